What follows belongs to an exercise in optimizing a design on an open flow for small area, a short achievable clock period and few clock cycles; a production flow would make more cautious choices.
Where RTL was checked, it was by simulation tests only, not by an equivalence proof against the original.
Order is by start time. A run may have started before the one above it ended, and the first run may already hold edits.
Some runs may be left out. An edit can pass the tests and still lose a function that they never use.
The RTL of run 2 was laid out without a check of its function.

===== flow/constraint.sdc =====
create_clock -name core_clock -period 7.0 [get_ports {clk}]
set_input_delay 1.4000 -clock core_clock [delete_from_list [all_inputs] [get_ports {clk}]]
set_output_delay 1.4000 -clock core_clock [all_outputs]
set_load 0.01 [all_outputs]

===== flow/design.v =====
module ck_unit (
    input  wire        clk,
    input  wire        rst,
    input  wire        req_valid,
    output wire        req_ready,
    input  wire        req_write,
    input  wire [7:0]  req_addr,
    input  wire [31:0] req_wdata,
    output reg         rsp_valid,
    output reg  [31:0] rsp_rdata,
    output wire        irq,
    output reg         evt_mismatch,
    output reg         evt_alive
);
    localparam [7:0] A_ID        = 8'h00;
    localparam [7:0] A_CTRL      = 8'h04;
    localparam [7:0] A_POLY      = 8'h08;
    localparam [7:0] A_POLYVAL   = 8'h0C;
    localparam [7:0] A_INIT      = 8'h10;
    localparam [7:0] A_XOROUT    = 8'h14;
    localparam [7:0] A_BLOCK     = 8'h18;
    localparam [7:0] A_ALIVE     = 8'h1C;
    localparam [7:0] A_EXPECTED  = 8'h2C;
    localparam [7:0] A_RESULT    = 8'h30;
    localparam [7:0] A_FLAGS     = 8'h34;
    localparam [7:0] A_IRQ_EN    = 8'h38;
    localparam [7:0] A_BLOCKS    = 8'h40;
    localparam [7:0] A_MISMATCH  = 8'h44;
    localparam [7:0] A_REPEATS   = 8'h48;
    localparam [7:0] A_GAPS      = 8'h4C;
    localparam [7:0] A_ALIVE_REF = 8'h50;
    localparam [7:0] A_FEED      = 8'h58;
    localparam [7:0] A_FEED1     = 8'h5C;
    localparam [7:0] A_CMD       = 8'h60;
    localparam [31:0] ID_VALUE   = 32'h000D_0100;
    localparam F_MISMATCH = 0;
    localparam F_REPEAT   = 1;
    localparam F_GAP      = 2;
    localparam F_SHORT    = 3;
    localparam F_LOST     = 4;
    localparam F_SOFT     = 5;
    localparam F_CFG      = 6;
    reg        en;
    reg [2:0]  src;
    reg [7:0]  id;
    reg [1:0]  end_mode;
    reg [1:0]  exp_src;
    reg [1:0]  alive_w;
    reg        nibble;
    reg [2:0]  preset;
    reg [5:0]  width;
    reg        refin;
    reg        refout;
    reg [31:0] polyval;
    reg [31:0] initval;
    reg [31:0] xorout;
    reg [23:0] block_len;
    reg [7:0]  delim;
    reg [23:0] alive_off;
    reg [31:0] expected;
    reg [31:0] result;
    reg [6:0]  flags;
    reg [6:0]  irq_en;
    reg [31:0] cnt_blocks;
    reg [31:0] cnt_mismatch;
    reg [31:0] cnt_repeats;
    reg [31:0] cnt_gaps;
    reg [15:0] alive_ref;
    reg        alive_valid;
    reg [31:0] crc;         
    reg [31:0] tail;        
    reg [24:0] nbytes;      
    reg [7:0]  alive_lo;    
    reg [31:0] fbuf;
    reg [2:0]  fcnt;
    reg        end_pending;
    assign req_ready = (fcnt == 3'd0) && !end_pending;
    reg [5:0]  e_w;
    reg [31:0] e_poly;
    reg [31:0] e_init;
    reg [31:0] e_xor;
    reg        e_refin;
    reg        e_refout;
    always @(*) begin
        case (preset)
            3'd1: begin
                e_w = 6'd32; e_poly = 32'h04C1_1DB7; e_init = 32'hFFFF_FFFF;
                e_xor = 32'hFFFF_FFFF; e_refin = 1'b1; e_refout = 1'b1;
            end
            3'd2: begin
                e_w = 6'd32; e_poly = 32'h1EDC_6F41; e_init = 32'hFFFF_FFFF;
                e_xor = 32'hFFFF_FFFF; e_refin = 1'b1; e_refout = 1'b1;
            end
            3'd3: begin
                e_w = 6'd16; e_poly = 32'h0000_1021; e_init = 32'h0000_FFFF;
                e_xor = 32'h0000_0000; e_refin = 1'b0; e_refout = 1'b0;
            end
            3'd4: begin
                e_w = 6'd8; e_poly = 32'h0000_0007; e_init = 32'h0000_0000;
                e_xor = 32'h0000_0000; e_refin = 1'b0; e_refout = 1'b0;
            end
            default: begin
                e_w = width; e_poly = polyval; e_init = initval;
                e_xor = xorout; e_refin = refin; e_refout = refout;
            end
        endcase
    end
    wire [5:0]  lshift = 6'd32 - e_w;
    wire [31:0] wmask  = 32'hFFFF_FFFF >> lshift;
    wire [31:0] poly_al = (e_poly & wmask) << lshift;
    wire [31:0] init_al = (e_init & wmask) << lshift;
    wire [2:0] e_bytes = (e_w > 6'd24) ? 3'd4 :
                         (e_w > 6'd16) ? 3'd3 :
                         (e_w > 6'd8)  ? 3'd2 : 3'd1;
    function [31:0] reflect32;
        input [31:0] v;
        integer i;
        begin
            for (i = 0; i < 32; i = i + 1)
                reflect32[i] = v[31 - i];
        end
    endfunction
    function [31:0] crc_byte;
        input [31:0] r;
        input [7:0]  b;
        input [31:0] p;
        input        ref_in;
        integer i;
        reg bit_in;
        reg top;
        begin
            crc_byte = r;
            for (i = 0; i < 8; i = i + 1) begin
                bit_in = ref_in ? b[i] : b[7 - i];
                top = crc_byte[31] ^ bit_in;
                crc_byte = {crc_byte[30:0], 1'b0} ^ (top ? p : 32'd0);
            end
        end
    endfunction
    wire [31:0] crc_final = (e_refout ? reflect32(crc) : (crc >> lshift))
                            ^ (e_xor & wmask);
    reg [31:0] tail_be;
    reg [31:0] tail_le;
    always @(*) begin
        case (e_bytes)
            3'd1: begin tail_be = {24'd0, tail[7:0]};  tail_le = {24'd0, tail[7:0]}; end
            3'd2: begin tail_be = {16'd0, tail[15:0]}; tail_le = {16'd0, tail[7:0], tail[15:8]}; end
            3'd3: begin tail_be = {8'd0, tail[23:0]};  tail_le = {8'd0, tail[7:0], tail[15:8], tail[23:16]}; end
            default: begin tail_be = tail; tail_le = {tail[7:0], tail[15:8], tail[23:16], tail[31:24]}; end
        endcase
    end
    wire        trailer   = (exp_src == 2'd1) || (exp_src == 2'd2);
    wire        short_crc = trailer && (nbytes <= {22'd0, e_bytes});
    wire [25:0] alive_need = {2'd0, alive_off} + ((alive_w == 2'd3) ? 26'd2 : 26'd1);
    wire        short_alive = (alive_w != 2'd0) && ({1'b0, nbytes} < alive_need);
    wire [31:0] exp_value = (exp_src == 2'd1) ? tail_le :
                            (exp_src == 2'd2) ? tail_be : expected;
    wire        compare   = (exp_src == 2'd0) || (trailer && !short_crc);
    wire        mismatch  = compare && ((crc_final & wmask) != (exp_value & wmask));
    wire [7:0]  cur_byte  = fbuf[7:0];
    reg  [7:0]  crc_in;
    reg         crc_take;
    always @(*) begin
        if (trailer) begin
            case (e_bytes)
                3'd1: crc_in = tail[7:0];
                3'd2: crc_in = tail[15:8];
                3'd3: crc_in = tail[23:16];
                default: crc_in = tail[31:24];
            endcase
            crc_take = (nbytes >= {22'd0, e_bytes});
        end else begin
            crc_in   = cur_byte;
            crc_take = 1'b1;
        end
    end
    wire [31:0] crc_next = crc_byte(crc, crc_in, poly_al, e_refin);
    wire [24:0] nbytes_inc = (nbytes == 25'h1FF_FFFF) ? nbytes : nbytes + 25'd1;
    wire byte_ends = ((end_mode == 2'd0) && (nbytes_inc == {1'b0, block_len})) ||
                     ((end_mode == 2'd2) && (cur_byte == delim));
    reg        alive_hit;
    reg [15:0] alive_v;
    reg [15:0] alive_mod;
    always @(*) begin
        alive_hit = 1'b0;
        alive_v   = 16'd0;
        alive_mod = 16'hFFFF;
        case (alive_w)
            2'd1: begin
                alive_hit = (nbytes == {1'b0, alive_off});
                alive_v   = {12'd0, nibble ? cur_byte[7:4] : cur_byte[3:0]};
                alive_mod = 16'h000F;
            end
            2'd2: begin
                alive_hit = (nbytes == {1'b0, alive_off});
                alive_v   = {8'd0, cur_byte};
                alive_mod = 16'h00FF;
            end
            2'd3: begin
                alive_hit = (nbytes == {1'b0, alive_off} + 25'd1);
                alive_v   = {cur_byte, alive_lo};
                alive_mod = 16'hFFFF;
            end
            default: ;
        endcase
    end
    wire [15:0] alive_succ = (alive_ref + 16'd1) & alive_mod;
    function [31:0] sat_inc;
        input [31:0] v;
        begin
            sat_inc = (v == 32'hFFFF_FFFF) ? v : v + 32'd1;
        end
    endfunction
    wire [7:0] wa = {req_addr[7:2], 2'b00};
    wire       acc    = req_valid && req_ready;
    wire       acc_wr = acc && req_write;
    wire       acc_rd = acc && !req_write;
    wire [2:0] w_src      = req_wdata[3:1];
    wire [7:0] w_id       = req_wdata[15:8];
    wire [1:0] w_end_mode = req_wdata[17:16];
    reg [7:0] id_allowed;
    always @(*) begin
        case (w_src)
            3'd1, 3'd2: id_allowed = 8'h3F;
            3'd4:       id_allowed = 8'h0F;
            3'd5:       id_allowed = 8'h1F;
            3'd6:       id_allowed = 8'h01;
            3'd7:       id_allowed = 8'h07;
            default:    id_allowed = 8'h00;
        endcase
    end
    wire ctrl_others_same = (w_src == src) && (w_id == id) && (w_end_mode == end_mode) &&
                            (req_wdata[19:18] == exp_src) && (req_wdata[21:20] == alive_w) &&
                            (req_wdata[22] == nibble);
    wire ctrl_bad = ((w_id & ~id_allowed) != 8'd0) ||
                    ((w_end_mode == 2'd1) && ((w_src == 3'd0) || (w_src == 3'd3))) ||
                    ((w_end_mode == 2'd0) && (block_len == 24'd0)) ||
                    (en && !ctrl_others_same);
    wire poly_bad  = en || (req_wdata[2:0] > 3'd4) || (req_wdata[13:8] == 6'd0) ||
                     (req_wdata[13:8] > 6'd32);
    wire block_bad = en || ((req_wdata[23:0] == 24'd0) && (end_mode == 2'd0));
    always @(posedge clk) begin
        if (rst) begin
            en <= 1'b0; src <= 3'd0; id <= 8'd0; end_mode <= 2'd0; exp_src <= 2'd0;
            alive_w <= 2'd0; nibble <= 1'b0;
            preset <= 3'd2; width <= 6'd32; refin <= 1'b1; refout <= 1'b1;
            polyval <= 32'd0; initval <= 32'd0; xorout <= 32'd0;
            block_len <= 24'd64; delim <= 8'd0; alive_off <= 24'd0;
            expected <= 32'd0; result <= 32'd0;
            flags <= 7'd0; irq_en <= 7'h77;
            cnt_blocks <= 32'd0; cnt_mismatch <= 32'd0; cnt_repeats <= 32'd0; cnt_gaps <= 32'd0;
            alive_ref <= 16'd0; alive_valid <= 1'b0;
            crc <= 32'd0; tail <= 32'd0; nbytes <= 25'd0; alive_lo <= 8'd0;
            fbuf <= 32'd0; fcnt <= 3'd0; end_pending <= 1'b0;
            rsp_valid <= 1'b0; rsp_rdata <= 32'd0;
            evt_mismatch <= 1'b0; evt_alive <= 1'b0;
        end else begin
            rsp_valid    <= 1'b0;
            evt_mismatch <= 1'b0;
            evt_alive    <= 1'b0;
            if (end_pending) begin
                end_pending <= 1'b0;
                if (nbytes != 25'd0) begin
                    cnt_blocks <= sat_inc(cnt_blocks);
                    result     <= crc_final & wmask;
                    if (short_crc || short_alive)
                        flags[F_SHORT] <= 1'b1;
                    if (mismatch) begin
                        cnt_mismatch <= sat_inc(cnt_mismatch);
                        flags[F_MISMATCH] <= 1'b1;
                        evt_mismatch <= 1'b1;
                    end
                    crc    <= init_al;
                    tail   <= 32'd0;
                    nbytes <= 25'd0;
                end
            end else if (fcnt != 3'd0) begin
                fbuf   <= {8'd0, fbuf[31:8]};
                fcnt   <= fcnt - 3'd1;
                tail   <= {tail[23:0], cur_byte};
                nbytes <= nbytes_inc;
                if (crc_take)
                    crc <= crc_next;
                if (nbytes == {1'b0, alive_off})
                    alive_lo <= cur_byte;
                if (alive_hit) begin
                    if (!alive_valid) begin
                        alive_ref   <= alive_v;
                        alive_valid <= 1'b1;
                    end else if (alive_v == alive_succ) begin
                        alive_ref <= alive_v;
                    end else if (alive_v == alive_ref) begin
                        flags[F_REPEAT] <= 1'b1;
                        cnt_repeats <= sat_inc(cnt_repeats);
                        evt_alive <= 1'b1;
                    end else begin
                        flags[F_GAP] <= 1'b1;
                        cnt_gaps  <= sat_inc(cnt_gaps);
                        alive_ref <= alive_v;
                        evt_alive <= 1'b1;
                    end
                end
                if (byte_ends)
                    end_pending <= 1'b1;
            end else if (acc_rd) begin
                rsp_valid <= 1'b1;
                case (wa)
                    A_ID:        rsp_rdata <= ID_VALUE;
                    A_CTRL:      rsp_rdata <= {9'd0, nibble, alive_w, exp_src, end_mode, id, 4'd0, src, en};
                    A_POLY:      rsp_rdata <= {16'd0, refout, refin, width, 5'd0, preset};
                    A_POLYVAL:   rsp_rdata <= polyval;
                    A_INIT:      rsp_rdata <= initval;
                    A_XOROUT:    rsp_rdata <= xorout;
                    A_BLOCK:     rsp_rdata <= {delim, block_len};
                    A_ALIVE:     rsp_rdata <= {8'd0, alive_off};
                    A_EXPECTED:  rsp_rdata <= expected;
                    A_RESULT:    rsp_rdata <= result;
                    A_FLAGS:     rsp_rdata <= {25'd0, flags};
                    A_IRQ_EN:    rsp_rdata <= {25'd0, irq_en};
                    A_BLOCKS:    rsp_rdata <= cnt_blocks;
                    A_MISMATCH:  rsp_rdata <= cnt_mismatch;
                    A_REPEATS:   rsp_rdata <= cnt_repeats;
                    A_GAPS:      rsp_rdata <= cnt_gaps;
                    A_ALIVE_REF: rsp_rdata <= {15'd0, alive_valid, alive_ref};
                    default:     rsp_rdata <= 32'd0;
                endcase
            end else if (acc_wr) begin
                case (wa)
                    A_CTRL: begin
                        if (ctrl_bad) begin
                            flags[F_CFG] <= 1'b1;
                        end else begin
                            en       <= req_wdata[0];
                            src      <= w_src;
                            id       <= w_id;
                            end_mode <= w_end_mode;
                            exp_src  <= req_wdata[19:18];
                            alive_w  <= req_wdata[21:20];
                            nibble   <= req_wdata[22];
                            if (req_wdata[0] && !en) begin
                                crc         <= init_al;
                                tail        <= 32'd0;
                                nbytes      <= 25'd0;
                                alive_ref   <= 16'd0;
                                alive_valid <= 1'b0;
                            end
                        end
                    end
                    A_POLY: begin
                        if (poly_bad) begin
                            flags[F_CFG] <= 1'b1;
                        end else begin
                            preset <= req_wdata[2:0];
                            width  <= req_wdata[13:8];
                            refin  <= req_wdata[14];
                            refout <= req_wdata[15];
                        end
                    end
                    A_POLYVAL: if (en) flags[F_CFG] <= 1'b1; else polyval <= req_wdata;
                    A_INIT:    if (en) flags[F_CFG] <= 1'b1; else initval <= req_wdata;
                    A_XOROUT:  if (en) flags[F_CFG] <= 1'b1; else xorout  <= req_wdata;
                    A_BLOCK: begin
                        if (block_bad) begin
                            flags[F_CFG] <= 1'b1;
                        end else begin
                            block_len <= req_wdata[23:0];
                            delim     <= req_wdata[31:24];
                        end
                    end
                    A_ALIVE:    if (en) flags[F_CFG] <= 1'b1; else alive_off <= req_wdata[23:0];
                    A_EXPECTED: expected <= req_wdata;
                    A_FLAGS:    flags <= flags & ~req_wdata[6:0];
                    A_IRQ_EN:   if (en) flags[F_CFG] <= 1'b1; else irq_en <= req_wdata[6:0];
                    A_BLOCKS:   cnt_blocks   <= req_wdata;
                    A_MISMATCH: cnt_mismatch <= req_wdata;
                    A_REPEATS:  cnt_repeats  <= req_wdata;
                    A_GAPS:     cnt_gaps     <= req_wdata;
                    A_FEED, A_FEED1: begin
                        if (src != 3'd0) begin
                            flags[F_SOFT] <= 1'b1;
                        end else if (en) begin
                            fbuf <= req_wdata;
                            fcnt <= (wa == A_FEED) ? 3'd4 : 3'd1;
                        end
                    end
                    A_CMD: begin
                        if (req_wdata[1:0] == 2'd1) begin
                            end_pending <= 1'b1;
                        end else if (req_wdata[1:0] == 2'd2) begin
                            crc         <= init_al;
                            tail        <= 32'd0;
                            nbytes      <= 25'd0;
                            alive_ref   <= 16'd0;
                            alive_valid <= 1'b0;
                        end
                    end
                    default: ;
                endcase
            end
        end
    end
    assign irq = |(flags & irq_en);
endmodule

===== flow/config.mk =====
export PLATFORM = sky130hd
export DESIGN_NAME = ck_unit
export DESIGN_NICKNAME = ck_unit
export VERILOG_FILES = /design/flow/design.v
export SDC_FILE = /design/flow/constraint.sdc
export NUM_CORES = 4
export LEC_CHECK = 0
export CAP_MARGIN = 20
export CORE_MARGIN = 2
export CORE_UTILIZATION = 40
export SLEW_MARGIN = 20

===== flow/run.sh =====
#!/bin/bash
# synth_recipe.tcl (not shown) runs the flow's synth.tcl, then flattens the netlist and writes it again
# the make line also repeats each setting of config.mk as NAME=value (left out here)
make -C /OpenROAD-flow-scripts/flow DESIGN_CONFIG=/design/flow/config.mk WORK_HOME=/design/flow/orfs CLKGATE_MAP_FILE= SYNTH_SCRIPT=/design/flow/synth_recipe.tcl finish

==> flow_metrics.py, run 1 <==
metrics = {
    "setup_path": {
        "end_kind": "flop",
        "cp_max_fo": 16,
        "worstSetupStartpointType": "flop",
        "required_ps": 7560,
        "critPathMaxStageDelay_ps": 410,
        "cpMostUsedCell": "buf_4",
        "slowest_stage": "o21ai_0",
        "path_class": "flop to flop",
        "critPathArrivalTime_ps": 7370,
    },
    "floorplan": {
        "die_area_sq_um": 116000,
        "die_h_um": 341,
        "io_pins": 81,
        "die_w_um": 341,
        "rows": 123,
        "start_util": 0.404,
        "core_area_sq_um": 113000,
    },
    "global_route": {
        "antenna_found_initial": 20,
        "grt_pass1_wl_um": 385000,
        "grt_max_degree": 133,
        "grt_pass1_vias": 49100,
        "use_met2": 0.619,
        "met3_usage": 0.180,
        "top_usage_layer": "met2",
        "grt.total_usage": 0.461,
        "use_met1": 0.607,
        "overflow": 0,
    },
    "detailed_routing": {
        "drtIter0Drc": 8880,
        "drt_wl_total_um": 279000,
        "viasPerCell": 6.73,
        "via_count": 54900,
        "drt-pass1-iter-count": 12,
        "wl_per_cell_um": 34.2,
        "ant_nets": 0,
        "drc_errors": 0,
    },
    "clock_tree": {
        "cts-root-buf": "clkbuf_16",
        "clkSlewWorstSetupHoldPaths_ps": 60,
        "cts_sinks": 573,
        "clk_path_buf_depth": 3,
        "clock_latency_ps": 700,
        "ctsHoldBuffers": 0,
        "htreeDepth": 3,
        "cts_buffers": 73,
        "cts_tree": "built",
    },
    "placed_design": {
        "gp_congestion": 1.13,
        "dp_hpwl_um": 217000,
        "portBuffers": 78,
    },
    "logic_synthesis": {
        "synth-edff-count": 0,
        "avgSynthCellArea_sq_um": 7.17,
        "yosys-top-cells-area": "dfxtp_1, nand2_1, a21oi_1",
        "synth_top_area_cell": "dfxtp_1",
        "syn_area_sq_um": 45500,
        "synth_top_area_frac": 0.252,
        "synth_fp_nets": 6443,
        "ys_async_sr_fraction": 0,
        "syn-instance-count": 6349,
        "ys_seq_area_frac": 0.252,
        "ys_warn_count": 1,
        "yosys_most_used_dff": "dfxtp_1",
        "synth_seq_cells": 573,
        "ys_types": 112,
    },
    "sta": {
        "skew_ps": 42.2,
        "slew_headroom": 0.0632,
        "max_freq_mhz": 147,
        "finalHoldViolations": 0,
        "finalSetupViolCount": 0,
        "worst_pin_slew_ps": 1410,
        "finalSetupTns_ps": 0,
        "period_needed_ps": 6820,
        "slew_viol_final": 0,
        "period_share": 0.974,
    },
    "layout": {
        "fin_nets": 6677,
        "drive_gt1_frac": 0.160,
        "syn_to_final_growth_pct": 19.8,
        "final_common_cell": "nand2_1",
        "mostFrequentLayoutCells": "nand2_1, buf_4, nor2_1",
    },
    "run": {
        "maxCapViolCount": 0,
    },
    "min_path": {
        "hp-class": "flop to flop",
    },
    "status": {
        "status": "timing/DRC/antenna clean",
    },
}
## cell usage after synthesis, types with 24 or more instances
master and n:
mux4_2 34, o31ai_1 41, o211ai_1 38, a21o_1 44, a221oi_1 48, nor2b_1 46
o22ai_1 60, a311oi_1 35, buf_2 40, xor2_1 133, a222oi_1 32, nand3_1 205
nor4_1 66, and3_1 78, a22oi_1 208, inv_1 71, nor3_1 114, or3_1 28
clkbuf_1 472, nand2_1 952, nand2b_1 31, o221ai_1 31, nor2_1 653, a31oi_1 61
mux2i_1 175, dfxtp_1 573, nand4_1 87, buf_1 57, a21oi_1 607, a211oi_1 130
a22o_1 28, and2_1 39, ha_1 49, o21ai_0 340, a2111oi_0 24, xnor2_1 326
## critical path: cells and delay by family (launching register included)
family,cells,cell delay [ps]
AOI/OAI and AO/OA,8,1640
xor gates and xnor gates,5,1530
adders and majority gates,1,260
buffers and inverters,9,1520
DFF,1,400
and+or+nand+nor,8,1270
## state kept, by name (all words and copies together) (netlist names), 8 cells and up
name,count
id,8
nbytes,25
cnt_blocks,32
alive_ref,16
alive_off,24
cnt_gaps,32
block_len,24
cnt_mismatch,32
tail,32
crc,32
result,32
initval,32
expected,32
alive_lo,8
fbuf,32
xorout,32
polyval,32
rsp_rdata,32
cnt_repeats,32
delim,8
## repair_timing
item | CTS | global route
pin swaps | 1 | 16
setup buffers | 2 | 4
endpoints found under the setup margin | 31 | 64
hold endpoints to repair | 0 | 0
resized for setup | 11 | 50
## cell families after synthesis
kind of cell,after synthesis,synth area share
and+or+nand+nor,2404,0.237
AOI/OAI and AO/OA,1958,0.283
buffers and inverters,654,0.0562
DFF,573,0.252
xor gates and xnor gates,476,0.0958
muxes,227,0.0599
adders and majority gates,57,0.0155
## stage by stage
stage | setup WS (ps) | instance area (sq um) | std cells | utilization | hold slack [ps]
floorplan | 4.62 | 45900 | 6349 | - | 431
global placement | -365 | 51600 | 8002 | 0.458 | 440
detailed placement | -395 | 51600 | 8002 | 0.458 | 444
CTS | 8.79 | 54200 | 8132 | 0.481 | 454
global route | -6.99 | 54500 | 8145 | 0.484 | 474
finish | 180 | 54500 | 8152 | 0.484 | 455
## final timing paths
check	startpoint	end	slack, ps	cells after the start
max	preset[2]	crc[8]	180	31
min reg2reg	fbuf[31]	fbuf[31]	450	2
min	fbuf[31]	fbuf[31]	450	2
max reg2reg	preset[2]	crc[8]	180	31
## cell type report
cell class | count | area, sq um
well taps | 1500 | 1880
fillers | 11400 | 58100
clock inverters | 31 | 478
flip-flops and latches | 573 | 11500
repair buffers | 740 | 6020
multi-input cells | 5122 | 32300
inverters | 73 | 278
clock buffers | 97 | 2050
diodes | 16 | 40.0
## metal layers
metal	routed length [um]	vias up	share of wire
li1	-	23600	-
met1	109000	26500	0.39
met2	106000	3926	0.38
met3	40900	837	0.15
met4	22000	16	0.079
met5	231	-	0.00083
Testbench counts, summed over its fixed seeds: cycles 18,926.
Power of run 1 is not shown: the default activity estimate is doubtful for this run.
==> run 2: changes to the inputs <==
==> flow/design.v (replaced) <==
module ck_unit (
    input  wire        clk,
    input  wire        rst,
    input  wire        req_valid,
    output wire        req_ready,
    input  wire        req_write,
    input  wire [7:0]  req_addr,
    input  wire [31:0] req_wdata,
    output reg         rsp_valid,
    output reg  [31:0] rsp_rdata,
    output wire        irq,
    output wire        evt_mismatch,
    output reg         evt_alive
);
    localparam [5:0] A_ID        = 6'h00;
    localparam [5:0] A_CTRL      = 6'h01;
    localparam [5:0] A_POLY      = 6'h02;
    localparam [5:0] A_POLYVAL   = 6'h03;
    localparam [5:0] A_INIT      = 6'h04;
    localparam [5:0] A_XOROUT    = 6'h05;
    localparam [5:0] A_BLOCK     = 6'h06;
    localparam [5:0] A_ALIVE     = 6'h07;
    localparam [5:0] A_EXPECTED  = 6'h0B;
    localparam [5:0] A_RESULT    = 6'h0C;
    localparam [5:0] A_FLAGS     = 6'h0D;
    localparam [5:0] A_IRQ_EN    = 6'h0E;
    localparam [5:0] A_BLOCKS    = 6'h10;
    localparam [5:0] A_MISMATCH  = 6'h11;
    localparam [5:0] A_REPEATS   = 6'h12;
    localparam [5:0] A_GAPS      = 6'h13;
    localparam [5:0] A_ALIVE_REF = 6'h14;
    localparam [5:0] A_FEED      = 6'h16;
    localparam [5:0] A_FEED1     = 6'h17;
    localparam [5:0] A_CMD       = 6'h18;
    localparam [31:0] ID_VALUE   = 32'h000D_0100;
    localparam [31:0] MU_P1 = 32'h04D1_01DF;
    localparam [31:0] MU_P2 = 32'h1F91_CAF6;
    localparam [31:0] MU_P3 = 32'h1130_3471;
    localparam [31:0] MU_P4 = 32'h0715_6A16;
    reg        en;
    reg [2:0]  src;
    reg [7:0]  id;
    reg [1:0]  end_mode;
    reg [1:0]  exp_src;
    reg [1:0]  alive_w;
    reg        nibble;
    reg [2:0]  preset;
    reg [5:0]  width;
    reg        refin;
    reg        refout;
    reg [31:0] polyval;
    reg [31:0] initval;
    reg [31:0] xorout;
    reg [23:0] block_len;
    reg [7:0]  delim;
    reg [23:0] alive_off;
    reg [31:0] expected;
    reg [31:0] result;      
    reg        res_fix;
    reg [6:0]  flags;
    reg [6:0]  irq_en;
    reg [31:0] cnt_blocks;
    reg [31:0] cnt_mismatch;
    reg [31:0] cnt_repeats;
    reg [31:0] cnt_gaps;
    reg [15:0] alive_ref;
    reg        alive_valid;
    reg [31:0] mu;
    reg [31:0] crc;         
    reg [31:0] tail;        
    reg        tail_ref;    
    reg [24:0] nbytes;      
    reg [23:0] left;        
    reg [3:0]  kh;          
    reg [4:0]  ch;          
    reg        ends_r;      
    reg [2:0]  win;         
    reg [2:0]  need;        
    reg        cmp_pend;    
    reg        r_new;       
    reg        r_write;
    reg [5:0]  r_addr;
    reg [31:0] r_data;      
    reg [2:0]  fcnt;        
    reg [3:0]  dhit;        
    reg        div_pend;
    reg        div_align;
    reg        div_run;
    reg [31:0] p_al;        
    reg [31:0] i_al;        
    reg [4:0]  lsh;         
    reg [2:0]  te;          
    reg [5:0]  e_w;
    reg [31:0] e_poly;
    reg [31:0] e_init;
    reg [31:0] e_xor;
    reg        e_refin;
    reg        e_refout;
    always @(*) begin
        case (preset)
            3'd1: begin
                e_w = 6'd32; e_poly = 32'h04C1_1DB7; e_init = 32'hFFFF_FFFF;
                e_xor = 32'hFFFF_FFFF; e_refin = 1'b1; e_refout = 1'b1;
            end
            3'd2: begin
                e_w = 6'd32; e_poly = 32'h1EDC_6F41; e_init = 32'hFFFF_FFFF;
                e_xor = 32'hFFFF_FFFF; e_refin = 1'b1; e_refout = 1'b1;
            end
            3'd3: begin
                e_w = 6'd16; e_poly = 32'h0000_1021; e_init = 32'h0000_FFFF;
                e_xor = 32'h0000_0000; e_refin = 1'b0; e_refout = 1'b0;
            end
            3'd4: begin
                e_w = 6'd8; e_poly = 32'h0000_0007; e_init = 32'h0000_0000;
                e_xor = 32'h0000_0000; e_refin = 1'b0; e_refout = 1'b0;
            end
            default: begin
                e_w = width; e_poly = polyval; e_init = initval;
                e_xor = xorout; e_refin = refin; e_refout = refout;
            end
        endcase
    end
    wire [31:0] wmask   = 32'hFFFF_FFFF >> lsh;
    wire [31:0] xor_m   = e_xor & wmask;
    wire [2:0] e_bytes = 3'd4 - {1'b0, lsh[4:3]};
    function [31:0] reflect32;
        input [31:0] v;
        integer i;
        begin
            for (i = 0; i < 32; i = i + 1)
                reflect32[i] = v[31 - i];
        end
    endfunction
    function [31:0] refbytes;
        input [31:0] v;
        integer i;
        begin
            for (i = 0; i < 32; i = i + 1)
                refbytes[i] = v[(i & ~7) + 7 - (i & 7)];
        end
    endfunction
    function [31:0] barrett;
        input [31:0] a;
        input [31:0] m;
        input [31:0] p;
        integer i, j;
        reg [31:0] q;
        begin
            q = a;
            for (j = 0; j < 32; j = j + 1)
                for (i = j + 1; i < 32; i = i + 1)
                    q[j] = q[j] ^ (a[i] & m[32 + j - i]);
            barrett = 32'd0;
            for (j = 0; j < 32; j = j + 1)
                for (i = 0; i <= j; i = i + 1)
                    barrett[j] = barrett[j] ^ (q[i] & p[j - i]);
        end
    endfunction
    function [32:0] sat_inc;
        input [31:0] v;
        reg [32:0] s;
        begin
            s = {1'b0, v} + 33'd1;
            sat_inc = {1'b0, s[31:0] | {32{s[32]}}};
        end
    endfunction
    function [31:0] finalize;
        input [31:0] c;
        input        ro;
        input [4:0]  sh;
        input [31:0] xm;
        input [31:0] wm;
        begin
            finalize = ((ro ? reflect32(c) : (c >> sh)) ^ xm) & wm;
        end
    endfunction
    wire wr_x = r_new && r_write;
    wire [31:0] wd = r_data;
    wire [2:0] w_src      = wd[3:1];
    wire [7:0] w_id       = wd[15:8];
    wire [1:0] w_end_mode = wd[17:16];
    reg [7:0] id_allowed;
    always @(*) begin
        case (w_src)
            3'd1, 3'd2: id_allowed = 8'h3F;
            3'd4:       id_allowed = 8'h0F;
            3'd5:       id_allowed = 8'h1F;
            3'd6:       id_allowed = 8'h01;
            3'd7:       id_allowed = 8'h07;
            default:    id_allowed = 8'h00;
        endcase
    end
    wire ctrl_others_same = (w_src == src) && (w_id == id) && (w_end_mode == end_mode) &&
                            (wd[19:18] == exp_src) && (wd[21:20] == alive_w) &&
                            (wd[22] == nibble);
    wire ctrl_bad = ((w_id & ~id_allowed) != 8'd0) ||
                    ((w_end_mode == 2'd1) && ((w_src == 3'd0) || (w_src == 3'd3))) ||
                    ((w_end_mode == 2'd0) && (block_len == 24'd0)) ||
                    (en && !ctrl_others_same);
    wire poly_bad  = en || (wd[2:0] > 3'd4) || (wd[13:8] == 6'd0) || (wd[13:8] > 6'd32);
    wire block_bad = en || ((wd[23:0] == 24'd0) && (end_mode == 2'd0));
    wire x_ctrl   = wr_x && (r_addr == A_CTRL);
    wire ctrl_ok  = x_ctrl && !ctrl_bad;
    wire x_poly   = wr_x && (r_addr == A_POLY);
    wire poly_ok  = x_poly && !poly_bad;
    wire x_pval   = wr_x && (r_addr == A_POLYVAL);
    wire x_cmd    = wr_x && (r_addr == A_CMD);
    wire cmd_end  = x_cmd && (wd[1:0] == 2'd1);
    wire cmd_rst  = x_cmd && (wd[1:0] == 2'd2);
    wire en_rise  = ctrl_ok && wd[0] && !en;
    wire blk_rst  = cmd_rst || en_rise;
    wire en_d  = ctrl_ok ? wd[0] : en;
    wire [2:0] src_d = ctrl_ok ? w_src : src;
    wire x_init   = wr_x && (r_addr == A_INIT);
    wire div_trig = (poly_ok && (wd[2:0] == 3'd0)) ||
                    ((x_pval || x_init) && !en && (preset == 3'd0));
    wire [2:0] preset_d = poly_ok ? wd[2:0]  : preset;
    wire [5:0] width_d  = poly_ok ? wd[13:8] : width;
    wire [1:0] exp_d    = ctrl_ok ? wd[19:18] : exp_src;
    wire [5:0] w_eff_d  = (preset_d == 3'd0) ? width_d :
                          (preset_d == 3'd3) ? 6'd16 :
                          (preset_d == 3'd4) ? 6'd8 : 6'd32;
    wire [5:0] lsh_d    = 6'd32 - w_eff_d;
    wire       trl_d    = (exp_d == 2'd1) || (exp_d == 2'd2);
    wire feeding = (fcnt != 3'd0);
    wire [2:0] k = {kh[3], kh[2] | kh[1], kh[2] | kh[0]};
    wire ends  = ends_r;
    wire split = ends_r && (k != fcnt);
    wire       trailer = (exp_src == 2'd1) || (exp_src == 2'd2);
    wire [3:0] wk      = {1'b0, win} + {1'b0, k};
    wire [2:0] win_next = (wk > {1'b0, te}) ? te : wk[2:0];
    wire [31:0] cb = {r_data[7:0], r_data[15:8], r_data[23:16], r_data[31:24]};
    wire [63:0] sw = {tail, cb};
    reg  [31:0] d_top;
    always @(*) begin
        case (win)
            3'd0:    d_top = sw[31:0];
            3'd1:    d_top = sw[39:8];
            3'd2:    d_top = sw[47:16];
            3'd3:    d_top = sw[55:24];
            default: d_top = sw[63:32];
        endcase
    end
    wire [31:0] tail_next = ({32{kh[0]}} & sw[55:24]) | ({32{kh[1]}} & sw[47:16]) |
                            ({32{kh[2]}} & sw[39:8])  | ({32{kh[3]}} & sw[31:0]);
    wire [31:0] a_full = crc ^ d_top;
    reg  [31:0] a_hi;
    reg  [31:0] crc_post;
    always @(*) begin
        a_hi = ({32{ch[1]}} & {24'd0, a_full[31:24]}) |
               ({32{ch[2]}} & {16'd0, a_full[31:16]}) |
               ({32{ch[3]}} & {8'd0, a_full[31:8]}) |
               ({32{ch[4]}} & a_full);
        crc_post = ({32{ch[0]}} & crc) |
                   ({32{ch[1]}} & {crc[23:0], 8'd0}) |
                   ({32{ch[2]}} & {crc[15:0], 16'd0}) |
                   ({32{ch[3]}} & {crc[7:0], 24'd0});
    end
    wire [31:0] crc_next = barrett(a_hi, mu, p_al) ^ crc_post;
    wire [23:0] left_next = (blk_rst || end_ev) ? block_len : feeding ? left - {21'd0, k} : left;
    wire [25:0] n_sum   = {1'b0, nbytes} + {23'd0, k};
    wire [24:0] n_next  = n_sum[25] ? 25'h1FF_FFFF : n_sum[24:0];
    wire [24:0] a_pos    = {1'b0, alive_off} + {24'd0, (alive_w == 2'd3)};
    wire [25:0] a_dist   = {1'b0, a_pos} - {1'b0, nbytes};
    wire        a_neg    = a_dist[25];
    wire        a_lt_k   = !a_neg && (a_dist[24:3] == 22'd0) && (a_dist[2:0] < k);
    wire        alive_hit = feeding && (alive_w != 2'd0) && a_lt_k;
    reg  [7:0]  a_bc;
    reg  [7:0]  a_loc;
    always @(*) begin
        case (a_dist[1:0])
            2'd0: begin a_bc = r_data[7:0];   a_loc = tail[7:0];     end
            2'd1: begin a_bc = r_data[15:8];  a_loc = r_data[7:0];   end
            2'd2: begin a_bc = r_data[23:16]; a_loc = r_data[15:8];  end
            default: begin a_bc = r_data[31:24]; a_loc = r_data[23:16]; end
        endcase
    end
    wire [15:0] a_raw = e_refin ? refbytes({16'd0, a_bc, a_loc}) : {a_bc, a_loc};
    wire [7:0]  a_b   = a_raw[15:8];
    wire [7:0]  a_lo  = a_raw[7:0];
    reg [15:0] alive_v;
    reg [15:0] alive_mod;
    always @(*) begin
        case (alive_w)
            2'd1:    begin alive_v = {12'd0, nibble ? a_b[7:4] : a_b[3:0]}; alive_mod = 16'h000F; end
            2'd2:    begin alive_v = {8'd0, a_b};  alive_mod = 16'h00FF; end
            default: begin alive_v = {a_b, a_lo};  alive_mod = 16'hFFFF; end
        endcase
    end
    wire [15:0] alive_succ = (alive_ref + 16'd1) & alive_mod;
    wire a_first  = alive_hit && !alive_valid;
    wire a_next   = alive_hit && alive_valid && (alive_v == alive_succ);
    wire a_repeat = alive_hit && alive_valid && !(alive_v == alive_succ) && (alive_v == alive_ref);
    wire a_gap    = alive_hit && alive_valid && !(alive_v == alive_succ) && !(alive_v == alive_ref);
    wire end_ev = (feeding && ends) || (cmd_end && (nbytes != 25'd0));
    wire [31:0] t_raw = tail_ref ? refbytes(tail) : tail;
    reg  [31:0] tail_be;
    reg  [31:0] tail_le;
    always @(*) begin
        case (e_bytes)
            3'd1: begin tail_be = {24'd0, t_raw[7:0]};  tail_le = {24'd0, t_raw[7:0]}; end
            3'd2: begin tail_be = {16'd0, t_raw[15:0]}; tail_le = {16'd0, t_raw[7:0], t_raw[15:8]}; end
            3'd3: begin tail_be = {8'd0, t_raw[23:0]};  tail_le = {8'd0, t_raw[7:0], t_raw[15:8], t_raw[23:16]}; end
            default: begin tail_be = t_raw; tail_le = {t_raw[7:0], t_raw[15:8], t_raw[23:16], t_raw[31:24]}; end
        endcase
    end
    wire [31:0] exp_value = (exp_src == 2'd1) ? tail_le :
                            (exp_src == 2'd2) ? tail_be : expected;
    wire [31:0] res_fin  = finalize(result, e_refout, lsh, xor_m, wmask);
    wire        mismatch = cmp_pend && (((res_fin ^ exp_value) & wmask) != 32'd0);
    wire short_crc   = trailer && (n_next <= {22'd0, e_bytes});
    wire short_alive = (alive_w != 2'd0) && !a_neg && !a_lt_k;
    wire compare     = (exp_src == 2'd0) || (trailer && !short_crc);
    wire div_last = div_run && mu[31];
    assign req_ready = !(feeding && split) && !div_trig && !div_pend && !div_align && !(div_run && !div_last);
    wire acc = req_valid && req_ready;
    wire [3:0] dhit_in = {req_wdata[31:24] == delim, req_wdata[23:16] == delim,
                          req_wdata[15:8] == delim, req_wdata[7:0] == delim};
    wire [2:0] fcnt_n = acc ? ((in_feed && feed_ok) ? 3'd4 : (in_feed1 && feed_ok) ? 3'd1 : 3'd0) :
                        feeding ? fcnt - k : fcnt;
    reg  [3:0] dhit_sh;
    always @(*) begin
        case (k)
            3'd1:    dhit_sh = {1'b0, dhit[3:1]};
            3'd2:    dhit_sh = {2'b0, dhit[3:2]};
            3'd3:    dhit_sh = {3'b0, dhit[3]};
            default: dhit_sh = dhit;
        endcase
    end
    wire [3:0] dhit_n = acc ? dhit_in : dhit_sh;
    wire [8:1] eql;
    wire [4:1] eqb;
    genvar gi;
    generate
        for (gi = 1; gi <= 8; gi = gi + 1) begin : g_eql
            assign eql[gi] = (left == gi);
        end
        for (gi = 1; gi <= 4; gi = gi + 1) begin : g_eqb
            assign eqb[gi] = (block_len == gi);
        end
    endgenerate
    wire [3:0] lhit_f = ({4{kh[0]}} & eql[5:2]) | ({4{kh[1]}} & eql[6:3]) |
                        ({4{kh[2]}} & eql[7:4]) | ({4{kh[3]}} & eql[8:5]);
    wire [3:0] lhit_n = (blk_rst || end_ev) ? eqb : feeding ? lhit_f : eql[4:1];
    wire [1:0] emode_d = ctrl_ok ? w_end_mode : end_mode;
    wire [3:0] vm_n = (fcnt_n == 3'd4) ? 4'b1111 : (fcnt_n == 3'd3) ? 4'b0111 :
                      (fcnt_n == 3'd2) ? 4'b0011 : (fcnt_n == 3'd1) ? 4'b0001 : 4'b0000;
    wire [3:0] emv_n = ((emode_d == 2'd0) ? lhit_n : (emode_d == 2'd2) ? dhit_n : 4'b0000) & vm_n;
    wire [3:0] kh_n = emv_n[0] ? 4'b0001 : emv_n[1] ? 4'b0010 : emv_n[2] ? 4'b0100 : emv_n[3] ? 4'b1000 :
                      (fcnt_n == 3'd4) ? 4'b1000 : (fcnt_n == 3'd3) ? 4'b0100 :
                      (fcnt_n == 3'd2) ? 4'b0010 : (fcnt_n == 3'd1) ? 4'b0001 : 4'b0000;
    wire [2:0] k_n   = {kh_n[3], kh_n[2] | kh_n[1], kh_n[2] | kh_n[0]};
    wire [2:0] te_n  = trl_d ? (3'd4 - {1'b0, lsh_d[4:3]}) : 3'd0;
    wire [2:0] win_n = (blk_rst || end_ev) ? 3'd0 : feeding ? win_next : win;
    wire [2:0] need_k = (need > k) ? need - k : 3'd0;
    wire [2:0] need_n = (blk_rst || end_ev) ? te_n : feeding ? need_k : need;
    wire [2:0] c_nx  = (k_n > need_n) ? k_n - need_n : 3'd0;
    wire [4:0] ch_n  = (c_nx == 3'd1) ? 5'b00010 : (c_nx == 3'd2) ? 5'b00100 :
                       (c_nx == 3'd3) ? 5'b01000 : (c_nx == 3'd4) ? 5'b10000 : 5'b00001;
    wire       in_feed  = req_write && (req_addr[7:2] == A_FEED);
    wire       in_feed1 = req_write && (req_addr[7:2] == A_FEED1);
    wire       feed_ok  = en_d && (src_d == 3'd0);
    wire [32:0] inc_blocks   = sat_inc(cnt_blocks);
    wire [32:0] inc_mismatch = sat_inc(cnt_mismatch);
    wire [32:0] inc_repeats  = sat_inc(cnt_repeats);
    wire [32:0] inc_gaps     = sat_inc(cnt_gaps);
    always @(posedge clk) begin
        if (rst) begin
            en <= 1'b0; src <= 3'd0; id <= 8'd0; end_mode <= 2'd0; exp_src <= 2'd0;
            alive_w <= 2'd0; nibble <= 1'b0;
            preset <= 3'd2; width <= 6'd32; refin <= 1'b1; refout <= 1'b1;
            polyval <= 32'd0; initval <= 32'd0; xorout <= 32'd0;
            block_len <= 24'd64; delim <= 8'd0; alive_off <= 24'd0;
            expected <= 32'd0; result <= 32'd0; res_fix <= 1'b0; cmp_pend <= 1'b0;
            flags <= 7'd0; irq_en <= 7'h77;
            cnt_blocks <= 32'd0; cnt_mismatch <= 32'd0; cnt_repeats <= 32'd0; cnt_gaps <= 32'd0;
            alive_ref <= 16'd0; alive_valid <= 1'b0;
            mu <= MU_P2; p_al <= 32'h1EDC_6F41; i_al <= 32'hFFFF_FFFF;
            lsh <= 5'd0; te <= 3'd0; div_align <= 1'b0;
            nbytes <= 25'd0;
            r_new <= 1'b0; fcnt <= 3'd0; kh <= 4'd0; ch <= 5'd1; ends_r <= 1'b0; div_pend <= 1'b0; div_run <= 1'b0;
            rsp_valid <= 1'b0;
            evt_alive <= 1'b0;
        end else begin
            r_new     <= acc;
            fcnt      <= fcnt_n;
            kh        <= kh_n;
            ch        <= ch_n;
            ends_r    <= |emv_n;
            rsp_valid <= acc && !req_write;
            if (acc) begin
                r_write <= req_write;
                r_addr  <= req_addr[7:2];
                r_data  <= ((in_feed || in_feed1) && e_refin) ? refbytes(req_wdata) : req_wdata;
            end else if (div_align) begin
                r_data  <= p_al;
            end else if (div_run) begin
                r_data  <= {r_data[30:0], 1'b0} ^ (r_data[31] ? p_al : 32'd0);
            end else if (feeding) begin
                case (k)
                    3'd1: r_data <= {8'd0, r_data[31:8]};
                    3'd2: r_data <= {16'd0, r_data[31:16]};
                    3'd3: r_data <= {24'd0, r_data[31:24]};
                    default: ;
                endcase
            end
            div_pend <= div_trig;
            lsh      <= lsh_d[4:0];
            te       <= trl_d ? (3'd4 - {1'b0, lsh_d[4:3]}) : 3'd0;
            if (div_pend) begin
                p_al      <= polyval & wmask;
                i_al      <= initval & wmask;
                mu        <= wmask;
                div_align <= 1'b1;
            end else if (div_align) begin
                if (mu[31]) begin
                    mu        <= 32'd1;
                    div_align <= 1'b0;
                    div_run   <= 1'b1;
                end else begin
                    p_al <= {p_al[30:0], 1'b0};
                    i_al <= {i_al[30:0], 1'b0};
                    mu   <= {mu[30:0], 1'b0};
                end
            end else if (div_run) begin
                mu <= {mu[30:0], r_data[31]};
                if (mu[31]) div_run <= 1'b0;
            end else if (poly_ok) begin
                case (wd[2:0])
                    3'd1: begin mu <= MU_P1; p_al <= 32'h04C1_1DB7; i_al <= 32'hFFFF_FFFF; end
                    3'd2: begin mu <= MU_P2; p_al <= 32'h1EDC_6F41; i_al <= 32'hFFFF_FFFF; end
                    3'd3: begin mu <= MU_P3; p_al <= 32'h1021_0000; i_al <= 32'hFFFF_0000; end
                    3'd4: begin mu <= MU_P4; p_al <= 32'h0700_0000; i_al <= 32'h0000_0000; end
                    default: ;
                endcase
            end
            evt_alive    <= a_repeat || a_gap;
            if (x_ctrl) begin
                if (ctrl_bad) begin
                    flags[6] <= 1'b1;
                end else begin
                    en       <= wd[0];
                    src      <= w_src;
                    id       <= w_id;
                    end_mode <= w_end_mode;
                    exp_src  <= wd[19:18];
                    alive_w  <= wd[21:20];
                    nibble   <= wd[22];
                end
            end
            if (x_poly) begin
                if (poly_bad) begin
                    flags[6] <= 1'b1;
                end else begin
                    preset <= wd[2:0];
                    width  <= wd[13:8];
                    refin  <= wd[14];
                    refout <= wd[15];
                end
            end
            if (wr_x) begin
                case (r_addr)
                    A_POLYVAL: if (en) flags[6] <= 1'b1; else polyval <= wd;
                    A_INIT:    if (en) flags[6] <= 1'b1; else initval <= wd;
                    A_XOROUT:  if (en) flags[6] <= 1'b1; else xorout  <= wd;
                    A_BLOCK: begin
                        if (block_bad) begin
                            flags[6] <= 1'b1;
                        end else begin
                            block_len <= wd[23:0];
                            delim     <= wd[31:24];
                        end
                    end
                    A_ALIVE:    if (en) flags[6] <= 1'b1; else alive_off <= wd[23:0];
                    A_EXPECTED: expected <= wd;
                    A_FLAGS:    flags <= (flags | {6'd0, mismatch}) & ~wd[6:0];
                    A_IRQ_EN:   if (en) flags[6] <= 1'b1; else irq_en <= wd[6:0];
                    A_FEED, A_FEED1: if (src != 3'd0) flags[5] <= 1'b1;
                    default: ;
                endcase
            end
            if (wr_x && r_addr == A_BLOCKS) cnt_blocks <= wd;
            else if (end_ev) cnt_blocks <= inc_blocks[31:0];
            if (wr_x && r_addr == A_MISMATCH) cnt_mismatch <= wd;
            else if (mismatch) cnt_mismatch <= inc_mismatch[31:0];
            if (wr_x && r_addr == A_REPEATS) cnt_repeats <= wd;
            else if (a_repeat) cnt_repeats <= inc_repeats[31:0];
            if (wr_x && r_addr == A_GAPS) cnt_gaps <= wd;
            else if (a_gap) cnt_gaps <= inc_gaps[31:0];
            if (blk_rst) begin
                alive_ref   <= 16'd0;
                alive_valid <= 1'b0;
            end else begin
                if (a_first) begin
                    alive_ref   <= alive_v;
                    alive_valid <= 1'b1;
                end
                if (a_next || a_gap) alive_ref <= alive_v;
                if (a_repeat) flags[1] <= 1'b1;
                if (a_gap)    flags[2] <= 1'b1;
            end
            cmp_pend <= end_ev && compare;
            if (mismatch && !(wr_x && r_addr == A_FLAGS)) flags[0] <= 1'b1;
            if (end_ev) begin
                result  <= crc_next;
                res_fix <= 1'b1;
                if (short_crc || short_alive) flags[3] <= 1'b1;
            end else if (res_fix) begin
                result  <= res_fin;
                res_fix <= 1'b0;
            end
            if (blk_rst || end_ev) begin
                nbytes <= 25'd0;
            end else if (feeding) begin
                nbytes <= n_next;
            end
        end
        if (blk_rst || end_ev) begin
            crc  <= i_al;
        end else if (feeding) begin
            crc  <= crc_next;
        end
        win  <= win_n;
        need <= need_n;
        dhit <= dhit_n;
        if (feeding) begin
            tail     <= tail_next;
            tail_ref <= e_refin;
        end
        left <= left_next;
    end
    always @(*) begin
        case (r_addr)
            A_ID:        rsp_rdata = ID_VALUE;
            A_CTRL:      rsp_rdata = {9'd0, nibble, alive_w, exp_src, end_mode, id, 4'd0, src, en};
            A_POLY:      rsp_rdata = {16'd0, refout, refin, width, 5'd0, preset};
            A_POLYVAL:   rsp_rdata = polyval;
            A_INIT:      rsp_rdata = initval;
            A_XOROUT:    rsp_rdata = xorout;
            A_BLOCK:     rsp_rdata = {delim, block_len};
            A_ALIVE:     rsp_rdata = {8'd0, alive_off};
            A_EXPECTED:  rsp_rdata = expected;
            A_RESULT:    rsp_rdata = res_fix ? res_fin : result;
            A_FLAGS:     rsp_rdata = {25'd0, flags[6:1], flags[0] | mismatch};
            A_IRQ_EN:    rsp_rdata = {25'd0, irq_en};
            A_BLOCKS:    rsp_rdata = cnt_blocks;
            A_MISMATCH:  rsp_rdata = mismatch ? inc_mismatch[31:0] : cnt_mismatch;
            A_REPEATS:   rsp_rdata = cnt_repeats;
            A_GAPS:      rsp_rdata = cnt_gaps;
            A_ALIVE_REF: rsp_rdata = {15'd0, alive_valid, alive_ref};
            default:     rsp_rdata = 32'd0;
        endcase
    end
    assign irq = |({flags[6:1], flags[0] | mismatch} & irq_en);
    assign evt_mismatch = mismatch;
endmodule
==> run 2 against run 1 <==
Die area rose by 40%. Clock skew is 19 ps higher. Largest cell class unchanged. Cell area increased by 31%. Critical endpoint is now ch[0]. Highest routed layer unchanged. Final cell count grew 29%. Maximum frequency fell by 1.7%. Setup slack worse by 120 ps. Sequential share of layout area is 0.22 points higher. Utilization down 3.4 points. Synthesized cell count is 33% higher.
==> flow_metrics.py, run 2 <==
metrics = {
    "status": {
        "status": "timing/DRC/antenna clean",
    },
    "clock_tree": {
        "clk_path_buf_depth": 3,
        "htreeDepth": 3,
        "cts_buffers": 83,
        "cts-root-buf": "clkbuf_16",
        "clkSlewWorstSetupHoldPaths_ps": 60,
        "cts_tree": "built",
        "clock_latency_ps": 740,
        "cts_sinks": 693,
        "ctsHoldBuffers": 0,
    },
    "logic_synthesis": {
        "ys_warn_count": 1,
        "yosys-top-cells-area": "dfxtp_1, nand2_1, xnor2_1",
        "synth_mux_area_frac": 0.0722,
        "syn-instance-count": 8439,
        "ys_async_sr_fraction": 0,
        "yosys_most_used_dff": "dfxtp_1",
        "synth-edff-count": 128,
        "synth_comb_area_leader": "simple AND/OR/NAND/NOR gates",
        "ys_types": 105,
        "yosys.area_share.simple": 0.230,
        "syn_area_sq_um": 64000,
        "synth_most_common_cell": "nand2_1",
        "synth_seq_cells": 693,
        "synth_fp_nets": 8583,
        "ys_seq_area_frac": 0.237,
        "synthTopCellsByCount": "nand2_1, xnor2_1, nor2_1, dfxtp_1, clkbuf_1",
        "synth_compound_area_frac": 0.195,
        "avgSynthCellArea_sq_um": 7.59,
        "synthAdderAreaFrac": 0.0204,
        "synth_top_area_cell": "dfxtp_1",
        "synth_top_area_frac": 0.177,
        "synth_xor_xnor_area_share": 0.185,
    },
    "setup_path": {
        "r2r_slack_ps": 60,
        "end_kind": "flop",
        "path_cells": "or4_1, nor2_1, xnor2_1, nand3b_1, nor4_2, buf_4, buf_4, mux2i_1, or2_2, ha_1, o21ai_0, nand3_1, nand2_1, ha_1, nand2_1, o21a_1, inv_1, fa_1, xnor2_1, nand3_1, nor3_1, nor3_1",
        "r2r_end": "ch[0]",
        "critPathMaxStageDelay_ps": 570,
        "cp_max_fo": 10,
        "slowest_stage": "nor4_2",
        "required_ps": 7560,
        "crit_end": "ch[0]",
        "worstSetupStartpointType": "flop",
        "worst_r2r_path_depth": 22,
        "cp-startpoint": "r_data[11]",
        "timing.rr.start": "r_data[11]",
        "critPathArrivalTime_ps": 7500,
        "path_class": "flop to flop",
    },
    "layout": {
        "final_common_cell": "nand2_1",
        "mostFrequentLayoutCells": "nand2_1, xnor2_1, nor2_1",
        "final_area_sq_um": 71400,
        "drive_gt1_frac": 0.108,
        "fin_nets": 8452,
        "fillers": 16000,
        "syn_to_final_growth_pct": 11.5,
        "multi_input_comb_area_sq_um": 45500,
        "regArea_sq_um": 15200,
    },
    "detailed_routing": {
        "wl_per_cell_um": 33.0,
        "viasPerCell": 6.62,
        "drc_errors": 0,
        "via_count": 69400,
        "drt-pass1-iter-count": 11,
        "ant_nets": 0,
        "drtIter0Drc": 10800,
        "drt_wl_total_um": 346000,
    },
    "sta": {
        "worst_pin_slew_ps": 1260,
        "rsz0062_at_grt": "true",
        "finalHoldViolations": 0,
        "skew_ps": 61.1,
        "period_needed_ps": 6940,
        "finalSetupViolCount": 0,
        "slew_viol_final": 0,
        "slew_headroom": 0.154,
        "period_share": 0.991,
        "max_freq_mhz": 144,
    },
    "min_path": {
        "hp-class": "flop to flop",
    },
    "floorplan": {
        "die_area_sq_um": 163000,
        "core_area_sq_um": 159000,
        "io_pins": 81,
        "die_h_um": 404,
        "start_util": 0.403,
        "rows": 146,
        "die_w_um": 404,
    },
    "global_route": {
        "grt_pass1_wl_um": 482000,
        "grt_max_degree": 85,
        "overflow": 0,
        "antenna_found_initial": 26,
        "grt.total_usage": 0.410,
        "grt_pass1_vias": 61900,
    },
    "placed_design": {
        "placed_cell_area_sq_um": 68000,
        "gp_congestion": 1.09,
        "dp_hpwl_um": 253000,
        "portBuffers": 78,
    },
    "run": {
        "maxCapViolCount": 0,
    },
}
[run 2: changes by cell type in the layout (fill, tap and decap cells not counted), sizes merged, moves of 59 or more]
cell	change
inv	+87
edfxtp	+128
a21oi	-59
xor2	+101
nor3	+69
mux2	+59
xnor3	+147
nand2	+856
xnor2	+345
buf	-199
[run 2: repair_timing]
item                       CTS  global route
pin swaps                    8            10
gates resized for setup     46            49
setup endpoints to repair   33            38
gates cloned                 0             1
setup buffers                9            16
[run 2: worst max-delay path: cells and delay by family, from the launching register on]
| kind | cells | cell delay (ps) |
|---|---|---|
| XOR/XNOR | 2 | 700 |
| flip-flops | 1 | 500 |
| AO/OA/AOI/OAI | 2 | 220 |
| multiplexers | 1 | 340 |
| buffers and inverters | 3 | 650 |
| AND/OR/NAND/NOR | 11 | 3190 |
| adder cells (fa/ha/maj) | 3 | 1130 |
[run 2: logic make-up after synthesis]
| kind of cell | Yosys count |
|---|---|
| AOI/OAI and AO/OA | 1894 |
| xor gates and xnor gates | 1084 |
| adders and majority gates | 100 |
| buffers and inverters | 920 |
| DFF | 693 |
| muxes | 366 |
| and+or+nand+nor | 3382 |
[run 2: cell type report]
class / count / share of cell area
Antenna cell: 34 / 0.00119
Timing Repair Buffer: 543 / 0.0658
Clock buffer: 121 / 0.0342
Clock inverter: 30 / 0.00435
Sequential cell: 693 / 0.213
Multi-Input combinational cell: 6826 / 0.637
Tap cell: 2072 / 0.0363
Inverter: 161 / 0.00857
[run 2: stage by stage]
step | hold slack, ps | setup WS, ps | utilization | setup TNS, ps | cells
2_1_floorplan | 442 | 367 | - | 0 | 8439
3_3_place_gp | 466 | 72.6 | 0.428 | 0 | 10300
3_5_place_dp | 473 | 26.1 | 0.428 | 0 | 10300
4_1_cts | 481 | -40.1 | 0.447 | -121 | 10400
5_1_grt | 512 | -44.9 | 0.449 | -68.7 | 10400
6_report | 483 | 63.2 | 0.450 | 0 | 10500
[run 2: worst min path at each step]
| stage | cells after the start | start | endpoint | slack [ps] |
|---|---|---|---|---|
| floorplan | 2 | width[5] | width[5] | 440 |
| finish | 2 | expected[7] | expected[7] | 480 |
| global route | 2 | expected[7] | expected[7] | 510 |
| detailed placement | 2 | irq_en[3] | irq_en[3] | 470 |
| global placement | 2 | width[5] | width[5] | 470 |
| CTS | 2 | irq_en[3] | irq_en[3] | 480 |
[run 2: metal layers]
metal	part of all wire	routed length, um	global-route usage
met1	0.37	128000	0.517
met3	0.12	41600	0.100
met5	0.00020	68	0
met4	0.093	32100	0.317
met2	0.42	144000	0.600
Power of run 2 is not shown: the default activity estimate is doubtful for this run.
==> run 3: changes to the inputs <==
--- a/flow/design.v
+++ b/flow/design.v
@@ -76,5 +76,10 @@
     reg        ends_r;      
-    reg [2:0]  win;         
-    reg [2:0]  need;        
+    reg        as_neg;      
+    reg        as_small;    
+    reg        as_m1;       
+    reg [2:0]  as3;         
+    reg [4:0]  need;        
     reg        cmp_pend;    
+    reg        rsp_late;    
+    reg        evt_m;
     reg        r_new;       
@@ -83,3 +88,3 @@
     reg [31:0] r_data;      
-    reg [2:0]  fcnt;        
+    reg [3:0]  vm;          
     reg [3:0]  dhit;        
@@ -91,3 +96,2 @@
     reg [4:0]  lsh;         
-    reg [2:0]  te;          
     reg [5:0]  e_w;
@@ -158,10 +162,2 @@
     endfunction
-    function [32:0] sat_inc;
-        input [31:0] v;
-        reg [32:0] s;
-        begin
-            s = {1'b0, v} + 33'd1;
-            sat_inc = {1'b0, s[31:0] | {32{s[32]}}};
-        end
-    endfunction
     function [31:0] finalize;
@@ -224,9 +220,9 @@
     wire       trl_d    = (exp_d == 2'd1) || (exp_d == 2'd2);
-    wire feeding = (fcnt != 3'd0);
+    wire feeding = vm[0];
     wire [2:0] k = {kh[3], kh[2] | kh[1], kh[2] | kh[0]};
     wire ends  = ends_r;
-    wire split = ends_r && (k != fcnt);
+    wire [3:0] rem = ({4{kh[0]}} & {1'b0, vm[3:1]}) | ({4{kh[1]}} & {2'b0, vm[3:2]}) |
+                     ({4{kh[2]}} & {3'b0, vm[3]});
+    wire split = |rem;
     wire       trailer = (exp_src == 2'd1) || (exp_src == 2'd2);
-    wire [3:0] wk      = {1'b0, win} + {1'b0, k};
-    wire [2:0] win_next = (wk > {1'b0, te}) ? te : wk[2:0];
     wire [31:0] cb = {r_data[7:0], r_data[15:8], r_data[23:16], r_data[31:24]};
@@ -234,11 +230,2 @@
     reg  [31:0] d_top;
-    always @(*) begin
-        case (win)
-            3'd0:    d_top = sw[31:0];
-            3'd1:    d_top = sw[39:8];
-            3'd2:    d_top = sw[47:16];
-            3'd3:    d_top = sw[55:24];
-            default: d_top = sw[63:32];
-        endcase
-    end
     wire [31:0] tail_next = ({32{kh[0]}} & sw[55:24]) | ({32{kh[1]}} & sw[47:16]) |
@@ -262,7 +249,12 @@
     wire [24:0] n_next  = n_sum[25] ? 25'h1FF_FFFF : n_sum[24:0];
-    wire [24:0] a_pos    = {1'b0, alive_off} + {24'd0, (alive_w == 2'd3)};
-    wire [25:0] a_dist   = {1'b0, a_pos} - {1'b0, nbytes};
-    wire        a_neg    = a_dist[25];
-    wire        a_lt_k   = !a_neg && (a_dist[24:3] == 22'd0) && (a_dist[2:0] < k);
-    wire        alive_hit = feeding && (alive_w != 2'd0) && a_lt_k;
+    wire [24:0] n_nx    = (blk_rst || end_ev) ? 25'd0 : feeding ? n_next : nbytes;
+    wire        s_neg   = as_neg;
+    wire        s_small = as_small;
+    wire        s_m1    = as_m1;
+    wire [2:0]  s3      = as3;
+    wire        aw3     = (alive_w == 2'd3);
+    wire        hit12   = s_small && (s3 < k);
+    wire        hit3    = s_m1 ? (k != 3'd0) : (s_small && ({1'b0, s3} + 4'd2 <= {1'b0, k}));
+    wire        alive_hit = feeding && (alive_w != 2'd0) && (aw3 ? hit3 : hit12);
+    wire [1:0]  jhi = aw3 ? s3[1:0] + 2'd1 : s3[1:0];
     reg  [7:0]  a_bc;
@@ -270,7 +262,14 @@
     always @(*) begin
-        case (a_dist[1:0])
-            2'd0: begin a_bc = r_data[7:0];   a_loc = tail[7:0];     end
-            2'd1: begin a_bc = r_data[15:8];  a_loc = r_data[7:0];   end
-            2'd2: begin a_bc = r_data[23:16]; a_loc = r_data[15:8];  end
-            default: begin a_bc = r_data[31:24]; a_loc = r_data[23:16]; end
+        case (jhi)
+            2'd0:    a_bc = r_data[7:0];
+            2'd1:    a_bc = r_data[15:8];
+            2'd2:    a_bc = r_data[23:16];
+            default: a_bc = r_data[31:24];
+        endcase
+        if (s_m1)
+            a_loc = tail[7:0];
+        else case (s3[1:0])
+            2'd0:    a_loc = r_data[7:0];
+            2'd1:    a_loc = r_data[15:8];
+            default: a_loc = r_data[23:16];
         endcase
@@ -308,6 +307,13 @@
                             (exp_src == 2'd2) ? tail_be : expected;
-    wire [31:0] res_fin  = finalize(result, e_refout, lsh, xor_m, wmask);
-    wire        mismatch = cmp_pend && (((res_fin ^ exp_value) & wmask) != 32'd0);
-    wire short_crc   = trailer && (n_next <= {22'd0, e_bytes});
-    wire short_alive = (alive_w != 2'd0) && !a_neg && !a_lt_k;
+    wire        end_chunk = feeding && ends;
+    wire        end_cmd   = end_ev && !end_chunk;
+    wire [31:0] fin_in   = res_fix ? result : crc;
+    wire [31:0] res_fin  = finalize(fin_in, e_refout, lsh, xor_m, wmask);
+    wire        mismatch = (cmp_pend || (end_cmd && compare)) &&
+                           (((res_fin ^ exp_value) & wmask) != 32'd0);
+    wire [3:0] n_lo_k    = {1'b0, nbytes[2:0]} + {1'b0, k};
+    wire short_crc   = trailer && (nbytes[24:3] == 22'd0) && (n_lo_k <= {1'b0, e_bytes});
+    wire short_alive = (alive_w != 2'd0) &&
+                       (aw3 ? ((k == 3'd0) ? (!s_neg || s_m1) : (!s_neg && !(s_small && ({1'b0, s3} + 4'd1 < {1'b0, k})))) :
+                              (!s_neg && !hit12));
     wire compare     = (exp_src == 2'd0) || (trailer && !short_crc);
@@ -318,13 +324,5 @@
                           req_wdata[15:8] == delim, req_wdata[7:0] == delim};
-    wire [2:0] fcnt_n = acc ? ((in_feed && feed_ok) ? 3'd4 : (in_feed1 && feed_ok) ? 3'd1 : 3'd0) :
-                        feeding ? fcnt - k : fcnt;
-    reg  [3:0] dhit_sh;
-    always @(*) begin
-        case (k)
-            3'd1:    dhit_sh = {1'b0, dhit[3:1]};
-            3'd2:    dhit_sh = {2'b0, dhit[3:2]};
-            3'd3:    dhit_sh = {3'b0, dhit[3]};
-            default: dhit_sh = dhit;
-        endcase
-    end
+    wire [3:0] vm_n = acc ? ((in_feed && feed_ok) ? 4'b1111 : (in_feed1 && feed_ok) ? 4'b0001 : 4'b0000) : rem;
+    wire [3:0] dhit_sh = ({4{kh[0]}} & {1'b0, dhit[3:1]}) | ({4{kh[1]}} & {2'b0, dhit[3:2]}) |
+                         ({4{kh[2]}} & {3'b0, dhit[3]});
     wire [3:0] dhit_n = acc ? dhit_in : dhit_sh;
@@ -345,23 +343,66 @@
     wire [1:0] emode_d = ctrl_ok ? w_end_mode : end_mode;
-    wire [3:0] vm_n = (fcnt_n == 3'd4) ? 4'b1111 : (fcnt_n == 3'd3) ? 4'b0111 :
-                      (fcnt_n == 3'd2) ? 4'b0011 : (fcnt_n == 3'd1) ? 4'b0001 : 4'b0000;
     wire [3:0] emv_n = ((emode_d == 2'd0) ? lhit_n : (emode_d == 2'd2) ? dhit_n : 4'b0000) & vm_n;
-    wire [3:0] kh_n = emv_n[0] ? 4'b0001 : emv_n[1] ? 4'b0010 : emv_n[2] ? 4'b0100 : emv_n[3] ? 4'b1000 :
-                      (fcnt_n == 3'd4) ? 4'b1000 : (fcnt_n == 3'd3) ? 4'b0100 :
-                      (fcnt_n == 3'd2) ? 4'b0010 : (fcnt_n == 3'd1) ? 4'b0001 : 4'b0000;
-    wire [2:0] k_n   = {kh_n[3], kh_n[2] | kh_n[1], kh_n[2] | kh_n[0]};
-    wire [2:0] te_n  = trl_d ? (3'd4 - {1'b0, lsh_d[4:3]}) : 3'd0;
-    wire [2:0] win_n = (blk_rst || end_ev) ? 3'd0 : feeding ? win_next : win;
-    wire [2:0] need_k = (need > k) ? need - k : 3'd0;
-    wire [2:0] need_n = (blk_rst || end_ev) ? te_n : feeding ? need_k : need;
-    wire [2:0] c_nx  = (k_n > need_n) ? k_n - need_n : 3'd0;
-    wire [4:0] ch_n  = (c_nx == 3'd1) ? 5'b00010 : (c_nx == 3'd2) ? 5'b00100 :
-                       (c_nx == 3'd3) ? 5'b01000 : (c_nx == 3'd4) ? 5'b10000 : 5'b00001;
+    wire [3:0] last_n = vm_n & ~{1'b0, vm_n[3:1]};
+    wire [3:0] kh_n = emv_n[0] ? 4'b0001 : emv_n[1] ? 4'b0010 : emv_n[2] ? 4'b0100 : emv_n[3] ? 4'b1000 : last_n;
+    reg  [4:0] te_n;
+    always @(*) begin
+        if (!trl_d)
+            te_n = 5'b00001;
+        else case (preset_d)
+            3'd1, 3'd2: te_n = 5'b10000;
+            3'd3:       te_n = 5'b00100;
+            3'd4:       te_n = 5'b00010;
+            default:    te_n = (width_d > 6'd24) ? 5'b10000 : (width_d > 6'd16) ? 5'b01000 :
+                               (width_d > 6'd8) ? 5'b00100 : 5'b00010;
+        endcase
+    end
+    wire       k0 = (kh == 4'd0);
+    wire [4:0] need_k = {need[4] & k0,
+                         (need[3] & k0) | (need[4] & kh[0]),
+                         (need[2] & k0) | (need[3] & kh[0]) | (need[4] & kh[1]),
+                         (need[1] & k0) | (need[2] & kh[0]) | (need[3] & kh[1]) | (need[4] & kh[2]),
+                         need[0] | (need[1] & !k0) | (need[2] & (kh[1] | kh[2] | kh[3])) |
+                         (need[3] & (kh[2] | kh[3])) | (need[4] & kh[3])};
+    wire [4:0] need_n = (blk_rst || end_ev) ? te_n : need_k;
+    wire [23:0] aoff_d = (wr_x && (r_addr == A_ALIVE) && !en) ? wd[23:0] : alive_off;
+    wire [25:0] a_sub_n = {2'b0, aoff_d} - {1'b0, n_nx};
+    wire [4:0] ch_n;
+    assign ch_n[4] = kh_n[3] & need_n[0];
+    assign ch_n[3] = (kh_n[3] & need_n[1]) | (kh_n[2] & need_n[0]);
+    assign ch_n[2] = (kh_n[3] & need_n[2]) | (kh_n[2] & need_n[1]) | (kh_n[1] & need_n[0]);
+    assign ch_n[1] = (kh_n[3] & need_n[3]) | (kh_n[2] & need_n[2]) | (kh_n[1] & need_n[1]) | (kh_n[0] & need_n[0]);
+    assign ch_n[0] = ~|ch_n[4:1];
+    wire [4:0] win_n;
+    assign win_n[0] = |(te_n & need_n);
+    assign win_n[1] = (te_n[1] & need_n[0]) | (te_n[2] & need_n[1]) | (te_n[3] & need_n[2]) | (te_n[4] & need_n[3]);
+    assign win_n[2] = (te_n[2] & need_n[0]) | (te_n[3] & need_n[1]) | (te_n[4] & need_n[2]);
+    assign win_n[3] = (te_n[3] & need_n[0]) | (te_n[4] & need_n[1]);
+    assign win_n[4] = te_n[4] & need_n[0];
     wire       in_feed  = req_write && (req_addr[7:2] == A_FEED);
     wire       in_feed1 = req_write && (req_addr[7:2] == A_FEED1);
+    reg  [31:0] r_data_n;
+    always @(*) begin
+        if (acc)
+            r_data_n = ((in_feed || in_feed1) && e_refin) ? refbytes(req_wdata) : req_wdata;
+        else if (div_align)
+            r_data_n = p_al;
+        else if (div_run)
+            r_data_n = {r_data[30:0], 1'b0} ^ (r_data[31] ? p_al : 32'd0);
+        else if (feeding)
+            case (k)
+                3'd1:    r_data_n = {8'd0, r_data[31:8]};
+                3'd2:    r_data_n = {16'd0, r_data[31:16]};
+                3'd3:    r_data_n = {24'd0, r_data[31:24]};
+                default: r_data_n = r_data;
+            endcase
+        else
+            r_data_n = r_data;
+    end
+    wire [31:0] tail_n = feeding ? tail_next : tail;
+    wire [63:0] sw_n   = {tail_n, r_data_n[7:0], r_data_n[15:8], r_data_n[23:16], r_data_n[31:24]};
     wire       feed_ok  = en_d && (src_d == 3'd0);
-    wire [32:0] inc_blocks   = sat_inc(cnt_blocks);
-    wire [32:0] inc_mismatch = sat_inc(cnt_mismatch);
-    wire [32:0] inc_repeats  = sat_inc(cnt_repeats);
-    wire [32:0] inc_gaps     = sat_inc(cnt_gaps);
+    wire [32:0] inc_blocks   = {1'b0, cnt_blocks}   + 33'd1;
+    wire [32:0] inc_mismatch = {1'b0, cnt_mismatch} + 33'd1;
+    wire [32:0] inc_repeats  = {1'b0, cnt_repeats}  + 33'd1;
+    wire [32:0] inc_gaps     = {1'b0, cnt_gaps}     + 33'd1;
     always @(posedge clk) begin
@@ -378,6 +419,6 @@
             mu <= MU_P2; p_al <= 32'h1EDC_6F41; i_al <= 32'hFFFF_FFFF;
-            lsh <= 5'd0; te <= 3'd0; div_align <= 1'b0;
+            lsh <= 5'd0; div_align <= 1'b0;
             nbytes <= 25'd0;
-            r_new <= 1'b0; fcnt <= 3'd0; kh <= 4'd0; ch <= 5'd1; ends_r <= 1'b0; div_pend <= 1'b0; div_run <= 1'b0;
-            rsp_valid <= 1'b0;
+            r_new <= 1'b0; vm <= 4'd0; kh <= 4'd0; ch <= 5'd1; ends_r <= 1'b0; div_pend <= 1'b0; div_run <= 1'b0;
+            rsp_valid <= 1'b0; rsp_late <= 1'b0; evt_m <= 1'b0;
             evt_alive <= 1'b0;
@@ -385,3 +426,3 @@
             r_new     <= acc;
-            fcnt      <= fcnt_n;
+            vm        <= vm_n;
             kh        <= kh_n;
@@ -389,3 +430,4 @@
             ends_r    <= |emv_n;
-            rsp_valid <= acc && !req_write;
+            rsp_valid <= (acc && !req_write && !end_chunk) || rsp_late;
+            rsp_late  <= acc && !req_write && end_chunk;
             if (acc) begin
@@ -393,14 +435,2 @@
                 r_addr  <= req_addr[7:2];
-                r_data  <= ((in_feed || in_feed1) && e_refin) ? refbytes(req_wdata) : req_wdata;
-            end else if (div_align) begin
-                r_data  <= p_al;
-            end else if (div_run) begin
-                r_data  <= {r_data[30:0], 1'b0} ^ (r_data[31] ? p_al : 32'd0);
-            end else if (feeding) begin
-                case (k)
-                    3'd1: r_data <= {8'd0, r_data[31:8]};
-                    3'd2: r_data <= {16'd0, r_data[31:16]};
-                    3'd3: r_data <= {24'd0, r_data[31:24]};
-                    default: ;
-                endcase
             end
@@ -408,3 +438,2 @@
             lsh      <= lsh_d[4:0];
-            te       <= trl_d ? (3'd4 - {1'b0, lsh_d[4:3]}) : 3'd0;
             if (div_pend) begin
@@ -482,9 +511,9 @@
             if (wr_x && r_addr == A_BLOCKS) cnt_blocks <= wd;
-            else if (end_ev) cnt_blocks <= inc_blocks[31:0];
+            else if (end_ev && !inc_blocks[32]) cnt_blocks <= inc_blocks[31:0];
             if (wr_x && r_addr == A_MISMATCH) cnt_mismatch <= wd;
-            else if (mismatch) cnt_mismatch <= inc_mismatch[31:0];
+            else if (mismatch && !inc_mismatch[32]) cnt_mismatch <= inc_mismatch[31:0];
             if (wr_x && r_addr == A_REPEATS) cnt_repeats <= wd;
-            else if (a_repeat) cnt_repeats <= inc_repeats[31:0];
+            else if (a_repeat && !inc_repeats[32]) cnt_repeats <= inc_repeats[31:0];
             if (wr_x && r_addr == A_GAPS) cnt_gaps <= wd;
-            else if (a_gap) cnt_gaps <= inc_gaps[31:0];
+            else if (a_gap && !inc_gaps[32]) cnt_gaps <= inc_gaps[31:0];
             if (blk_rst) begin
@@ -501,5 +530,6 @@
             end
-            cmp_pend <= end_ev && compare;
+            cmp_pend <= end_chunk && compare;
+            evt_m    <= mismatch;
             if (mismatch && !(wr_x && r_addr == A_FLAGS)) flags[0] <= 1'b1;
-            if (end_ev) begin
+            if (end_chunk) begin
                 result  <= crc_next;
@@ -507,2 +537,6 @@
                 if (short_crc || short_alive) flags[3] <= 1'b1;
+            end else if (end_ev) begin
+                result  <= res_fin;
+                res_fix <= 1'b0;
+                if (short_crc || short_alive) flags[3] <= 1'b1;
             end else if (res_fix) begin
@@ -522,4 +556,11 @@
         end
-        win  <= win_n;
+        r_data <= r_data_n;
+        d_top <= ({32{win_n[0]}} & sw_n[31:0])  | ({32{win_n[1]}} & sw_n[39:8]) |
+                 ({32{win_n[2]}} & sw_n[47:16]) | ({32{win_n[3]}} & sw_n[55:24]) |
+                 ({32{win_n[4]}} & sw_n[63:32]);
         need <= need_n;
+        as_neg   <= a_sub_n[25];
+        as_small <= !a_sub_n[25] && (a_sub_n[24:3] == 22'd0);
+        as_m1    <= &a_sub_n;
+        as3      <= a_sub_n[2:0];
         dhit <= dhit_n;
@@ -542,7 +583,7 @@
             A_EXPECTED:  rsp_rdata = expected;
-            A_RESULT:    rsp_rdata = res_fix ? res_fin : result;
-            A_FLAGS:     rsp_rdata = {25'd0, flags[6:1], flags[0] | mismatch};
+            A_RESULT:    rsp_rdata = result;
+            A_FLAGS:     rsp_rdata = {25'd0, flags};
             A_IRQ_EN:    rsp_rdata = {25'd0, irq_en};
             A_BLOCKS:    rsp_rdata = cnt_blocks;
-            A_MISMATCH:  rsp_rdata = mismatch ? inc_mismatch[31:0] : cnt_mismatch;
+            A_MISMATCH:  rsp_rdata = cnt_mismatch;
             A_REPEATS:   rsp_rdata = cnt_repeats;
@@ -553,4 +594,4 @@
     end
-    assign irq = |({flags[6:1], flags[0] | mismatch} & irq_en);
-    assign evt_mismatch = mismatch;
+    assign irq = |(flags & irq_en);
+    assign evt_mismatch = evt_m;
 endmodule
--- a/flow/config.mk
+++ b/flow/config.mk
@@ -7,2 +7,3 @@
 export LEC_CHECK = 0
+export ABC_CLOCK_PERIOD_IN_PS = 5000
 export CAP_MARGIN = 20
@@ -10,2 +11,3 @@
 export CORE_UTILIZATION = 40
+export SETUP_SLACK_MARGIN = 2.0
 export SLEW_MARGIN = 20
==> run 3 against run 2 <==
Critical endpoint unchanged. Maximum frequency up 27%. Utilization up 1.4 points. First-iteration DRC count up 12%. Clock-buffer cell count down 8.
==> flow_metrics.py, run 3 <==
metrics = {
    "setup_path": {
        "critPathArrivalTime_ps": 6050,
        "cp_max_fo": 21,
        "end_kind": "flop",
        "required_ps": 7590,
        "worstSetupStartpointType": "flop",
        "path_class": "flop to flop",
    },
    "global_route": {
        "top_usage_layer": "met2",
        "met3_usage": 0.125,
        "antenna_found_initial": 21,
        "grt_max_degree": 85,
        "use_met1": 0.528,
        "grt_pass1_wl_um": 463000,
        "grt.total_usage": 0.406,
        "overflow": 0,
        "grt_pass1_vias": 59800,
        "use_met2": 0.576,
    },
    "layout": {
        "multi_input_comb_area_sq_um": 44400,
        "fin_nets": 8090,
        "mostFrequentLayoutCells": "nand2_1, xnor2_1, dfxtp_1",
        "fin_util": 0.464,
        "fillers": 15000,
        "syn_to_final_growth_pct": 14.9,
        "final_common_cell": "nand2_1",
        "final_cells": 10100,
        "regArea_sq_um": 15300,
        "drive_gt1_frac": 0.135,
        "final_area_sq_um": 70600,
    },
    "detailed_routing": {
        "wl_per_cell_um": 32.9,
        "viasPerCell": 6.60,
        "ant_nets": 0,
        "drt_wl_total_um": 332000,
        "drc_errors": 0,
        "drtIter0Drc": 12100,
        "drt-pass1-iter-count": 13,
        "via_count": 66600,
    },
    "logic_synthesis": {
        "ys_seq_area_frac": 0.248,
        "ys_types": 103,
        "synth-edff-count": 64,
        "synth_seq_cells": 729,
        "syn-instance-count": 8058,
        "synthTopCellsByCount": "nand2_1, xnor2_1, dfxtp_1, nor2_1, clkbuf_1",
        "syn_area_sq_um": 61500,
        "synth_top_area_cell": "dfxtp_1",
        "synth_fp_nets": 8168,
        "avgSynthCellArea_sq_um": 7.63,
        "synth_top_area_frac": 0.217,
        "ys_async_sr_fraction": 0,
        "synth_most_common_cell": "nand2_1",
        "yosys-top-cells-area": "dfxtp_1, xnor2_1, nand2_1",
        "ys_warn_count": 1,
        "yosys_most_used_dff": "dfxtp_1",
    },
    "floorplan": {
        "core_area_sq_um": 152000,
        "io_pins": 81,
        "die_area_sq_um": 157000,
        "start_util": 0.404,
        "die_h_um": 396,
        "die_w_um": 396,
        "rows": 143,
    },
    "run": {
        "maxCapViolCount": 0,
    },
    "sta": {
        "slew_headroom": 0.208,
        "slew_viol_final": 0,
        "period_share": 0.779,
        "rsz0062_at_grt": "true",
        "period_needed_ps": 5450,
        "worst_pin_slew_ps": 1180,
        "max_freq_mhz": 183,
        "finalSetupViolCount": 0,
        "finalSetupTns_ps": 0,
        "skew_ps": 46.2,
        "finalHoldViolations": 0,
    },
    "placed_design": {
        "placed_cell_area_sq_um": 64600,
        "gp_congestion": 1.07,
        "dp_hpwl_um": 238000,
        "portBuffers": 78,
        "dp_cells": 9740,
    },
    "clock_tree": {
        "cts-root-buf": "clkbuf_16",
        "clk_path_buf_depth": 3,
        "cts_buffers": 86,
        "clock_latency_ps": 740,
        "cts_tree": "built",
        "clkSlewWorstSetupHoldPaths_ps": 70,
        "htreeDepth": 3,
        "cts_sinks": 729,
        "ctsHoldBuffers": 0,
    },
    "min_path": {
        "hp-class": "flop to flop",
    },
    "status": {
        "status": "timing/DRC/antenna clean",
    },
}
-- run 3: layout make-up --
class | count | share of cell area
multi-input cells | 6467 | 0.628
well taps | 2030 | 0.0360
flip-flops and latches | 729 | 0.217
diodes | 12 | 0.000425
repair buffers | 579 | 0.0701
clock inverters | 40 | 0.00847
clock buffers | 113 | 0.0338
inverters | 117 | 0.00641
-- run 3: path summary, 6_finish.rpt --
| check | startpoint | endpoint | slack, ps | cells past startpoint |
|---|---|---|---|---|
| worst max-delay path | r_data[14] | ch[0] | 1550 | 15 |
| worst min-delay path | flags[4] | flags[4] | 460 | 2 |
| worst max register to register | r_data[14] | ch[0] | 1550 | 15 |
| worst min register to register | flags[4] | flags[4] | 460 | 2 |
-- run 3: routing by layer --
metal / vias to the layer above / share of wire
met3: 1076 / 0.14
met2: 5187 / 0.40
li1: 28200 / -
met1: 32100 / 0.37
met4: 16 / 0.082
met5: - / 0.00049
-- run 3: per-stage QoR --
| step | hold slack [ps] | setup WS [ps] |
|---|---|---|
| CTS | 454 | 1690 |
| global placement | 436 | 741 |
| finish | 458 | 1550 |
| detailed placement | 444 | 636 |
| global route | 474 | 1540 |
| floorplan | 418 | 1750 |
-- run 3: cells by family (layout without fill, tap and decap cells) --
kind of cell	Yosys count	count (layout)	share of synthesized area
AO/OA/AOI/OAI	1752	1752	0.198
adder cells (fa/ha/maj)	66	66	0.0139
buffers and inverters	864	849	0.0557
XOR/XNOR	1284	1284	0.199
AND/OR/NAND/NOR	3040	3042	0.217
flip-flops	729	729	0.248
other	0	12	0
multiplexers	323	323	0.0692
-- run 3: worst max-delay path, stage by stage (launching register included) --
cell       delay, ps
dfxtp_1          690
xor2_1           160
nor4_2           590
nand3_1          260
o41ai_2          570
nand3_1          220
buf_4            350
o2111ai_1        420
or4b_1           300
a21boi_0         410
a2bb2oi_1        280
a21boi_2         330
nand2b_1         160
a21boi_0         180
o22ai_1          100
a21o_1           270
-- run 3: what timing repair did --
| item | CTS | global route |
|---|---|---|
| cloned | 1 | 4 |
| pin swaps | 53 | 47 |
| setup buffers | 113 | 62 |
| endpoints found under the hold margin | 0 | 0 |
| setup endpoints to repair | 239 | 178 |
| resized for setup | 197 | 151 |
Testbench counts for the RTL of run 3, summed over its fixed seeds: cycles 7,129.
Power of run 3 is not shown: the default activity estimate is doubtful for this run.
==> run 4: changes to the inputs <==
--- a/flow/design.v
+++ b/flow/design.v
@@ -80,2 +80,5 @@
     reg [2:0]  as3;         
+    reg [3:0]  as_le;       
+    reg [3:0]  as_jh;       
+    reg [3:0]  as_jl;       
     reg [4:0]  need;        
@@ -85,4 +88,3 @@
     reg        r_new;       
-    reg        r_write;
-    reg [5:0]  r_addr;
+    reg [16:0] rsel;        
     reg [31:0] r_data;      
@@ -172,3 +174,2 @@
     endfunction
-    wire wr_x = r_new && r_write;
     wire [31:0] wd = r_data;
@@ -177,37 +178,18 @@
     wire [1:0] w_end_mode = wd[17:16];
-    reg [7:0] id_allowed;
-    always @(*) begin
-        case (w_src)
-            3'd1, 3'd2: id_allowed = 8'h3F;
-            3'd4:       id_allowed = 8'h0F;
-            3'd5:       id_allowed = 8'h1F;
-            3'd6:       id_allowed = 8'h01;
-            3'd7:       id_allowed = 8'h07;
-            default:    id_allowed = 8'h00;
-        endcase
-    end
-    wire ctrl_others_same = (w_src == src) && (w_id == id) && (w_end_mode == end_mode) &&
-                            (wd[19:18] == exp_src) && (wd[21:20] == alive_w) &&
-                            (wd[22] == nibble);
-    wire ctrl_bad = ((w_id & ~id_allowed) != 8'd0) ||
-                    ((w_end_mode == 2'd1) && ((w_src == 3'd0) || (w_src == 3'd3))) ||
-                    ((w_end_mode == 2'd0) && (block_len == 24'd0)) ||
-                    (en && !ctrl_others_same);
-    wire poly_bad  = en || (wd[2:0] > 3'd4) || (wd[13:8] == 6'd0) || (wd[13:8] > 6'd32);
-    wire block_bad = en || ((wd[23:0] == 24'd0) && (end_mode == 2'd0));
-    wire x_ctrl   = wr_x && (r_addr == A_CTRL);
-    wire ctrl_ok  = x_ctrl && !ctrl_bad;
-    wire x_poly   = wr_x && (r_addr == A_POLY);
-    wire poly_ok  = x_poly && !poly_bad;
-    wire x_pval   = wr_x && (r_addr == A_POLYVAL);
-    wire x_cmd    = wr_x && (r_addr == A_CMD);
-    wire cmd_end  = x_cmd && (wd[1:0] == 2'd1);
-    wire cmd_rst  = x_cmd && (wd[1:0] == 2'd2);
-    wire en_rise  = ctrl_ok && wd[0] && !en;
+    reg q_ctrl_ok, q_poly_ok, q_pval_ok, q_init_ok, q_xor_ok, q_block_ok, q_alive_ok;
+    reg q_irqen_ok, q_cfg_err, q_exp, q_flags, q_soft, q_cmd_end, q_cmd_rst, q_en_rise, q_div_trig;
+    reg [3:0] q_cnt;
+    wire ctrl_ok  = q_ctrl_ok;
+    wire poly_ok  = q_poly_ok;
+    wire cmd_end  = q_cmd_end;
+    wire cmd_rst  = q_cmd_rst;
+    wire en_rise  = q_en_rise;
     wire blk_rst  = cmd_rst || en_rise;
-    wire en_d  = ctrl_ok ? wd[0] : en;
-    wire [2:0] src_d = ctrl_ok ? w_src : src;
-    wire x_init   = wr_x && (r_addr == A_INIT);
-    wire div_trig = (poly_ok && (wd[2:0] == 3'd0)) ||
-                    ((x_pval || x_init) && !en && (preset == 3'd0));
+    wire div_trig = q_div_trig;
+    wire       en_d    = ctrl_ok ? wd[0] : en;
+    wire [2:0] src_d   = ctrl_ok ? w_src : src;
+    wire [7:0] id_d    = ctrl_ok ? w_id : id;
+    wire       nib_d   = ctrl_ok ? wd[22] : nibble;
+    wire [1:0] aw_d    = ctrl_ok ? wd[21:20] : alive_w;
+    wire       bl0_d   = q_block_ok ? (wd[23:0] == 24'd0) : (block_len == 24'd0);
     wire [2:0] preset_d = poly_ok ? wd[2:0]  : preset;
@@ -215,2 +197,3 @@
     wire [1:0] exp_d    = ctrl_ok ? wd[19:18] : exp_src;
+    wire [1:0] emode_d  = ctrl_ok ? w_end_mode : end_mode;
     wire [5:0] w_eff_d  = (preset_d == 3'd0) ? width_d :
@@ -255,23 +238,12 @@
     wire        aw3     = (alive_w == 2'd3);
-    wire        hit12   = s_small && (s3 < k);
-    wire        hit3    = s_m1 ? (k != 3'd0) : (s_small && ({1'b0, s3} + 4'd2 <= {1'b0, k}));
+    wire        k0      = (kh == 4'd0);
+    wire        lt_k    = (kh[0] & as_le[0]) | (kh[1] & as_le[1]) | (kh[2] & as_le[2]) | (kh[3] & as_le[3]);
+    wire        lt_k1   = (kh[1] & as_le[0]) | (kh[2] & as_le[1]) | (kh[3] & as_le[2]);
+    wire        hit12   = lt_k;
+    wire        hit3    = s_m1 ? !k0 : lt_k1;
     wire        alive_hit = feeding && (alive_w != 2'd0) && (aw3 ? hit3 : hit12);
-    wire [1:0]  jhi = aw3 ? s3[1:0] + 2'd1 : s3[1:0];
-    reg  [7:0]  a_bc;
-    reg  [7:0]  a_loc;
-    always @(*) begin
-        case (jhi)
-            2'd0:    a_bc = r_data[7:0];
-            2'd1:    a_bc = r_data[15:8];
-            2'd2:    a_bc = r_data[23:16];
-            default: a_bc = r_data[31:24];
-        endcase
-        if (s_m1)
-            a_loc = tail[7:0];
-        else case (s3[1:0])
-            2'd0:    a_loc = r_data[7:0];
-            2'd1:    a_loc = r_data[15:8];
-            default: a_loc = r_data[23:16];
-        endcase
-    end
+    wire [7:0]  a_bc  = ({8{as_jh[0]}} & r_data[7:0])   | ({8{as_jh[1]}} & r_data[15:8]) |
+                        ({8{as_jh[2]}} & r_data[23:16]) | ({8{as_jh[3]}} & r_data[31:24]);
+    wire [7:0]  a_loc = ({8{as_jl[0]}} & tail[7:0])     | ({8{as_jl[1]}} & r_data[7:0]) |
+                        ({8{as_jl[2]}} & r_data[15:8])  | ({8{as_jl[3]}} & r_data[23:16]);
     wire [15:0] a_raw = e_refin ? refbytes({16'd0, a_bc, a_loc}) : {a_bc, a_loc};
@@ -316,4 +288,3 @@
     wire short_alive = (alive_w != 2'd0) &&
-                       (aw3 ? ((k == 3'd0) ? (!s_neg || s_m1) : (!s_neg && !(s_small && ({1'b0, s3} + 4'd1 < {1'b0, k})))) :
-                              (!s_neg && !hit12));
+                       (aw3 ? (k0 ? (!s_neg || s_m1) : (!s_neg && !lt_k1)) : (!s_neg && !lt_k));
     wire compare     = (exp_src == 2'd0) || (trailer && !short_crc);
@@ -342,3 +313,2 @@
     wire [3:0] lhit_n = (blk_rst || end_ev) ? eqb : feeding ? lhit_f : eql[4:1];
-    wire [1:0] emode_d = ctrl_ok ? w_end_mode : end_mode;
     wire [3:0] emv_n = ((emode_d == 2'd0) ? lhit_n : (emode_d == 2'd2) ? dhit_n : 4'b0000) & vm_n;
@@ -358,3 +328,2 @@
     end
-    wire       k0 = (kh == 4'd0);
     wire [4:0] need_k = {need[4] & k0,
@@ -366,4 +335,6 @@
     wire [4:0] need_n = (blk_rst || end_ev) ? te_n : need_k;
-    wire [23:0] aoff_d = (wr_x && (r_addr == A_ALIVE) && !en) ? wd[23:0] : alive_off;
-    wire [25:0] a_sub_n = {2'b0, aoff_d} - {1'b0, n_nx};
+    wire [23:0] aoff_d = q_alive_ok ? wd[23:0] : alive_off;
+    wire [25:0] a_sub_f = {2'b0, aoff_d} - {1'b0, feeding ? n_next : nbytes};
+    wire [25:0] a_sub_n = (blk_rst || end_ev) ? {2'b0, aoff_d} : a_sub_f;
+    wire [1:0]  jh_n    = (aw_d == 2'd3) ? a_sub_n[1:0] + 2'd1 : a_sub_n[1:0];
     wire [4:0] ch_n;
@@ -403,2 +374,30 @@
     wire       feed_ok  = en_d && (src_d == 3'd0);
+    wire [5:0]  ca    = req_addr[7:2];
+    wire [31:0] cw    = req_wdata;
+    wire        cwr   = acc && req_write;
+    reg  [7:0]  c_allowed;
+    always @(*) begin
+        case (cw[3:1])
+            3'd1, 3'd2: c_allowed = 8'h3F;
+            3'd4:       c_allowed = 8'h0F;
+            3'd5:       c_allowed = 8'h1F;
+            3'd6:       c_allowed = 8'h01;
+            3'd7:       c_allowed = 8'h07;
+            default:    c_allowed = 8'h00;
+        endcase
+    end
+    wire c_same      = (cw[3:1] == src_d) && (cw[15:8] == id_d) && (cw[17:16] == emode_d) &&
+                       (cw[19:18] == exp_d) && (cw[21:20] == aw_d) && (cw[22] == nib_d);
+    wire c_ctrl_bad  = ((cw[15:8] & ~c_allowed) != 8'd0) ||
+                       ((cw[17:16] == 2'd1) && ((cw[3:1] == 3'd0) || (cw[3:1] == 3'd3))) ||
+                       ((cw[17:16] == 2'd0) && bl0_d) ||
+                       (en_d && !c_same);
+    wire c_poly_bad  = en_d || (cw[2:0] > 3'd4) || (cw[13:8] == 6'd0) || (cw[13:8] > 6'd32);
+    wire c_block_bad = en_d || ((cw[23:0] == 24'd0) && (emode_d == 2'd0));
+    wire c_ctrl  = cwr && (ca == A_CTRL);
+    wire c_poly  = cwr && (ca == A_POLY);
+    wire c_block = cwr && (ca == A_BLOCK);
+    wire c_enreg = cwr && ((ca == A_POLYVAL) || (ca == A_INIT) || (ca == A_XOROUT) ||
+                           (ca == A_ALIVE) || (ca == A_IRQ_EN));
+    wire c_cmd   = cwr && (ca == A_CMD);
     wire [32:0] inc_blocks   = {1'b0, cnt_blocks}   + 33'd1;
@@ -421,2 +420,6 @@
             nbytes <= 25'd0;
+            q_ctrl_ok <= 1'b0; q_poly_ok <= 1'b0; q_pval_ok <= 1'b0; q_init_ok <= 1'b0;
+            q_xor_ok <= 1'b0; q_block_ok <= 1'b0; q_alive_ok <= 1'b0; q_irqen_ok <= 1'b0;
+            q_cfg_err <= 1'b0; q_exp <= 1'b0; q_flags <= 1'b0; q_soft <= 1'b0; q_cmd_end <= 1'b0;
+            q_cmd_rst <= 1'b0; q_en_rise <= 1'b0; q_div_trig <= 1'b0; q_cnt <= 4'd0;
             r_new <= 1'b0; vm <= 4'd0; kh <= 4'd0; ch <= 5'd1; ends_r <= 1'b0; div_pend <= 1'b0; div_run <= 1'b0;
@@ -433,5 +436,27 @@
             if (acc) begin
-                r_write <= req_write;
-                r_addr  <= req_addr[7:2];
-            end
+                rsel    <= {ca == A_ALIVE_REF, ca == A_GAPS, ca == A_REPEATS, ca == A_MISMATCH,
+                            ca == A_BLOCKS, ca == A_IRQ_EN, ca == A_FLAGS, ca == A_RESULT,
+                            ca == A_EXPECTED, ca == A_ALIVE, ca == A_BLOCK, ca == A_XOROUT,
+                            ca == A_INIT, ca == A_POLYVAL, ca == A_POLY, ca == A_CTRL, ca == A_ID};
+            end
+            q_ctrl_ok  <= c_ctrl && !c_ctrl_bad;
+            q_en_rise  <= c_ctrl && !c_ctrl_bad && cw[0] && !en_d;
+            q_poly_ok  <= c_poly && !c_poly_bad;
+            q_pval_ok  <= cwr && (ca == A_POLYVAL) && !en_d;
+            q_init_ok  <= cwr && (ca == A_INIT) && !en_d;
+            q_xor_ok   <= cwr && (ca == A_XOROUT) && !en_d;
+            q_block_ok <= c_block && !c_block_bad;
+            q_alive_ok <= cwr && (ca == A_ALIVE) && !en_d;
+            q_irqen_ok <= cwr && (ca == A_IRQ_EN) && !en_d;
+            q_cfg_err  <= (c_ctrl && c_ctrl_bad) || (c_poly && c_poly_bad) ||
+                          (c_block && c_block_bad) || (c_enreg && en_d);
+            q_exp      <= cwr && (ca == A_EXPECTED);
+            q_flags    <= cwr && (ca == A_FLAGS);
+            q_soft     <= (in_feed || in_feed1) && acc && (src_d != 3'd0);
+            q_cmd_end  <= c_cmd && (cw[1:0] == 2'd1);
+            q_cmd_rst  <= c_cmd && (cw[1:0] == 2'd2);
+            q_cnt      <= {cwr && (ca == A_GAPS), cwr && (ca == A_REPEATS),
+                           cwr && (ca == A_MISMATCH), cwr && (ca == A_BLOCKS)};
+            q_div_trig <= (c_poly && !c_poly_bad && (cw[2:0] == 3'd0)) ||
+                          (cwr && ((ca == A_POLYVAL) || (ca == A_INIT)) && !en_d && (preset_d == 3'd0));
             div_pend <= div_trig;
@@ -466,53 +491,37 @@
             evt_alive    <= a_repeat || a_gap;
-            if (x_ctrl) begin
-                if (ctrl_bad) begin
-                    flags[6] <= 1'b1;
-                end else begin
-                    en       <= wd[0];
-                    src      <= w_src;
-                    id       <= w_id;
-                    end_mode <= w_end_mode;
-                    exp_src  <= wd[19:18];
-                    alive_w  <= wd[21:20];
-                    nibble   <= wd[22];
-                end
-            end
-            if (x_poly) begin
-                if (poly_bad) begin
-                    flags[6] <= 1'b1;
-                end else begin
-                    preset <= wd[2:0];
-                    width  <= wd[13:8];
-                    refin  <= wd[14];
-                    refout <= wd[15];
-                end
-            end
-            if (wr_x) begin
-                case (r_addr)
-                    A_POLYVAL: if (en) flags[6] <= 1'b1; else polyval <= wd;
-                    A_INIT:    if (en) flags[6] <= 1'b1; else initval <= wd;
-                    A_XOROUT:  if (en) flags[6] <= 1'b1; else xorout  <= wd;
-                    A_BLOCK: begin
-                        if (block_bad) begin
-                            flags[6] <= 1'b1;
-                        end else begin
-                            block_len <= wd[23:0];
-                            delim     <= wd[31:24];
-                        end
-                    end
-                    A_ALIVE:    if (en) flags[6] <= 1'b1; else alive_off <= wd[23:0];
-                    A_EXPECTED: expected <= wd;
-                    A_FLAGS:    flags <= (flags | {6'd0, mismatch}) & ~wd[6:0];
-                    A_IRQ_EN:   if (en) flags[6] <= 1'b1; else irq_en <= wd[6:0];
-                    A_FEED, A_FEED1: if (src != 3'd0) flags[5] <= 1'b1;
-                    default: ;
-                endcase
-            end
-            if (wr_x && r_addr == A_BLOCKS) cnt_blocks <= wd;
+            if (q_cfg_err) flags[6] <= 1'b1;
+            if (q_soft)    flags[5] <= 1'b1;
+            if (ctrl_ok) begin
+                en       <= wd[0];
+                src      <= w_src;
+                id       <= w_id;
+                end_mode <= w_end_mode;
+                exp_src  <= wd[19:18];
+                alive_w  <= wd[21:20];
+                nibble   <= wd[22];
+            end
+            if (poly_ok) begin
+                preset <= wd[2:0];
+                width  <= wd[13:8];
+                refin  <= wd[14];
+                refout <= wd[15];
+            end
+            if (q_pval_ok)  polyval <= wd;
+            if (q_init_ok)  initval <= wd;
+            if (q_xor_ok)   xorout  <= wd;
+            if (q_block_ok) begin
+                block_len <= wd[23:0];
+                delim     <= wd[31:24];
+            end
+            if (q_alive_ok) alive_off <= wd[23:0];
+            if (q_exp)      expected <= wd;
+            if (q_irqen_ok) irq_en <= wd[6:0];
+            if (q_flags)    flags <= (flags | {6'd0, mismatch}) & ~wd[6:0];
+            if (q_cnt[0]) cnt_blocks <= wd;
             else if (end_ev && !inc_blocks[32]) cnt_blocks <= inc_blocks[31:0];
-            if (wr_x && r_addr == A_MISMATCH) cnt_mismatch <= wd;
+            if (q_cnt[1]) cnt_mismatch <= wd;
             else if (mismatch && !inc_mismatch[32]) cnt_mismatch <= inc_mismatch[31:0];
-            if (wr_x && r_addr == A_REPEATS) cnt_repeats <= wd;
+            if (q_cnt[2]) cnt_repeats <= wd;
             else if (a_repeat && !inc_repeats[32]) cnt_repeats <= inc_repeats[31:0];
-            if (wr_x && r_addr == A_GAPS) cnt_gaps <= wd;
+            if (q_cnt[3]) cnt_gaps <= wd;
             else if (a_gap && !inc_gaps[32]) cnt_gaps <= inc_gaps[31:0];
@@ -532,3 +541,3 @@
             evt_m    <= mismatch;
-            if (mismatch && !(wr_x && r_addr == A_FLAGS)) flags[0] <= 1'b1;
+            if (mismatch && !q_flags) flags[0] <= 1'b1;
             if (end_chunk) begin
@@ -565,2 +574,7 @@
         as3      <= a_sub_n[2:0];
+        as_le    <= {4{!a_sub_n[25] && (a_sub_n[24:3] == 22'd0)}} &
+                    {a_sub_n[2:0] <= 3'd3, a_sub_n[2:0] <= 3'd2, a_sub_n[2:0] <= 3'd1, a_sub_n[2:0] == 3'd0};
+        as_jh    <= (jh_n == 2'd0) ? 4'b0001 : (jh_n == 2'd1) ? 4'b0010 : (jh_n == 2'd2) ? 4'b0100 : 4'b1000;
+        as_jl    <= (&a_sub_n) ? 4'b0001 : (a_sub_n[1:0] == 2'd0) ? 4'b0010 :
+                    (a_sub_n[1:0] == 2'd1) ? 4'b0100 : 4'b1000;
         dhit <= dhit_n;
@@ -573,22 +587,19 @@
     always @(*) begin
-        case (r_addr)
-            A_ID:        rsp_rdata = ID_VALUE;
-            A_CTRL:      rsp_rdata = {9'd0, nibble, alive_w, exp_src, end_mode, id, 4'd0, src, en};
-            A_POLY:      rsp_rdata = {16'd0, refout, refin, width, 5'd0, preset};
-            A_POLYVAL:   rsp_rdata = polyval;
-            A_INIT:      rsp_rdata = initval;
-            A_XOROUT:    rsp_rdata = xorout;
-            A_BLOCK:     rsp_rdata = {delim, block_len};
-            A_ALIVE:     rsp_rdata = {8'd0, alive_off};
-            A_EXPECTED:  rsp_rdata = expected;
-            A_RESULT:    rsp_rdata = result;
-            A_FLAGS:     rsp_rdata = {25'd0, flags};
-            A_IRQ_EN:    rsp_rdata = {25'd0, irq_en};
-            A_BLOCKS:    rsp_rdata = cnt_blocks;
-            A_MISMATCH:  rsp_rdata = cnt_mismatch;
-            A_REPEATS:   rsp_rdata = cnt_repeats;
-            A_GAPS:      rsp_rdata = cnt_gaps;
-            A_ALIVE_REF: rsp_rdata = {15'd0, alive_valid, alive_ref};
-            default:     rsp_rdata = 32'd0;
-        endcase
+        rsp_rdata = ({32{rsel[0]}}  & ID_VALUE) |
+                    ({32{rsel[1]}}  & {9'd0, nibble, alive_w, exp_src, end_mode, id, 4'd0, src, en}) |
+                    ({32{rsel[2]}}  & {16'd0, refout, refin, width, 5'd0, preset}) |
+                    ({32{rsel[3]}}  & polyval) |
+                    ({32{rsel[4]}}  & initval) |
+                    ({32{rsel[5]}}  & xorout) |
+                    ({32{rsel[6]}}  & {delim, block_len}) |
+                    ({32{rsel[7]}}  & {8'd0, alive_off}) |
+                    ({32{rsel[8]}}  & expected) |
+                    ({32{rsel[9]}}  & result) |
+                    ({32{rsel[10]}} & {25'd0, flags}) |
+                    ({32{rsel[11]}} & {25'd0, irq_en}) |
+                    ({32{rsel[12]}} & cnt_blocks) |
+                    ({32{rsel[13]}} & cnt_mismatch) |
+                    ({32{rsel[14]}} & cnt_repeats) |
+                    ({32{rsel[15]}} & cnt_gaps) |
+                    ({32{rsel[16]}} & {15'd0, alive_valid, alive_ref});
     end
==> run 4 against run 3 <==
Setup slack gained 170 ps. Register-to-register slack gained 170 ps. Clock skew grew 66 ps. Worst hold slack gained 5.9 ps. Critical path type unchanged. Cell area grew 0.65%. Synthesized cell count grew 0.89%. Maximum frequency grew 3.2%. Flip-flop and latch count grew 37. Via count shrank 0.71%. Still clean on timing, DRC and antenna. Routed wire length grew 0.69%. First-iteration DRC count shrank 10%. Critical endpoint is now as_le[3].
==> flow_metrics.py, run 4 <==
metrics = {
    "status": {
        "status": "timing/DRC/antenna clean",
    },
    "clock_tree": {
        "cts-root-buf": "clkbuf_16",
        "cts_tree": "built",
        "clk_path_buf_depth": 3,
        "clock_latency_ps": 760,
        "htreeDepth": 3,
        "clkSlewWorstSetupHoldPaths_ps": 60,
        "cts_buffers": 92,
        "cts_sinks": 766,
    },
    "setup_path": {
        "path_class": "flop to flop",
        "critPathMaxStageDelay_ps": 360,
        "slowest_stage": "fa_2",
        "end_kind": "flop",
        "critPathArrivalTime_ps": 5970,
        "worstSetupStartpointType": "flop",
        "r2r_slack_ps": 1720,
        "cp_max_fo": 5,
        "required_ps": 7690,
        "cpMostUsedCell": "a21o_1",
    },
    "floorplan": {
        "die_area_sq_um": 159000,
        "start_util": 0.404,
        "die_h_um": 399,
        "rows": 144,
        "io_pins": 81,
        "core_area_sq_um": 155000,
        "die_w_um": 399,
    },
    "run": {
        "maxCapViolCount": 0,
    },
    "logic_synthesis": {
        "synth_top_area_cell": "dfxtp_1",
        "synth_fp_nets": 8232,
        "syn-instance-count": 8130,
        "ys_async_sr_fraction": 0,
        "yosys_most_used_dff": "dfxtp_1",
        "synth_most_common_cell": "nand2_1",
        "synth-edff-count": 74,
        "yosys-top-cells-area": "dfxtp_1, xnor2_1, nand2_1",
        "synth_top_area_frac": 0.222,
        "ys_warn_count": 1,
        "synthTopCellsByCount": "nand2_1, xnor2_1, nor2_1, dfxtp_1, clkbuf_1",
        "syn_area_sq_um": 62400,
        "avgSynthCellArea_sq_um": 7.68,
        "ys_seq_area_frac": 0.257,
        "synth_seq_cells": 766,
        "ys_types": 95,
    },
    "sta": {
        "finalHoldViolations": 0,
        "skew_ps": 112,
        "period_needed_ps": 5280,
        "slew_viol_final": 0,
        "slew_headroom": 0.208,
        "finalSetupTns_ps": 0,
        "finalSetupViolCount": 0,
        "max_freq_mhz": 189,
        "period_share": 0.755,
        "hold_slack_ps": 464,
        "rsz0062_at_grt": "true",
        "worst_pin_slew_ps": 1190,
    },
    "layout": {
        "drive_gt1_frac": 0.120,
        "final_common_cell": "nand2_1",
        "fillers": 15500,
        "syn_to_final_growth_pct": 13.9,
        "mostFrequentLayoutCells": "nand2_1, xnor2_1, nor2_1",
        "fin_nets": 8137,
        "fin_util": 0.460,
        "final_area_sq_um": 71100,
    },
    "detailed_routing": {
        "via_count": 66100,
        "drt-pass1-iter-count": 12,
        "viasPerCell": 6.51,
        "ant_nets": 0,
        "drt_wl_total_um": 334000,
        "wl_per_cell_um": 32.9,
        "drc_errors": 0,
        "drtIter0Drc": 10800,
    },
    "global_route": {
        "overflow": 0,
        "grt_pass1_vias": 59800,
        "grt.total_usage": 0.400,
        "antenna_found_initial": 21,
        "grt_pass1_wl_um": 460000,
        "grt_max_degree": 154,
    },
    "placed_design": {
        "dp_hpwl_um": 242000,
        "portBuffers": 78,
        "gp_congestion": 1.06,
        "placed_cell_area_sq_um": 65400,
    },
    "min_path": {
        "hp-class": "flop to flop",
    },
}
==> run 4: cell types whose count changed in the layout (fill, tap and decap cells not counted), sizes merged, moves of 74 or more <==
cell,before,now
a22oi,185,295
mux2i,176,332
a21oi,397,247
a211oi,170,96
nor2,635,865
nand2,1521,1353
==> run 4: cell type report <==
class / instances / area, sq um / share of cell area
inverter: 144 / 551 / 0.00774
timing repair buffer: 555 / 4820 / 0.0678
antenna: 6 / 15.0 / 0.000211
clock buffer: 133 / 2720 / 0.0382
clock inverter: 34 / 480 / 0.00676
sequential: 766 / 16100 / 0.227
multi-input combinational: 6476 / 43800 / 0.616
tap: 2044 / 2560 / 0.0360
==> run 4: path summary, 6_finish.rpt <==
path / start / endpoint / depth (start not counted)
setup / recovery: kh[1] / as_le[3] / 27
hold / removal: mu[0] / mu[0] / 2
setup reg to reg: kh[1] / as_le[3] / 27
hold reg to reg: mu[0] / mu[0] / 2
==> run 4: critical path: cells and delay by family, from the launching register on <==
kind	cells	cell delay [ps]
flip-flops	1	330
adder cells (fa/ha/maj)	2	640
AO/OA/AOI/OAI	13	2430
buffers and inverters	4	650
AND/OR/NAND/NOR	8	1170
==> run 4: logic make-up (layout without fill, tap and decap cells) <==
kind of cell             count (synthesis)  after routing  share of synthesized area
flip-flops                             766            766                      0.257
AO/OA/AOI/OAI                         1611           1612                      0.180
XOR/XNOR                              1298           1299                      0.199
other                                    0              6                          0
multiplexers                           445            445                     0.0843
AND/OR/NAND/NOR                       3061           3061                      0.211
buffers and inverters                  890            866                     0.0567
adder cells (fa/ha/maj)                 59             59                     0.0121
==> run 4: per-stage QoR <==
stage,instances,setup WS (ps)
3_5_place_dp,9814,1040
2_1_floorplan,8130,2000
6_report,10200,1720
5_1_grt,10200,1410
4_1_cts,10100,1740
3_3_place_gp,9814,1080
==> run 4: repair_timing <==
action | CTS | global route
gates cloned | 0 | 8
setup endpoints to repair | 184 | 108
pin swaps | 37 | 79
setup buffers | 81 | 79
resized for setup | 107 | 136
hold buffers | 0 | 0
hold endpoints to repair | 0 | 0
==> run 4: layer usage <==
layer  vias up  track usage  share of wire
li1      28200            -              -
met1     31800        0.508           0.37
met2      4901        0.585           0.41
met3      1153       0.0928           0.12
met4         8        0.311          0.098
met5         -            0        0.00015
Testbench counts for the RTL of run 4, summed over its fixed seeds: cycles 7,129.
Power of run 4 is not shown: the default activity estimate is doubtful for this run.
==> run 5: changes to the inputs <==
--- a/flow/design.v
+++ b/flow/design.v
@@ -76,2 +76,3 @@
     reg        ends_r;      
+    reg        nz;          
     reg        as_neg;      
@@ -265,3 +266,3 @@
     wire a_gap    = alive_hit && alive_valid && !(alive_v == alive_succ) && !(alive_v == alive_ref);
-    wire end_ev = (feeding && ends) || (cmd_end && (nbytes != 25'd0));
+    wire end_ev = (feeding && ends) || (cmd_end && nz);
     wire [31:0] t_raw = tail_ref ? refbytes(tail) : tail;
@@ -336,5 +337,14 @@
     wire [23:0] aoff_d = q_alive_ok ? wd[23:0] : alive_off;
-    wire [25:0] a_sub_f = {2'b0, aoff_d} - {1'b0, feeding ? n_next : nbytes};
-    wire [25:0] a_sub_n = (blk_rst || end_ev) ? {2'b0, aoff_d} : a_sub_f;
-    wire [1:0]  jh_n    = (aw_d == 2'd3) ? a_sub_n[1:0] + 2'd1 : a_sub_n[1:0];
+    wire [25:0] a_base  = {2'b0, aoff_d} - {1'b0, nbytes};
+    wire        b_sm16  = !a_base[25] && (a_base[24:4] == 21'd0);
+    wire [4:0]  a_t     = {1'b0, a_base[3:0]} - {2'b0, k};
+    wire        f_neg   = a_base[25] || (b_sm16 && a_t[4]);
+    wire        f_m1    = ((&a_base) && k0) || (b_sm16 && (&a_t));
+    wire        f_small = b_sm16 && !a_t[4] && !a_t[3];
+    wire        r_sel   = blk_rst || end_ev;
+    wire        sn_neg   = r_sel ? 1'b0 : f_neg;
+    wire        sn_m1    = r_sel ? 1'b0 : f_m1;
+    wire        sn_small = r_sel ? (aoff_d[23:3] == 21'd0) : f_small;
+    wire [2:0]  sn_low   = r_sel ? aoff_d[2:0] : a_t[2:0];
+    wire [1:0]  jh_n    = (aw_d == 2'd3) ? sn_low[1:0] + 2'd1 : sn_low[1:0];
     wire [4:0] ch_n;
@@ -419,3 +429,3 @@
             lsh <= 5'd0; div_align <= 1'b0;
-            nbytes <= 25'd0;
+            nbytes <= 25'd0; nz <= 1'b0;
             q_ctrl_ok <= 1'b0; q_poly_ok <= 1'b0; q_pval_ok <= 1'b0; q_init_ok <= 1'b0;
@@ -556,4 +566,6 @@
                 nbytes <= 25'd0;
+                nz     <= 1'b0;
             end else if (feeding) begin
                 nbytes <= n_next;
+                nz     <= 1'b1;
             end
@@ -570,11 +582,10 @@
         need <= need_n;
-        as_neg   <= a_sub_n[25];
-        as_small <= !a_sub_n[25] && (a_sub_n[24:3] == 22'd0);
-        as_m1    <= &a_sub_n;
-        as3      <= a_sub_n[2:0];
-        as_le    <= {4{!a_sub_n[25] && (a_sub_n[24:3] == 22'd0)}} &
-                    {a_sub_n[2:0] <= 3'd3, a_sub_n[2:0] <= 3'd2, a_sub_n[2:0] <= 3'd1, a_sub_n[2:0] == 3'd0};
+        as_neg   <= sn_neg;
+        as_small <= sn_small;
+        as_m1    <= sn_m1;
+        as3      <= sn_low;
+        as_le    <= {4{sn_small}} & {sn_low <= 3'd3, sn_low <= 3'd2, sn_low <= 3'd1, sn_low == 3'd0};
         as_jh    <= (jh_n == 2'd0) ? 4'b0001 : (jh_n == 2'd1) ? 4'b0010 : (jh_n == 2'd2) ? 4'b0100 : 4'b1000;
-        as_jl    <= (&a_sub_n) ? 4'b0001 : (a_sub_n[1:0] == 2'd0) ? 4'b0010 :
-                    (a_sub_n[1:0] == 2'd1) ? 4'b0100 : 4'b1000;
+        as_jl    <= sn_m1 ? 4'b0001 : (sn_low[1:0] == 2'd0) ? 4'b0010 :
+                    (sn_low[1:0] == 2'd1) ? 4'b0100 : 4'b1000;
         dhit <= dhit_n;
--- a/flow/config.mk
+++ b/flow/config.mk
@@ -7,3 +7,3 @@
 export LEC_CHECK = 0
-export ABC_CLOCK_PERIOD_IN_PS = 5000
+export ABC_CLOCK_PERIOD_IN_PS = 4700
 export CAP_MARGIN = 20
@@ -11,3 +11,3 @@
 export CORE_UTILIZATION = 40
-export SETUP_SLACK_MARGIN = 2.0
+export SETUP_SLACK_MARGIN = 2.3
 export SLEW_MARGIN = 20
==> run 5 against run 4 <==
Still clean. Non-clock buffer count increased by 58. Maximum frequency increased by 3.9%. Via count increased by 1.5%. Cell area increased by 3.3%. Flip-flop and latch count increased by 1. First-iteration DRC count increased by 10%. Critical endpoint is now cnt_mismatch[26]. Largest cell class unchanged. Highest routed layer unchanged.
==> flow_metrics.py, run 5 <==
metrics = {
    "global_route": {
        "grt_max_degree": 180,
        "grt_pass1_wl_um": 452000,
        "overflow": 0,
        "grt.total_usage": 0.393,
        "grt_pass1_vias": 59500,
        "antenna_found_initial": 24,
    },
    "layout": {
        "final_common_cell": "nand2_1",
        "fin_nets": 8219,
        "drive_gt1_frac": 0.147,
        "mostFrequentLayoutCells": "nand2_1, xnor2_1, nor2_1",
        "syn_to_final_growth_pct": 18.1,
    },
    "clock_tree": {
        "cts_buffers": 90,
        "cts_tree": "built",
        "clock_latency_ps": 740,
        "cts-root-buf": "clkbuf_16",
        "ctsHoldBuffers": 0,
        "clk_path_buf_depth": 3,
        "htreeDepth": 3,
        "clkSlewWorstSetupHoldPaths_ps": 70,
        "cts_sinks": 767,
    },
    "setup_path": {
        "worst_r2r_path_depth": 15,
        "critPathArrivalTime_ps": 5700,
        "slowest_stage": "a222oi_1",
        "path_cells": "mux4_2, mux4_2, mux2_4, a222oi_1, xnor2_1, xor2_1, a2bb2oi_1, o211a_1, o2111a_1, a41o_4, buf_4, or2_4, or3_4, xor2_1, o21ai_1",
        "critPathMaxStageDelay_ps": 820,
        "r2r_end": "cnt_mismatch[26]",
        "worstSetupStartpointType": "flop",
        "required_ps": 7610,
        "cp_max_fo": 7,
        "end_kind": "flop",
        "path_class": "flop to flop",
        "timing.rr.start": "crc[14]",
        "r2r_slack_ps": 1910,
    },
    "placed_design": {
        "dp_hpwl_um": 231000,
        "gp_congestion": 1.05,
        "portBuffers": 78,
        "preCtsSetupSlack_ps": 1160,
    },
    "detailed_routing": {
        "drc_errors": 0,
        "ant_nets": 0,
        "drt-pass1-iter-count": 13,
        "drt_wl_total_um": 331000,
        "drtIter0Drc": 11900,
        "wl_per_cell_um": 32.4,
        "viasPerCell": 6.55,
        "via_count": 67100,
    },
    "min_path": {
        "hp-start": "nz",
        "hold_path_end": "nz",
        "hp-class": "flop to flop",
        "min_path_cells": 2,
    },
    "logic_synthesis": {
        "yosys-top-cells-area": "dfxtp_1, xnor2_1, nand2_1",
        "synth_most_common_cell": "nand2_1",
        "syn_area_sq_um": 62200,
        "ys_warn_count": 1,
        "synth_seq_cells": 767,
        "synth_top_area_frac": 0.223,
        "ys_async_sr_fraction": 0,
        "ys_seq_area_frac": 0.259,
        "synth-edff-count": 74,
        "synth_fp_nets": 8241,
        "avgSynthCellArea_sq_um": 7.65,
        "syn-instance-count": 8135,
        "synthTopCellsByCount": "nand2_1, xnor2_1, nor2_1, dfxtp_1, clkbuf_1",
        "yosys_most_used_dff": "dfxtp_1",
        "ys_types": 100,
        "synth_top_area_cell": "dfxtp_1",
    },
    "sta": {
        "finalSetupTns_ps": 0,
        "setup_ws_ps": 1910,
        "skew_ps": 40.2,
        "slew_headroom": 0.195,
        "rsz0062_at_grt": "true",
        "period_needed_ps": 5090,
        "period_share": 0.727,
        "worst_pin_slew_ps": 1190,
        "finalHoldViolations": 0,
        "finalSetupViolCount": 0,
        "max_freq_mhz": 197,
        "slew_viol_final": 0,
    },
    "floorplan": {
        "io_pins": 81,
        "die_h_um": 398,
        "core_area_sq_um": 154000,
        "die_w_um": 398,
        "start_util": 0.403,
        "die_area_sq_um": 159000,
        "rows": 144,
    },
    "run": {
        "maxCapViolCount": 0,
    },
    "status": {
        "status": "timing/DRC/antenna clean",
    },
}
==> run 5: cell types whose count changed in the layout (fill, tap and decap cells not counted), moves of 34 or more <==
| cell | before | now |
|---|---|---|
| a21oi_1 | 243 | 315 |
| xnor2_2 | 27 | 74 |
| nor2_1 | 853 | 799 |
| nor3_1 | 160 | 125 |
| buf_6 | 22 | 72 |
| mux2i_1 | 325 | 291 |
| nand2_1 | 1343 | 1303 |
==> run 5: how the worst max path moves through the flow <==
stage / start / to
floorplan: q_alive_ok / as_jl[2]
global placement: lsh[0] / cnt_mismatch[21]
detailed placement: lsh[0] / cnt_mismatch[21]
CTS: lsh[0] / cnt_mismatch[16]
global route: lsh[0] / cnt_mismatch[16]
finish: crc[14] / cnt_mismatch[26]
==> run 5: metrics by stage <==
stage / utilization / instance area [sq um] / hold WS (ps) / std cells
final: 0.476 / 73500 / 497 / 10200
after global placement: 0.422 / 65100 / 466 / 9799
after detailed placement: 0.422 / 65100 / 478 / 9799
after floorplan: - / 62200 / 416 / 8135
after global routing: 0.476 / 73400 / 519 / 10200
after CTS: 0.454 / 70000 / 493 / 10100
==> run 5: cells by family (layout without fill, tap and decap cells) <==
logic type | count (synthesis) | count (layout) | share of synthesized area
AO/OA/AOI/OAI | 1633 | 1633 | 0.180
XOR/XNOR | 1318 | 1319 | 0.200
adder cells (fa/ha/maj) | 63 | 63 | 0.0131
buffers and inverters | 880 | 928 | 0.0542
flip-flops | 767 | 767 | 0.259
multiplexers | 426 | 426 | 0.0816
other | 0 | 7 | 0
AND/OR/NAND/NOR | 3048 | 3052 | 0.213
==> run 5: cell type report <==
class                      instances  area (sq um)
sequential                       767         16100
timing repair buffer             613          5900
timing repair inverter             1          5.00
clock buffer                     125          2580
antenna                            7          17.5
multi-input combinational       6493         45200
tap                             2044          2560
clock inverter                    42           504
inverter                         147           561
fill                           15000         80800
==> run 5: what timing repair did <==
item / CTS / global route
setup buffers: 124 / 117
pin swaps: 57 / 248
gates resized for setup: 170 / 398
endpoints found under the setup margin: 189 / 157
cloned: 5 / 19
==> run 5: critical path: cells and delay by family, from the launching register on <==
kind / cells / cell delay (ps)
and+or+nand+nor: 2 / 620
xor gates and xnor gates: 3 / 530
buffers and inverters: 1 / 150
AOI/OAI and AO/OA: 6 / 1650
muxes: 3 / 1380
DFF: 1 / 630
==> run 5: layer usage <==
metal,global-route usage,vias up,part of all wire
met4,0.318,14,0.10
li1,-,28400,-
met5,0,-,0.00027
met1,0.489,32100,0.36
met2,0.572,5267,0.41
met3,0.102,1384,0.13
Testbench counts for the RTL of run 5, summed over its fixed seeds: cycles 7,129.
Power of run 5 is not shown: the default activity estimate is doubtful for this run.
==> run 6: changes to the inputs <==
--- a/flow/design.v
+++ b/flow/design.v
@@ -99,2 +99,5 @@
     reg [4:0]  lsh;         
+    reg [3:0]  sh8;         
+    reg [7:0]  sh1;         
+    reg        sh_rf;       
     reg [5:0]  e_w;
@@ -203,2 +206,4 @@
     wire [5:0] lsh_d    = 6'd32 - w_eff_d;
+    wire       rfo_d    = (preset_d == 3'd0) ? (poly_ok ? wd[15] : refout) :
+                          (preset_d == 3'd1) || (preset_d == 3'd2);
     wire       trl_d    = (exp_d == 2'd1) || (exp_d == 2'd2);
@@ -283,3 +288,10 @@
     wire [31:0] fin_in   = res_fix ? result : crc;
-    wire [31:0] res_fin  = finalize(fin_in, e_refout, lsh, xor_m, wmask);
+    wire [31:0] fs1 = ({32{sh8[0]}} & fin_in)         | ({32{sh8[1]}} & (fin_in >> 8)) |
+                      ({32{sh8[2]}} & (fin_in >> 16)) | ({32{sh8[3]}} & (fin_in >> 24));
+    wire [31:0] fs2 = ({32{sh1[0]}} & fs1)        | ({32{sh1[1]}} & (fs1 >> 1)) |
+                      ({32{sh1[2]}} & (fs1 >> 2)) | ({32{sh1[3]}} & (fs1 >> 3)) |
+                      ({32{sh1[4]}} & (fs1 >> 4)) | ({32{sh1[5]}} & (fs1 >> 5)) |
+                      ({32{sh1[6]}} & (fs1 >> 6)) | ({32{sh1[7]}} & (fs1 >> 7)) |
+                      ({32{sh_rf}} & reflect32(fin_in));
+    wire [31:0] res_fin  = (fs2 ^ xor_m) & wmask;
     wire        mismatch = (cmp_pend || (end_cmd && compare)) &&
@@ -428,3 +440,3 @@
             mu <= MU_P2; p_al <= 32'h1EDC_6F41; i_al <= 32'hFFFF_FFFF;
-            lsh <= 5'd0; div_align <= 1'b0;
+            lsh <= 5'd0; sh8 <= 4'b0001; sh1 <= 8'd0; sh_rf <= 1'b1; div_align <= 1'b0;
             nbytes <= 25'd0; nz <= 1'b0;
@@ -473,2 +485,5 @@
             lsh      <= lsh_d[4:0];
+            sh8      <= 4'b0001 << lsh_d[4:3];
+            sh1      <= rfo_d ? 8'd0 : (8'b0000_0001 << lsh_d[2:0]);
+            sh_rf    <= rfo_d;
             if (div_pend) begin
--- a/flow/config.mk
+++ b/flow/config.mk
@@ -7,3 +7,3 @@
 export LEC_CHECK = 0
-export ABC_CLOCK_PERIOD_IN_PS = 4700
+export ABC_CLOCK_PERIOD_IN_PS = 4500
 export CAP_MARGIN = 20
@@ -11,3 +11,3 @@
 export CORE_UTILIZATION = 40
-export SETUP_SLACK_MARGIN = 2.3
+export SETUP_SLACK_MARGIN = 2.5
 export SLEW_MARGIN = 20
==> run 6 against run 5 <==
Utilization is 1.6 points higher. Still clean. Global-route usage increased by 1.9 points. First-iteration DRC count shrank 4.2%.
==> flow_metrics.py, run 6 <==
metrics = {
    "placed_design": {
        "dp_hpwl_um": 239000,
        "portBuffers": 78,
        "gp_congestion": 1.06,
    },
    "sta": {
        "max_freq_mhz": 206,
        "finalSetupTns_ps": 0,
        "slew_viol_final": 0,
        "period_share": 0.692,
        "skew_ps": 38.8,
        "finalHoldViolations": 0,
        "slew_headroom": 0.158,
        "worst_pin_slew_ps": 1260,
        "finalSetupViolCount": 0,
        "period_needed_ps": 4850,
        "rsz0062_at_grt": "true",
    },
    "clock_tree": {
        "cts_buffers": 90,
        "cts_tree": "built",
        "cts_sinks": 780,
        "clock_latency_ps": 750,
        "htreeDepth": 3,
        "cts-root-buf": "clkbuf_16",
        "clkSlewWorstSetupHoldPaths_ps": 60,
        "clk_path_buf_depth": 3,
    },
    "detailed_routing": {
        "drc_errors": 0,
        "drt_wl_total_um": 345000,
        "wl_per_cell_um": 33.2,
        "drt-pass1-iter-count": 12,
        "drtIter0Drc": 11400,
        "via_count": 68400,
        "viasPerCell": 6.59,
        "ant_nets": 0,
    },
    "logic_synthesis": {
        "ys_seq_area_frac": 0.263,
        "synth-edff-count": 74,
        "synth_most_common_cell": "nand2_1",
        "syn-instance-count": 8169,
        "syn_area_sq_um": 62200,
        "avgSynthCellArea_sq_um": 7.62,
        "synth_fp_nets": 8278,
        "synth_seq_cells": 780,
        "synth_top_area_frac": 0.227,
        "ys_async_sr_fraction": 0,
        "yosys-top-cells-area": "dfxtp_1, xnor2_1, nand2_1",
        "synth_top_area_cell": "dfxtp_1",
        "ys_types": 102,
        "synthTopCellsByCount": "nand2_1, nor2_1, xnor2_1, dfxtp_1, clkbuf_1",
        "yosys_most_used_dff": "dfxtp_1",
        "ys_warn_count": 1,
    },
    "layout": {
        "mostFrequentLayoutCells": "nand2_1, nor2_1, xnor2_1",
        "drive_gt1_frac": 0.171,
        "final_common_cell": "nand2_1",
        "fin_nets": 8367,
        "syn_to_final_growth_pct": 22.0,
    },
    "global_route": {
        "overflow": 0,
        "antenna_found_initial": 14,
        "grt.total_usage": 0.412,
        "grt_pass1_vias": 61000,
        "grt_pass1_wl_um": 471000,
        "grt_max_degree": 172,
    },
    "setup_path": {
        "slowest_stage": "nor4_4",
        "path_class": "flop to flop",
        "timing.rr.start": "crc[24]",
        "critPathMaxStageDelay_ps": 550,
        "end_kind": "flop",
        "cpMostUsedCell": "buf_6",
        "r2r_end": "cnt_mismatch[31]",
        "required_ps": 7630,
        "critPathArrivalTime_ps": 5470,
        "worst_r2r_path_depth": 19,
        "cp_max_fo": 7,
        "r2r_slack_ps": 2150,
        "worstSetupStartpointType": "flop",
        "path_cells": "buf_6, buf_6, buf_6, buf_6, mux2_4, a22o_4, a22oi_1, nand2_1, nor4_4, xor2_1, xor2_1, o2bb2ai_1, a2111oi_4, a41oi_4, buf_12, and2_4, nand3_4, or4_1, a311oi_1",
    },
    "min_path": {
        "hold_path_end": "nz",
        "hp-class": "flop to flop",
        "hp-start": "nz",
        "min_path_cells": 2,
    },
    "floorplan": {
        "die_area_sq_um": 159000,
        "start_util": 0.403,
        "io_pins": 81,
        "die_w_um": 398,
        "core_area_sq_um": 154000,
        "die_h_um": 398,
        "rows": 144,
    },
    "status": {
        "status": "timing/DRC/antenna clean",
    },
    "run": {
        "maxCapViolCount": 0,
    },
}
[run 6: changes by cell type in the layout (fill, tap and decap cells not counted), sizes merged, moves of 19 or more]
cell,change
a211oi,+39
a21oi,-42
a222oi,+27
a22oi,+62
and3,+19
buf,+130
inv,+30
mux4,-59
nand2,-71
nand3,-42
nor2,+80
nor2b,-26
xnor2,-59
xor2,+21
[run 6: how the worst max path moves through the flow]
stage | startpoint | slack [ps] | end | cells after the start
after floorplan | r_data[0] | 2510 | as_jl[2] | 18
after global placement | res_fix | 1050 | cnt_mismatch[29] | 15
after detailed placement | res_fix | 1170 | cnt_mismatch[31] | 15
after CTS | crc[31] | 2360 | result[15] | 21
after global routing | crc[27] | 2100 | result[25] | 22
final | crc[24] | 2150 | cnt_mismatch[31] | 19
[run 6: kinds of logic (layout without fill, tap and decap cells)]
family	after synthesis	after routing	synth area share
DFF	780	780	0.263
and+or+nand+nor	2985	2986	0.207
buffers and inverters	925	1085	0.0580
other	0	7	0
muxes	356	356	0.0589
xor gates and xnor gates	1292	1293	0.199
AOI/OAI and AO/OA	1765	1767	0.201
adders and majority gates	66	66	0.0137
[run 6: timing repair]
item                                    4_1_cts  5_1_grt
pin swaps                                   203      295
setup buffers                               229      140
endpoints found under the setup margin      242      201
gates cloned                                 17        9
gates resized for setup                     427      415
hold buffers                                  0        0
[run 6: worst max-delay path: cells and delay by family (launching register included)]
| family | cells | cell delay [ps] |
|---|---|---|
| buffers and inverters | 5 | 670 |
| and+or+nand+nor | 5 | 1580 |
| muxes | 1 | 330 |
| xor gates and xnor gates | 2 | 450 |
| AOI/OAI and AO/OA | 6 | 1300 |
| DFF | 1 | 380 |
[run 6: stage by stage]
stage               setup slack, ps  instance area, sq um  hold slack, ps  instances  utilization
global placement               1050                 64900             476       9814        0.421
detailed placement             1170                 64900             480       9815        0.421
finish                         2150                 75900             490      10400        0.492
floorplan                      2510                 62200             416       8169            -
global route                   2100                 75900             517      10400        0.492
CTS                            2360                 72400             489      10200        0.470
[run 6: final cells by class]
cell class              count  area, sq um
fillers                 14800        78300
multi-input cells        6468        45700
flip-flops and latches    780        16400
repair buffers            739         7440
clock buffers             130         2640
well taps                2044         2560
inverters                 179          678
clock inverters            37          400
diodes                      7         17.5
[run 6: layer usage]
| layer | vias up | part of all wire | GRT usage |
|---|---|---|---|
| met5 | - | 0.00017 | 0 |
| met4 | 10 | 0.11 | 0.343 |
| li1 | 28800 | - | - |
| met1 | 32800 | 0.36 | 0.508 |
| met2 | 5303 | 0.41 | 0.603 |
| met3 | 1439 | 0.12 | 0.104 |
Testbench counts for the RTL of run 6, summed over its fixed seeds: cycles 7,129.
Power of run 6 is not shown: the default activity estimate is doubtful for this run.
==> run 7: changes to the inputs <==
--- a/flow/config.mk
+++ b/flow/config.mk
@@ -7,3 +7,3 @@
 export LEC_CHECK = 0
-export ABC_CLOCK_PERIOD_IN_PS = 4500
+export ABC_CLOCK_PERIOD_IN_PS = 5000
 export CAP_MARGIN = 20
@@ -11,3 +11,3 @@
 export CORE_UTILIZATION = 40
-export SETUP_SLACK_MARGIN = 2.5
+export SETUP_SLACK_MARGIN = 1.8
 export SLEW_MARGIN = 20
==> run 7 against run 6 <==
Clock-buffer cell count down 12. Via count fell by 4.0%. Maximum frequency shrank 6.6%. Critical endpoint is now crc[9].
==> flow_metrics.py, run 7 <==
metrics = {
    "layout": {
        "mostFrequentLayoutCells": "nand2_1, nor2_1, xnor2_1",
        "final_area_sq_um": 69000,
        "drive_gt1_frac": 0.0864,
        "final_common_cell": "nand2_1",
        "fillers": 15500,
        "syn_to_final_growth_pct": 11.0,
        "fin_nets": 8023,
    },
    "logic_synthesis": {
        "ys_async_sr_fraction": 0,
        "synth_top_area_frac": 0.227,
        "synth_fp_nets": 8278,
        "synth_most_common_cell": "nand2_1",
        "ys_seq_area_frac": 0.263,
        "syn_area_sq_um": 62200,
        "syn-instance-count": 8169,
        "ys_types": 102,
        "yosys-top-cells-area": "dfxtp_1, xnor2_1, nand2_1",
        "avgSynthCellArea_sq_um": 7.62,
        "yosys_most_used_dff": "dfxtp_1",
        "synth_top_area_cell": "dfxtp_1",
        "ys_warn_count": 1,
        "synth-edff-count": 74,
        "synth_seq_cells": 780,
        "synthTopCellsByCount": "nand2_1, nor2_1, xnor2_1, dfxtp_1, clkbuf_1",
    },
    "clock_tree": {
        "cts_buffers": 89,
        "clock_latency_ps": 780,
        "htreeDepth": 3,
        "cts-root-buf": "clkbuf_16",
        "cts_tree": "built",
        "ctsHoldBuffers": 0,
        "cts_sinks": 780,
        "clk_path_buf_depth": 3,
        "clkSlewWorstSetupHoldPaths_ps": 60,
    },
    "sta": {
        "hold_slack_ps": 504,
        "setup_ws_ps": 1810,
        "finalHoldViolations": 0,
        "period_share": 0.741,
        "slew_viol_final": 0,
        "worst_pin_slew_ps": 1170,
        "finalSetupTns_ps": 0,
        "max_freq_mhz": 193,
        "finalSetupViolCount": 0,
        "rsz0062_at_grt": "false",
        "skew_ps": 77.0,
        "period_needed_ps": 5190,
        "slew_headroom": 0.220,
    },
    "floorplan": {
        "io_pins": 81,
        "rows": 144,
        "start_util": 0.403,
        "die_area_sq_um": 159000,
        "die_w_um": 398,
        "core_area_sq_um": 154000,
        "die_h_um": 398,
    },
    "placed_design": {
        "portBuffers": 78,
        "placed_cell_area_sq_um": 65000,
        "preCtsSetupSlack_ps": 891,
        "gp_congestion": 1.09,
        "dp_hpwl_um": 235000,
    },
    "detailed_routing": {
        "viasPerCell": 6.55,
        "drt-pass1-iter-count": 10,
        "drc_errors": 0,
        "drt_wl_total_um": 324000,
        "ant_nets": 0,
        "drtIter0Drc": 11300,
        "via_count": 65700,
        "wl_per_cell_um": 32.3,
    },
    "setup_path": {
        "worst_r2r_path_depth": 17,
        "end_kind": "flop",
        "path_class": "flop to flop",
        "required_ps": 7430,
        "worstSetupStartpointType": "flop",
        "cp_max_fo": 21,
        "critPathArrivalTime_ps": 5620,
    },
    "min_path": {
        "min_path_cells": 2,
        "hp-class": "flop to flop",
    },
    "global_route": {
        "antenna_found_initial": 19,
        "overflow": 0,
        "grt_pass1_wl_um": 455000,
        "grt_pass1_vias": 59900,
        "grt.total_usage": 0.395,
        "grt_max_degree": 152,
    },
    "run": {
        "maxCapViolCount": 0,
    },
    "status": {
        "status": "timing/DRC/antenna clean",
    },
}
run 7: changes by cell type in the layout (fill, tap and decap cells not counted), sizes merged, moves of 3 or more:
cell,delta
bufbuf,-5
inv,-6
clkdlybuf4s50,+3
clkinv,+10
clkbuf,-19
buf,-328
bufinv,+5
run 7: worst paths after layout:
| kind | startpoint | slack, ps | endpoint |
|---|---|---|---|
| worst max-delay path | crc[28] | 1810 | crc[9] |
| worst min register to register | nbytes[2] | 500 | nbytes[2] |
| worst max register to register | crc[28] | 1810 | crc[9] |
| worst min-delay path | nbytes[2] | 500 | nbytes[2] |
run 7: cells by family (layout without fill, tap and decap cells):
kind of cell	after synthesis	after routing	share of synthesized area
fa+ha+maj	66	66	0.0137
buf+inv	925	744	0.0580
flops	780	780	0.263
simple gates	2985	2985	0.207
compound gates	1765	1765	0.201
mux	356	356	0.0589
other cells	0	6	0
xor+xnor	1292	1292	0.199
run 7: through the flow:
stage | cells | utilization
final | 10000 | 0.448
after floorplan | 8169 | -
after global routing | 10000 | 0.448
after global placement | 9833 | 0.422
after CTS | 10000 | 0.444
after detailed placement | 9833 | 0.422
run 7: final cells by class:
class                   count  area, sq um  share of cell area
diodes                      6         15.0            0.000217
clock buffers             118         2490              0.0360
clock inverters            47          646             0.00935
inverters                 179          684             0.00991
multi-input cells        6464        42900               0.621
flip-flops and latches    780        16400               0.237
well taps                2044         2560              0.0370
repair buffers            399         3370              0.0488
repair inverters            1         5.00           0.0000725
run 7: worst max-delay path: stages (launching register included):
cell,delay [ps]
edfxtp_1,360
buf_4,200
xor2_2,120
buf_4,360
a22o_2,490
nand2_1,120
xnor2_1,230
xnor2_1,190
xnor3_1,410
xnor3_2,680
buf_4,260
buf_4,140
nand2_1,60
xnor2_1,230
xnor2_1,160
xnor2_1,100
xnor2_1,600
o21ai_0,160
run 7: what timing repair did:
item	in CTS	in global routing
setup buffers	13	19
cloned	0	2
setup endpoints to repair	137	118
gates resized for setup	51	46
pin swaps	4	3
run 7: layer usage:
layer,wire (um),GRT usage,vias to the layer above,part of all wire
li1,-,-,28200,-
met1,118000,0.490,31400,0.37
met2,131000,0.569,4965,0.41
met3,41500,0.111,1196,0.13
met4,32700,0.319,24,0.10
met5,178,0,-,0.00055
Power of run 7 is not shown: the default activity estimate is doubtful for this run.

-- static timing again, ports no longer ideal --
No port has a modelled driver above. Below, the same layouts with a new extraction and two added sets of constraints.
Step 1 (the two cells are an assumption about what drives the block):
set clk [get_ports {clk}]
set_driving_cell -lib_cell sky130_fd_sc_hd__clkbuf_16 $clk
set_driving_cell -lib_cell sky130_fd_sc_hd__buf_2 [delete_from_list [all_inputs] $clk]
Step 2 adds t to the input delays and takes it off the output delays; t is the mean of the earliest and latest rising clock arrival at the registers after step 1. Input paths then give back, and output paths get back, about the clock's delay inside the block.
a / b / c = ideal / step 1 / step 2; a / b = the first two.
| run | shift t [ns] | setup slack, ns | clock arrival spread, ns | slew at the worst register clock pin (ns) | cell pins on the clock port's net |
|---|---|---|---|---|---|
| run 1 | 0.759 | 0.180 / 0.180 / 0.180 | 0.043 / 0.042 | 0.07 / 0.07 | 1 |
| run 2 | 0.784 | 0.063 / 0.026 / 0.063 | 0.065 / 0.065 | 0.07 / 0.07 | 1 |
| run 3 | 0.798 | 1.545 / 1.545 / 1.545 | 0.046 / 0.046 | 0.07 / 0.07 | 1 |
| run 4 | 0.791 | 1.716 / 1.716 / 1.716 | 0.112 / 0.112 | 0.07 / 0.07 | 1 |
| run 5 | 0.803 | 1.914 / 1.914 / 1.914 | 0.041 / 0.041 | 0.07 / 0.07 | 1 |
| run 6 | 0.807 | 2.154 / 2.154 / 1.798 | 0.040 / 0.040 | 0.07 / 0.07 | 1 |
| run 7 | 0.817 | 1.813 / 1.813 / 1.238 | 0.077 / 0.077 | 0.07 / 0.07 | 1 |
After both steps every run listed still meets setup and hold. The setup slack of run 7, which loses most, moves by 0.000 ns with the drivers and by -0.575 ns with both steps.
